Context: an optimization exercise on an open-source flow, tuned for small area, a short achievable clock period and few clock cycles per item. The choices shown serve that exercise and are no tape-out recipe. At most, simulation tests tie the RTL to the original design; equivalence was not proved. Runs are listed by start time; runs that overlapped did not see each other's results, and the first one shown may already differ from the original design. Some runs may be left out. An edit can pass the tests and still lose a function that they never use. No functional check of the RTL was part of run 2.

File: flow/design.v
module jx_brake (
    input  wire        clk,
    input  wire        rst_n,         
    input  wire        show_load,     
    input  wire        start,         
    input  wire [63:0] acc,           
    input  wire        fallback,      
    input  wire        cfg_enable,    
    input  wire [15:0] cfg_release,   
    input  wire [31:0] cfg_budget,    
    input  wire [31:0] cfg_static,    
    input  wire [31:0] cfg_trim,      
    input  wire [5:0]  cfg_e,         
    output wire        ready,
    output reg         done,
    output reg  [16:0] factor,        
    output reg  [16:0] target,        
    output reg  [63:0] pred,          
    output reg  [63:0] acc_used,      
    output reg         evt_engage,
    output reg         evt_released,
    output reg         evt_fallback,
    output reg         evt_black
);
    localparam [16:0] ONE = 17'd65536;
    localparam [2:0] S_IDLE = 3'd0,
                     S_MUL  = 3'd1,
                     S_PREP = 3'd2,
                     S_DIV  = 3'd3,
                     S_FIN  = 3'd4;
    reg [2:0]  state;
    reg [16:0] f_prev;
    reg [63:0] a_prev;
    reg [63:0] a_r;
    reg        fb_r;
    reg        en_r;
    reg [15:0] rel_r;
    reg [31:0] budget_r;
    reg [31:0] static_r;
    reg [31:0] trim_r;
    reg [5:0]  e_r;
    reg [95:0] prod;
    reg [71:0] dyn;
    reg [63:0] p_r;
    reg [72:0] rem;
    reg [15:0] quo;
    reg [4:0]  cnt;
    reg [16:0] ft_r;
    reg        black_r;
    assign ready = (state == S_IDLE);
    wire [63:0] a_sel = (fallback && a_prev > acc) ? a_prev : acc;
    wire [6:0]  shamt   = 7'd24 + {1'b0, e_r};
    wire [95:0] prod_sh = prod >> shamt;
    wire [71:0] dyn_w   = prod_sh[71:0];
    wire [72:0] p_sum   = {1'b0, dyn_w} + {41'd0, static_r};
    wire [63:0] p_w     = (p_sum[72:64] != 9'd0) ? 64'hFFFF_FFFF_FFFF_FFFF : p_sum[63:0];
    wire [32:0] h_w     = {1'b0, budget_r} - {1'b0, static_r};
    wire        h_le0   = h_w[32] || (h_w == 33'd0);
    wire [72:0] rem_sh  = {rem[71:0], 1'b0};
    wire        q_bit   = (rem_sh >= {1'b0, dyn});
    wire [72:0] rem_nx  = q_bit ? (rem_sh - {1'b0, dyn}) : rem_sh;
    wire [17:0] rise    = {1'b0, f_prev} + {2'b00, rel_r};
    wire [17:0] f_lim   = (rise > {1'b0, ONE}) ? {1'b0, ONE} : rise;
    wire [16:0] f_new   = ({1'b0, ft_r} < f_lim) ? ft_r : f_lim[16:0];
    always @(posedge clk) begin
        if (!rst_n || show_load) begin
            state        <= S_IDLE;
            f_prev       <= ONE;
            a_prev       <= 64'd0;
            done         <= 1'b0;
            factor       <= ONE;
            target       <= ONE;
            pred         <= 64'd0;
            acc_used     <= 64'd0;
            evt_engage   <= 1'b0;
            evt_released <= 1'b0;
            evt_fallback <= 1'b0;
            evt_black    <= 1'b0;
        end else begin
            done <= 1'b0;
            case (state)
                S_IDLE: begin
                    if (start) begin
                        a_r      <= a_sel;
                        fb_r     <= fallback;
                        en_r     <= cfg_enable;
                        rel_r    <= cfg_release;
                        budget_r <= cfg_budget;
                        static_r <= cfg_static;
                        trim_r   <= cfg_trim;
                        e_r      <= cfg_e;
                        state    <= S_MUL;
                    end
                end
                S_MUL: begin
                    prod  <= a_r * trim_r;
                    state <= S_PREP;
                end
                S_PREP: begin
                    dyn     <= dyn_w;
                    p_r     <= p_w;
                    black_r <= 1'b0;
                    if (!en_r || dyn_w == 72'd0 || p_w <= {32'd0, budget_r}) begin
                        ft_r  <= ONE;
                        state <= S_FIN;
                    end else if (h_le0) begin
                        ft_r    <= 17'd0;
                        black_r <= 1'b1;
                        state   <= S_FIN;
                    end else begin
                        rem   <= {41'd0, h_w[31:0]};
                        quo   <= 16'd0;
                        cnt   <= 5'd16;
                        state <= S_DIV;
                    end
                end
                S_DIV: begin
                    rem <= rem_nx;
                    quo <= {quo[14:0], q_bit};
                    cnt <= cnt - 5'd1;
                    if (cnt == 5'd1) begin
                        ft_r  <= {1'b0, quo[14:0], q_bit};
                        state <= S_FIN;
                    end
                end
                S_FIN: begin
                    factor       <= f_new;
                    target       <= ft_r;
                    pred         <= p_r;
                    acc_used     <= a_r;
                    evt_engage   <= (f_new < ONE) && (f_prev == ONE);
                    evt_released <= (f_new == ONE) && (f_prev < ONE);
                    evt_fallback <= fb_r;
                    evt_black    <= black_r;
                    f_prev       <= f_new;
                    a_prev       <= a_r;
                    done         <= 1'b1;
                    state        <= S_IDLE;
                end
                default: state <= S_IDLE;
            endcase
        end
    end
endmodule
File: flow/constraint.sdc
create_clock -name core_clock -period 15.0 [get_ports {clk}]
set_input_delay 3.0000 -clock core_clock [delete_from_list [all_inputs] [get_ports {clk}]]
set_output_delay 3.0000 -clock core_clock [all_outputs]
set_load 0.01 [all_outputs]
File: flow/config.mk
export PLATFORM = sky130hd
export DESIGN_NAME = jx_brake
export DESIGN_NICKNAME = jx_brake
export VERILOG_FILES = /design/flow/design.v
export SDC_FILE = /design/flow/constraint.sdc
export NUM_CORES = 4
export LEC_CHECK = 0
export CAP_MARGIN = 20
export CORE_MARGIN = 2
export CORE_UTILIZATION = 40
export PLACE_DENSITY = 0.6
export SLEW_MARGIN = 20
File: flow/run.sh
#!/bin/bash
# synth_recipe.tcl (not shown) runs the flow's synth.tcl, then flattens the netlist and writes it again
# the make line also repeats each setting of config.mk as NAME=value (left out here)
make -C /OpenROAD-flow-scripts/flow DESIGN_CONFIG=/design/flow/config.mk WORK_HOME=/design/flow/orfs CLKGATE_MAP_FILE= SYNTH_SCRIPT=/design/flow/synth_recipe.tcl finish
==> results of run 1 <==
==> flip-flops by register name (all words and copies together), names as in the netlist, 3 cells and up <==
signal	count
dyn	72
prod	72
rem	72
a_prev	64
a_r	64
p_r	64
pred	64
budget_r	32
static_r	32
trim_r	32
f_prev	17
ft_r	17
target	17
rel_r	16
quo	15
e_r	6
cnt	5
state	3
==> stage by stage <==
| stage | instance area [µm²] | utilization (%) |
|---|---|---|
| global route | 112900 | 44.06 |
| detailed placement | 109800 | 42.85 |
| CTS | 112800 | 44.04 |
| global placement | 109700 | 42.83 |
| floorplan | 102900 | - |
| finish | 112900 | 44.07 |
==> Yosys cell counts (13+ instances only) <==
cell / number
a211oi_1: 46
a21o_1: 132
a21oi_1: 450
a311oi_1: 13
a31oi_1: 29
and2_1: 399
and3_1: 27
buf_1: 33
buf_2: 13
clkbuf_1: 559
dfxtp_1: 170
edfxtp_1: 502
fa_1: 1859
ha_1: 558
inv_1: 2249
mux2_2: 101
mux2i_1: 170
mux4_2: 61
nand2_1: 2352
nand2b_1: 65
nand3_1: 73
nand4_1: 84
nor2_1: 283
nor2b_1: 59
nor3_1: 76
nor4_1: 37
o211ai_1: 37
o21a_1: 42
o21ai_0: 234
o21bai_1: 39
o22ai_1: 27
o31ai_1: 19
or2_2: 16
or3_1: 25
xnor2_1: 135
xor2_1: 89
==> layout make-up <==
type,instances,area [µm²]
Antenna cell,8,20.02
Clock buffer,107,2374
Clock inverter,51,671.9
Fill cell,24720,143300
Inverter,2252,8458
Multi-Input combinational cell,7729,73660
Sequential cell,672,18480
Tap cell,3384,4234
Timing Repair Buffer,536,5017
==> path summary, 6_finish.rpt <==
check,startpoint,slack (ns),end
worst max-delay path,e_r[0],2.30,rem[25]
worst min-delay path,target[8],0.45,target[8]
worst min register to register,target[8],0.45,target[8]
worst max register to register,e_r[0],2.30,rem[25]
==> kinds of logic after synthesis <==
| logic type | synth area share [%] |
|---|---|
| mux | 4.182 |
| fa+ha+maj | 42.96 |
| xor+xnor | 1.907 |
| simple gates | 15.22 |
| compound gates | 7.214 |
| buf+inv | 10.56 |
| flops | 17.96 |
==> layer usage <==
layer,part of all wire (%),global-route usage (%),vias up
met3,7.3,4.320,805
met5,0.031,0,-
met1,40,33.82,40940
met2,48,44.31,3263
met4,4.9,11.03,14
li1,-,-,34870
==> critical path: cells and delay by family (launching register included) <==
| kind | cells | cell delay [ns] |
|---|---|---|
| buffers and inverters | 3 | 0.95 |
| AO/OA/AOI/OAI | 21 | 6.74 |
| AND/OR/NAND/NOR | 10 | 2.97 |
| flip-flops | 1 | 0.85 |
| adder cells (fa/ha/maj) | 2 | 0.72 |
==> flow_metrics.tcl, run 1 <==
set metrics [dict create \
    vias 79890 \
    rsz0062_at_grt "false" \
    most-common-layout-cells "2351 x nand2_1, 2247 x inv_1, 1859 x fa_1, 558 x ha_1, 502 x edfxtp_1" \
    maxCapViolCount 0 \
    num_io_pins 356 \
    holdWs_ns 0.4528 \
    ys_types 104 \
    yosysWarnings 1 \
    cp_common_cell "o211ai_1" \
    crit_path_start_kind "flop" \
    slowest_stage "a311oi_1" \
    synth_top_area_cell "fa_1" \
    root_buffer "clkbuf_16" \
    syn_to_final_growth_pct 9.740 \
    routed_wl_um 343200 \
    clock-sinks 672 \
    drv_slew 0 \
    cts_resized 0 \
    critPathRequiredTime_ns 15.43 \
    htree_levels 3 \
    grt_pass1_wl_um 526400 \
    fin_nets 13880 \
    numPortBuffers 355 \
    synthArstFlopShare_pct 0 \
    relSlewSlack_pct 21.67 \
    fin_ws_ns 2.303 \
    reg2reg_depth 36 \
    grt_pass1_vias 86010 \
    placed_cells 14570 \
    clk_latency_ns 0.79 \
    core.rowCount 186 \
    drt-initial-drc-count 5960 \
    synth_top_area_share_pct 36.17 \
    worstMarginPinSlew_ns 1.175 \
    start_util_pct 40.16 \
    status "finished clean" \
    dieArea_um2 261300 \
    setup_viol 0 \
    cts_setup_buffers 0 \
    die_h_um 511.2 \
    synth_cells 11270 \
    clockBufferDepth 3 \
    postCtsHoldBufs 0 \
    antenna_found_initial 21 \
    dpl.hpwl_um 262800 \
    crit_arrival_ns 13.12 \
    yosys-top-cells-area "fa_1 36%, edfxtp_1 15%, nand2_1 8.6%, inv_1 8.2%, ha_1 6.8%" \
    vias_per_cell 5.421 \
    first_pass_iters 6 \
    end_kind "flop" \
    synth_edf_count 502 \
    remaining_drc_errors 0 \
    place_ws_ns 2.259 \
    crit_fanout 59 \
    die_w_um 511.2 \
    fin_tns_setup_ns 0 \
    hold_path_depth 2 \
    grt_max_degree 72 \
    wl_per_cell_um 23.29 \
    syn_area_um2 102900 \
    cts.clk_slew.worst_paths_ns 0.07 \
    hold_viol_final 0 \
    seq_area_frac_synth_pct 17.96 \
    synthFlopType "edfxtp_1" \
    ant_nets 0 \
    synth.ff_latch_count 672 \
    clock_skew_ns 0.1131 \
    worstSetupPathType "reg -> reg" \
    max_freq_mhz 78.76 \
    overflow 0 \
    min_period_ns 12.70 \
    avgSynthCellArea_um2 9.132 \
    final_common_cell "nand2_1" \
    period_share_pct 84.65 \
    critPathMaxStageDelay_ns 0.95 \
    core_area_um2 256200 \
    cts_tree "done" \
    numCtsBuffers 85 \
    hp-class "reg -> reg" \
    gp_congestion 0.9343 \
    syn_nets 13870 \
    drive_gt1_share_pct 4.803 \
    stdcell_count 14740 \
    track_usage_pct 26.41 \
]
Testbench counts, summed over its fixed seeds: cycles 35,960, frames 3,200.
Power of run 1 is not shown: default switching activity piles up to over one toggle a cycle in this logic, so the estimate is an artifact.
==> run 2, diff against run 1 <==
==> flow/design.v (replaced) <==
module jx_brake (
    input  wire        clk,
    input  wire        rst_n,         
    input  wire        show_load,     
    input  wire        start,         
    input  wire [63:0] acc,           
    input  wire        fallback,      
    input  wire        cfg_enable,    
    input  wire [15:0] cfg_release,   
    input  wire [31:0] cfg_budget,    
    input  wire [31:0] cfg_static,    
    input  wire [31:0] cfg_trim,      
    input  wire [5:0]  cfg_e,         
    output wire        ready,
    output reg         done,
    output reg  [16:0] factor,        
    output reg  [16:0] target,        
    output reg  [63:0] pred,          
    output reg  [63:0] acc_used,      
    output reg         evt_engage,
    output reg         evt_released,
    output reg         evt_fallback,
    output reg         evt_black
);
    localparam [16:0] ONE = 17'd65536;
    reg        busy;
    reg        ph_m1, ph_m2, ph_sh, ph_dec, ph_div;
    reg [2:0]  dcnt;
    assign ready = !busy;
    reg [63:0] acc_r;
    reg        fb_r;
    reg        en_r;
    reg [15:0] rel_r;
    reg [31:0] static_r;
    reg [32:0] h_r;         
    reg [31:0] trim_r;
    reg [5:0]  e_r;
    wire [63:0] a_sel = (fb_r && acc_used > acc_r) ? acc_used : acc_r;
    localparam integer W  = 96;
    localparam integer NR = 18;
    reg  [W-1:0] cs_s, cs_c;
    wire [15:0] gsl = ph_m2 ? trim_r[31:16] : trim_r[15:0];
    function integer nrows(input integer lvl);
        integer n, i;
        begin
            n = NR;
            for (i = 0; i < lvl; i = i + 1)
                n = (n / 3) * 2 + (n % 3);
            nrows = n;
        end
    endfunction
    localparam integer NL = 6;    
    wire [W*NR-1:0] lv [0:NL];
    genvar gj, gl, gg;
    generate
        for (gj = 0; gj < 16; gj = gj + 1) begin : g_pp
            wire [63:0] pp = a_sel & {64{gsl[gj]}};
            assign lv[0][gj*W +: W] = {{(W-80){1'b0}}, pp, 16'd0} << gj;
        end
        assign lv[0][16*W +: W] = ph_m2 ? {16'd0, cs_s[W-1:16]} : {W{1'b0}};
        assign lv[0][17*W +: W] = ph_m2 ? {16'd0, cs_c[W-1:16]} : {W{1'b0}};
        for (gl = 0; gl < NL; gl = gl + 1) begin : g_lvl
            localparam integer N  = nrows(gl);
            localparam integer NG = N / 3;
            localparam integer NN = nrows(gl + 1);
            for (gg = 0; gg < NG; gg = gg + 1) begin : g_csa
                wire [W-1:0] x = lv[gl][(3*gg)*W +: W];
                wire [W-1:0] y = lv[gl][(3*gg+1)*W +: W];
                wire [W-1:0] z = lv[gl][(3*gg+2)*W +: W];
                assign lv[gl+1][(2*gg)*W +: W]   = x ^ y ^ z;
                assign lv[gl+1][(2*gg+1)*W +: W] = {((x & y) | (x & z) | (y & z)), 1'b0};
            end
            for (gg = 3*NG; gg < N; gg = gg + 1) begin : g_pass
                assign lv[gl+1][(gg - NG)*W +: W] = lv[gl][gg*W +: W];
            end
            if (NN < NR) begin : g_pad
                assign lv[gl+1][W*NR-1:W*NN] = {(W*(NR-NN)){1'b0}};
            end
        end
    endgenerate
    wire [W-1:0] t_s = lv[NL][0 +: W];
    wire [W-1:0] t_c = lv[NL][W +: W];
    wire [W-1:0] prod   = cs_s + cs_c;
    wire [71:0]  prod_h = prod[W-1:24];
    wire [71:0]  d_w    = prod_h >> e_r;
    reg  [71:0]  d_r;
    wire [72:0] p_sum = {1'b0, d_r} + {41'd0, static_r};
    wire [63:0] p_w   = (p_sum[72:64] != 9'd0) ? 64'hFFFF_FFFF_FFFF_FFFF : p_sum[63:0];
    wire        h_neg  = h_r[32];
    wire        h_le0  = h_neg || (h_r[31:0] == 32'd0);
    wire        d_zero = (d_r == 72'd0);
    wire        d_le_h = !h_neg && (d_r[71:32] == 40'd0) && (d_r[31:0] <= h_r[31:0]);
    wire        nobrake = !en_r || d_zero || d_le_h;
    wire        black   = !nobrake && h_le0;
    wire        divide  = !nobrake && !h_le0;
    wire [17:0] rise  = {1'b0, factor} + {2'b00, rel_r};
    wire [16:0] lim   = (rise > {1'b0, ONE}) ? ONE : rise[16:0];
    wire [47:0] dv = (d_r[71:48] != 24'd0) ? {48{1'b1}} : d_r[47:0];
    reg  [47:0] rem;
    reg  [15:0] quo;
    reg         q_gt;           
    reg         q_lt;           
    wire [47:0] r0 = ph_dec ? {16'd0, h_r[31:0]} : rem;
    wire [48:0] s1 = {r0, 1'b0};
    wire [49:0] t1 = {1'b0, s1} - {2'b00, dv};
    wire        b1 = !t1[49];
    wire [47:0] r1 = b1 ? t1[47:0] : s1[47:0];
    wire [48:0] s2 = {r1, 1'b0};
    wire [49:0] t2 = {1'b0, s2} - {2'b00, dv};
    wire        b2 = !t2[49];
    wire [47:0] r2 = b2 ? t2[47:0] : s2[47:0];
    wire [3:0]  qpos = ph_dec ? 4'd15 : {dcnt, 1'b0} - 4'd1;
    wire        l1   = lim[qpos];
    wire        l2   = lim[qpos - 4'd1];
    wire        gt0  = ph_dec ? 1'b0 : q_gt;
    wire        lt0  = ph_dec ? lim[16] : q_lt;
    wire        gt1  = gt0 || (!lt0 && b1 && !l1);
    wire        lt1  = lt0 || (!gt0 && !b1 && l1);
    wire        gt2  = gt1 || (!lt1 && b2 && !l2);
    wire        lt2  = lt1 || (!gt1 && !b2 && l2);
    wire [15:0] q_fin = {quo[13:0], b1, b2};
    always @(posedge clk) begin
        cs_s <= t_s;
        cs_c <= t_c;
        if (!rst_n || show_load) begin
            busy         <= 1'b0;
            ph_m1        <= 1'b0;
            ph_m2        <= 1'b0;
            ph_sh        <= 1'b0;
            ph_dec       <= 1'b0;
            ph_div       <= 1'b0;
            done         <= 1'b0;
            factor       <= ONE;
            target       <= ONE;
            pred         <= 64'd0;
            acc_used     <= 64'd0;
            evt_engage   <= 1'b0;
            evt_released <= 1'b0;
            evt_fallback <= 1'b0;
            evt_black    <= 1'b0;
        end else begin
            done   <= 1'b0;
            ph_m1  <= 1'b0;
            ph_m2  <= ph_m1;
            ph_sh  <= ph_m2;
            ph_dec <= ph_sh;
            if (!busy && start) begin
                acc_r    <= acc;
                fb_r     <= fallback;
                en_r     <= cfg_enable;
                rel_r    <= cfg_release;
                static_r <= cfg_static;
                h_r      <= {1'b0, cfg_budget} - {1'b0, cfg_static};
                trim_r   <= cfg_trim;
                e_r      <= cfg_e;
                busy     <= 1'b1;
                ph_m1    <= 1'b1;
            end
            if (ph_sh)
                d_r <= d_w;
            if (ph_dec || ph_div) begin
                rem  <= r2;
                quo  <= q_fin;
                q_gt <= gt2;
                q_lt <= lt2;
            end
            if (ph_dec) begin
                if (divide) begin
                    ph_div <= 1'b1;
                    dcnt   <= 3'd7;
                end else begin
                    factor       <= black ? 17'd0 : lim;
                    target       <= black ? 17'd0 : ONE;
                    pred         <= p_w;
                    acc_used     <= a_sel;
                    evt_engage   <= (black || lim != ONE) && (factor == ONE);
                    evt_released <= !black && (lim == ONE) && (factor != ONE);
                    evt_fallback <= fb_r;
                    evt_black    <= black;
                    done         <= 1'b1;
                    busy         <= 1'b0;
                end
            end
            if (ph_div) begin
                dcnt <= dcnt - 3'd1;
                if (dcnt == 3'd1) begin
                    factor       <= gt2 ? lim : {1'b0, q_fin};
                    target       <= {1'b0, q_fin};
                    pred         <= p_w;
                    acc_used     <= a_sel;
                    evt_engage   <= (factor == ONE);
                    evt_released <= 1'b0;
                    evt_fallback <= fb_r;
                    evt_black    <= 1'b0;
                    done         <= 1'b1;
                    busy         <= 1'b0;
                    ph_div       <= 1'b0;
                end
            end
        end
    end
endmodule
--- a/flow/config.mk
+++ b/flow/config.mk
@@ -7,2 +7,3 @@
 export LEC_CHECK = 0
+export ABC_CLOCK_PERIOD_IN_PS = 4000
 export CAP_MARGIN = 20
==> run 2 against run 1 <==
Synthesized cell count is 27% lower. Wire length down 25%. Clock-buffer cell count up 3. Setup slack improved by 2.3 ns. Via count decreased by 24%. Area after synthesis is 27% lower. Final cell count fell by 25%. Flip-flop and latch count rose by 9. Global-route usage is 0.21 points higher. First-iteration DRC count down 27%. Register-to-register slack improved by 2.3 ns. Highest routed layer unchanged.
==> flow_metrics.tcl, run 2 <==
set metrics [dict create \
    min_period_ns 10.35 \
    post-route-util_pct 45.17 \
    postCtsHoldBufs 0 \
    hold_viol_final 0 \
    yosys-top-cells-area "fa_1 27%, edfxtp_1 13%, dfxtp_1 9.5%, ha_1 8.3%, inv_1 5.8%" \
    cts_tree "done" \
    synth_top_area_cell "fa_1" \
    first_pass_iters 6 \
    start_util_pct 40.21 \
    end_kind "flop" \
    final_common_cell "inv_1" \
    remaining_drc_errors 0 \
    routed_wl_um 256500 \
    drive_gt1_share_pct 5.905 \
    synth_cells 8231 \
    syn_to_final_growth_pct 12.34 \
    core.rowCount 159 \
    setup_viol 0 \
    syn_area_um2 75430 \
    critPathRequiredTime_ns 15.66 \
    netlist_top_cells_count "1160 x inv_1, 999 x fa_1, 904 x nand2_1" \
    track_usage_pct 26.62 \
    vias_per_cell 5.544 \
    cts.clk_slew.worst_paths_ns 0.06 \
    fin_nets 10100 \
    clock-sinks 681 \
    grt_pass1_vias 63900 \
    drv_slew 0 \
    clockBufferDepth 3 \
    grt_use_met3_pct 4.819 \
    synthArstFlopShare_pct 0 \
    syn_nets 9917 \
    reg.largest.list "cs_c (92), cs_s (92), d_r (72)" \
    dpl.hpwl_um 203200 \
    grt_pass1_wl_um 390100 \
    root_buffer "clkbuf_16" \
    rsz0062_at_grt "false" \
    numPortBuffers 355 \
    wl_per_cell_um 23.35 \
    slowest_stage "a2111oi_0" \
    avgSynthCellArea_um2 9.164 \
    synthFlopType "dfxtp_1" \
    num_io_pins 356 \
    core_area_um2 187600 \
    antenna_found_initial 10 \
    die_h_um 438.2 \
    critPathMaxStageDelay_ns 0.63 \
    grt_use_met1_pct 32.83 \
    max_freq_mhz 96.61 \
    fin_tns_setup_ns 0 \
    period_share_pct 69.00 \
    relSlewSlack_pct 17.10 \
    most-common-layout-cells "1159 x inv_1, 999 x fa_1, 901 x nand2_1, 836 x nor2_1, 499 x ha_1" \
    crit_fanout 43 \
    synth_edf_count 324 \
    dieArea_um2 192100 \
    cts_resized 0 \
    grt_busiest_layer "met2" \
    grtUsageMet2_pct 44.79 \
    clk_latency_ns 0.76 \
    die_w_um 438.2 \
    gp_congestion 0.9613 \
    yosysMostFrequentCell "inv_1" \
    synth.ff_latch_count 681 \
    crit_path_start_kind "flop" \
    worstSetupPathType "reg -> reg" \
    numCtsBuffers 89 \
    drt-initial-drc-count 4329 \
    crit_arrival_ns 11.01 \
    hp-class "reg -> reg" \
    ant_nets 0 \
    worstMarginPinSlew_ns 1.209 \
    cts_setup_buffers 0 \
    seq_area_frac_synth_pct 22.37 \
    ys_types 107 \
    htree_levels 3 \
    vias 60890 \
    clock_skew_ns 0.03604 \
    synth_top_area_share_pct 26.51 \
    maxCapViolCount 0 \
    grt_max_degree 88 \
    yosysWarnings 1 \
    status "finished clean" \
    overflow 0 \
]
==> run 2: cell families after synthesis <==
kind of cell | Yosys count | synth area share (%)
buffers and inverters | 1505 | 7.533
AND/OR/NAND/NOR | 2506 | 14.95
AO/OA/AOI/OAI | 1458 | 12.40
XOR/XNOR | 243 | 2.832
adder cells (fa/ha/maj) | 1504 | 34.87
flip-flops | 681 | 22.37
multiplexers | 334 | 5.040
==> run 2: worst paths after layout <==
kind           start         end  slack (ns)  cells after the start
max          d_r[55]  factor[16]        4.65                     30
min             busy        busy        0.46                      1
max reg2reg  d_r[55]  factor[16]        4.65                     30
min reg2reg     busy        busy        0.46                      1
==> run 2: per-layer routing <==
metal	vias up	share of wire, %
li1	27610	-
met1	30460	40
met2	2244	47
met3	574	6.5
met4	10	5.6
met5	-	0.024
==> run 2: worst max-delay path: cells and delay by family (launching register included) <==
family / cells / cell delay (ns)
simple gates: 12 / 3.59
buf+inv: 4 / 1.65
flops: 1 / 0.50
compound gates: 11 / 3.43
fa+ha+maj: 2 / 0.63
mux: 1 / 0.42
==> run 2: area by class of cell <==
class                      count  area [µm²]
antenna                        3       7.507
clock buffer                 110        2480
clock inverter                57       675.6
fill                       18050      102900
inverter                    1166        4379
multi-input combinational   6045       53090
sequential                   681       16880
tap                         2495        3122
timing repair buffer         426        4099
==> run 2: per-stage QoR <==
stage | setup slack, ns | area, µm² | hold slack, ns | std cells
after floorplan | 6.684 | 75430 | 0.4057 | 8231
after global placement | 5.067 | 81530 | 0.4335 | 10810
after detailed placement | 4.793 | 81550 | 0.4433 | 10810
after CTS | 4.716 | 84700 | 0.4578 | 10980
after global routing | 3.993 | 84730 | 0.4706 | 10980
final | 4.649 | 84730 | 0.4558 | 10980
Power of run 2 is not shown: the default activity estimate is doubtful for this run.
==> run 3, diff against run 2 <==
--- a/flow/design.v
+++ b/flow/design.v
@@ -26,6 +26,6 @@
     reg        busy;
-    reg        ph_m1, ph_m2, ph_sh, ph_dec, ph_div;
-    reg [2:0]  dcnt;
+    reg        ph_m1, ph_m2, ph_dec, ph_div;
+    reg [1:0]  dcnt;
     assign ready = !busy;
-    reg [63:0] acc_r;
+    reg [63:0] a_r;         
     reg        fb_r;
@@ -37,3 +37,3 @@
     reg [5:0]  e_r;
-    wire [63:0] a_sel = (fb_r && acc_used > acc_r) ? acc_used : acc_r;
+    wire        use_prev = fallback && (acc_used > acc);
     localparam integer W  = 96;
@@ -41,3 +41,5 @@
     reg  [W-1:0] cs_s, cs_c;
-    wire [15:0] gsl = ph_m2 ? trim_r[31:16] : trim_r[15:0];
+    wire [63:0] a_in = busy ? a_r : acc;
+    wire [15:0] gsl  = !busy ? cfg_trim[15:0] :
+                       ph_m2 ? trim_r[31:16] : trim_r[15:0];
     function integer nrows(input integer lvl);
@@ -56,3 +58,3 @@
         for (gj = 0; gj < 16; gj = gj + 1) begin : g_pp
-            wire [63:0] pp = a_sel & {64{gsl[gj]}};
+            wire [63:0] pp = a_in & {64{gsl[gj]}};
             assign lv[0][gj*W +: W] = {{(W-80){1'b0}}, pp, 16'd0} << gj;
@@ -82,7 +84,7 @@
     wire [W-1:0] t_c = lv[NL][W +: W];
-    wire [W-1:0] prod   = cs_s + cs_c;
-    wire [71:0]  prod_h = prod[W-1:24];
-    wire [71:0]  d_w    = prod_h >> e_r;
-    reg  [71:0]  d_r;
-    wire [72:0] p_sum = {1'b0, d_r} + {41'd0, static_r};
+    wire [W-1:0] prod   = t_s + t_c;
+    wire [71:0] d_w = cs_s[71:0] >> e_r;
+    reg  [71:0] d_r;
+    wire [71:0] d_p   = ph_dec ? d_w : d_r;
+    wire [72:0] p_sum = {1'b0, d_p} + {41'd0, static_r};
     wire [63:0] p_w   = (p_sum[72:64] != 9'd0) ? 64'hFFFF_FFFF_FFFF_FFFF : p_sum[63:0];
@@ -90,4 +92,4 @@
     wire        h_le0  = h_neg || (h_r[31:0] == 32'd0);
-    wire        d_zero = (d_r == 72'd0);
-    wire        d_le_h = !h_neg && (d_r[71:32] == 40'd0) && (d_r[31:0] <= h_r[31:0]);
+    wire        d_zero = (d_w == 72'd0);
+    wire        d_le_h = !h_neg && (d_w[71:32] == 40'd0) && (d_w[31:0] <= h_r[31:0]);
     wire        nobrake = !en_r || d_zero || d_le_h;
@@ -97,3 +99,5 @@
     wire [16:0] lim   = (rise > {1'b0, ONE}) ? ONE : rise[16:0];
-    wire [47:0] dv = (d_r[71:48] != 24'd0) ? {48{1'b1}} : d_r[47:0];
+    wire [47:0] dv_w  = (d_w[71:48] != 24'd0) ? {48{1'b1}} : d_w[47:0];
+    wire [47:0] dv    = (d_r[71:48] != 24'd0) ? {48{1'b1}} : d_r[47:0];
+    reg  [49:0] dv3;
     reg  [47:0] rem;
@@ -102,23 +106,30 @@
     reg         q_lt;           
-    wire [47:0] r0 = ph_dec ? {16'd0, h_r[31:0]} : rem;
-    wire [48:0] s1 = {r0, 1'b0};
-    wire [49:0] t1 = {1'b0, s1} - {2'b00, dv};
-    wire        b1 = !t1[49];
-    wire [47:0] r1 = b1 ? t1[47:0] : s1[47:0];
-    wire [48:0] s2 = {r1, 1'b0};
-    wire [49:0] t2 = {1'b0, s2} - {2'b00, dv};
-    wire        b2 = !t2[49];
-    wire [47:0] r2 = b2 ? t2[47:0] : s2[47:0];
-    wire [3:0]  qpos = ph_dec ? 4'd15 : {dcnt, 1'b0} - 4'd1;
-    wire        l1   = lim[qpos];
-    wire        l2   = lim[qpos - 4'd1];
-    wire        gt0  = ph_dec ? 1'b0 : q_gt;
-    wire        lt0  = ph_dec ? lim[16] : q_lt;
-    wire        gt1  = gt0 || (!lt0 && b1 && !l1);
-    wire        lt1  = lt0 || (!gt0 && !b1 && l1);
-    wire        gt2  = gt1 || (!lt1 && b2 && !l2);
-    wire        lt2  = lt1 || (!gt1 && !b2 && l2);
-    wire [15:0] q_fin = {quo[13:0], b1, b2};
+    function [49:0] r4step(input [47:0] r, input [47:0] d1, input [49:0] d3);
+        reg [49:0] y;
+        reg [50:0] t1, t2, t3;
+        begin
+            y  = {r, 2'b00};
+            t1 = {1'b0, y} - {3'b000, d1};
+            t2 = {1'b0, y} - {2'b00, d1, 1'b0};
+            t3 = {1'b0, y} - {1'b0, d3};
+            if (!t3[50])      r4step = {2'd3, t3[47:0]};
+            else if (!t2[50]) r4step = {2'd2, t2[47:0]};
+            else if (!t1[50]) r4step = {2'd1, t1[47:0]};
+            else              r4step = {2'd0, y[47:0]};
+        end
+    endfunction
+    wire [49:0] st1 = r4step(rem, dv, dv3);
+    wire [1:0]  qd1 = st1[49:48];
+    wire [49:0] st2 = r4step(st1[47:0], dv, dv3);
+    wire [1:0]  qd2 = st2[49:48];
+    wire [3:0]  ln  = (dcnt == 2'd3) ? lim[15:12] :
+                      (dcnt == 2'd2) ? lim[11:8]  :
+                      (dcnt == 2'd1) ? lim[7:4]   : lim[3:0];
+    wire        gt1 = q_gt || (!q_lt && (qd1 > ln[3:2]));
+    wire        lt1 = q_lt || (!q_gt && (qd1 < ln[3:2]));
+    wire        gt2 = gt1 || (!lt1 && (qd2 > ln[1:0]));
+    wire        lt2 = lt1 || (!gt1 && (qd2 < ln[1:0]));
+    wire [15:0] q_fin = {quo[11:0], qd1, qd2};
     always @(posedge clk) begin
-        cs_s <= t_s;
+        cs_s <= ph_m2 ? {24'd0, prod[W-1:24]} : t_s;
         cs_c <= t_c;
@@ -128,3 +139,2 @@
             ph_m2        <= 1'b0;
-            ph_sh        <= 1'b0;
             ph_dec       <= 1'b0;
@@ -144,6 +154,5 @@
             ph_m2  <= ph_m1;
-            ph_sh  <= ph_m2;
-            ph_dec <= ph_sh;
+            ph_dec <= ph_m2;
             if (!busy && start) begin
-                acc_r    <= acc;
+                a_r      <= use_prev ? acc_used : acc;
                 fb_r     <= fallback;
@@ -156,16 +165,14 @@
                 busy     <= 1'b1;
-                ph_m1    <= 1'b1;
-            end
-            if (ph_sh)
-                d_r <= d_w;
-            if (ph_dec || ph_div) begin
-                rem  <= r2;
-                quo  <= q_fin;
-                q_gt <= gt2;
-                q_lt <= lt2;
+                ph_m1    <= use_prev;
+                ph_m2    <= !use_prev;
             end
             if (ph_dec) begin
+                d_r  <= d_w;
+                dv3  <= {2'b00, dv_w} + {1'b0, dv_w, 1'b0};
+                rem  <= {16'd0, h_r[31:0]};
+                q_gt <= 1'b0;
+                q_lt <= lim[16];
+                dcnt <= 2'd3;
                 if (divide) begin
                     ph_div <= 1'b1;
-                    dcnt   <= 3'd7;
                 end else begin
@@ -174,3 +181,3 @@
                     pred         <= p_w;
-                    acc_used     <= a_sel;
+                    acc_used     <= a_r;
                     evt_engage   <= (black || lim != ONE) && (factor == ONE);
@@ -184,4 +191,8 @@
             if (ph_div) begin
-                dcnt <= dcnt - 3'd1;
-                if (dcnt == 3'd1) begin
+                rem  <= st2[47:0];
+                quo  <= q_fin;
+                q_gt <= gt2;
+                q_lt <= lt2;
+                dcnt <= dcnt - 2'd1;
+                if (dcnt == 2'd0) begin
                     factor       <= gt2 ? lim : {1'b0, q_fin};
@@ -189,3 +200,3 @@
                     pred         <= p_w;
-                    acc_used     <= a_sel;
+                    acc_used     <= a_r;
                     evt_engage   <= (factor == ONE);
--- a/flow/config.mk
+++ b/flow/config.mk
@@ -7,3 +7,2 @@
 export LEC_CHECK = 0
-export ABC_CLOCK_PERIOD_IN_PS = 4000
 export CAP_MARGIN = 20
@@ -12,2 +11,4 @@
 export PLACE_DENSITY = 0.6
+export SETUP_SLACK_MARGIN = 5
 export SLEW_MARGIN = 20
+export TNS_END_PERCENT = 100
==> run 3 against run 2 <==
Register-to-register slack improved by 0.46 ns. Sequential share of layout area fell by 3.0 points. Wire length rose by 47%. Final cell count rose by 30%. Critical endpoint is now cs_s[68]. Die area rose by 21%. First-iteration DRC count rose by 66%. Hold slack improved by 0.0079 ns. Clock skew rose by 0.011 ns. Flip-flop and latch count rose by 38. Via count rose by 34%. Critical path depth rose by 2. Still clean.
==> flow_metrics.tcl, run 3 <==
set metrics [dict create \
    seq_area_frac_synth_pct 19.86 \
    r2r-end "factor[10]" \
    overflow 0 \
    status "finished clean" \
    relSlewSlack_pct 19.75 \
    min_from "evt_fallback" \
    vias 81760 \
    ant_nets 0 \
    min_period_ns 10.03 \
    track_usage_pct 31.70 \
    maxCapViolCount 0 \
    critPathMaxStageDelay_ns 0.60 \
    first_pass_iters 8 \
    final_common_cell "inv_1" \
    reg.largest.list "cs_s (96), cs_c (80), d_r (72)" \
    worstSetupPathType "in -> reg" \
    place_ws_ns 2.024 \
    ys_types 106 \
    wl_per_cell_um 26.44 \
    fin_ws_ns 4.973 \
    synthArstFlopShare_pct 0 \
    clock_skew_ns 0.04692 \
    netlist_top_cells_count "1503 x inv_1, 1402 x nor2_1, 1002 x fa_1" \
    most-common-layout-cells "1490 x inv_1, 1345 x nor2_1, 980 x fa_1, 895 x nand2_1, 694 x ha_1" \
    crit_path_start_kind "input port" \
    slowest_stage "fa_1" \
    fin_tns_setup_ns 0 \
    yosys-top-cells-area "fa_1 22%, edfxtp_1 12%, ha_1 10%, dfxtp_1 7.6%, inv_1 6.2%" \
    cp_common_cell "fa_1" \
    root_buffer "clkbuf_16" \
    num_io_pins 356 \
    syn_nets 12620 \
    setup_viol 0 \
    drt-initial-drc-count 7186 \
    die_w_um 481.4 \
    rsz0062_at_grt "true" \
    gp_congestion 0.9959 \
    synth_cells 10700 \
    crit_fanout 5 \
    fillers 21700 \
    synth_edf_count 371 \
    worstMarginPinSlew_ns 1.204 \
    largest_register_ff_count 96 \
    regMostFlops "cs_s" \
    htree_levels 3 \
    clock-sinks 719 \
    synthFlopType "edfxtp_1" \
    syn_area_um2 91170 \
    period_share_pct 66.85 \
    cts_tree "done" \
    r2r_slack_ns 5.11 \
    avgSynthCellArea_um2 8.522 \
    remaining_drc_errors 0 \
    hold_viol_final 0 \
    dieArea_um2 231800 \
    cts.clk_slew.worst_paths_ns 0.06 \
    start_util_pct 40.15 \
    hp-class "reg -> reg" \
    yosysMostFrequentCell "inv_1" \
    clk_latency_ns 0.79 \
    core.rowCount 175 \
    reg2reg_depth 48 \
    hold_path_depth 2 \
    die_h_um 481.4 \
    max_freq_mhz 99.73 \
    vias_per_cell 5.736 \
    crit_arrival_ns 10.67 \
    fin_nets 13060 \
    routed_wl_um 376800 \
    synth.ff_latch_count 719 \
    syn_to_final_growth_pct 17.45 \
    antenna_found_initial 40 \
    numPortBuffers 355 \
    critPathTopFamily "adder cells" \
    drive_gt1_share_pct 11.07 \
    path_buf_inv 2 \
    r2r_start "d_r[53]" \
    critPathRequiredTime_ns 15.64 \
    synth_top_area_cell "fa_1" \
    min_to "evt_fallback" \
    grt_pass1_wl_um 543400 \
    yosysWarnings 1 \
    numCtsBuffers 94 \
    grt_max_degree 86 \
    end_kind "flop" \
    synth_top_area_share_pct 22.00 \
    drv_slew 0 \
    dpl.hpwl_um 292100 \
    grt_pass1_vias 82240 \
    core_area_um2 227100 \
    clockBufferDepth 3 \
]
==> run 3: cell count changes in the layout (fill, tap and decap cells not counted), moves of 80 or more <==
cell,delta
a21oi_1,+206
a21o_1,+80
nand2b_1,+94
buf_4,+272
xnor2_1,+139
nor2_1,+509
o21ai_0,+136
ha_1,+195
inv_1,+331
==> run 3: cells by family after synthesis <==
| family | Yosys count | synth area share (%) |
|---|---|---|
| and+or+nand+nor | 3311 | 16.33 |
| AOI/OAI and AO/OA | 2226 | 15.34 |
| buffers and inverters | 1989 | 8.261 |
| adders and majority gates | 1755 | 32.29 |
| DFF | 719 | 19.86 |
| xor gates and xnor gates | 435 | 4.179 |
| muxes | 263 | 3.738 |
==> run 3: cell type report <==
class,count,area (µm²),share of cell area (%)
Timing Repair Buffer,807,8140,7.603
Clock buffer,123,2633,2.459
Multi-Input combinational cell,8003,68100,63.60
Sequential cell,719,18120,16.92
Tap cell,3009,3765,3.516
Antenna cell,25,62.56,0.05843
Clock inverter,54,566.8,0.5294
Inverter,1512,5689,5.313
==> run 3: worst max path at each step <==
stage	end	depth (start not counted)	slack [ns]	startpoint
after global routing	cs_s[55]	33	4.75	cfg_trim[5]
after detailed placement	factor[9]	48	2.02	d_r[66]
final	cs_s[68]	32	4.97	cfg_trim[5]
after CTS	cs_s[65]	33	4.96	cfg_trim[5]
after global placement	factor[3]	48	2.09	d_r[66]
after floorplan	cs_s[68]	34	4.75	cfg_trim[0]
==> run 3: tightest hold or removal path: cells and delay by family, from the launching register on <==
| family | cells | cell delay (ns) |
|---|---|---|
| AOI/OAI and AO/OA | 1 | 0.05 |
| DFF | 1 | 0.31 |
| and+or+nand+nor | 1 | 0.06 |
==> run 3: what timing repair did <==
item                       CTS  global route
gates cloned                21            11
pin swaps                   96           147
setup endpoints to repair  139           103
gates resized for setup    350           232
hold buffers                 0             0
setup buffers              160            96
==> run 3: layer usage <==
layer / wire length [µm] / vias to the layer above / share of wire (%) / global-route usage, %
li1: - / 36510 / - / -
met5: 55 / - / 0.015 / 0
met1: 141700 / 40760 / 38 / 37.76
met2: 179500 / 3555 / 48 / 53.40
met4: 28340 / 10 / 7.5 / 19.29
met3: 27100 / 914 / 7.2 / 5.404
==> run 3: stage by stage <==
stage               cell area (µm²)  util [%]  hold WS [ns]  instances
finish                       107100     47.16        0.4637      14250
global route                 107000     47.14        0.4936      14240
CTS                          105100     46.27        0.4690      14120
detailed placement            98590     43.42        0.4611      13760
global placement              98590     43.42        0.4458      13760
floorplan                     91640         -        0.4486      10700
Testbench counts for the RTL of run 3, summed over its fixed seeds: cycles 15,498, frames 3,200.
Power of run 3 is not shown: the default activity estimate is doubtful for this run.
==> run 4: too many edits to list; what changed since run 3 <==
flow/design.v: 213 -> 2442 lines; modules unchanged: 0
  jx_brake: edited, 213 -> 2423 lines, shown in part
  jx_fa: new, 10 lines
  jx_ha: new, 9 lines
==> module jx_brake, changes in run 4, first 41 of 2289 lines <==
@@ -44,42 +44,2252 @@
                        ph_m2 ? trim_r[31:16] : trim_r[15:0];
-    function integer nrows(input integer lvl);
-        integer n, i;
-        begin
-            n = NR;
-            for (i = 0; i < lvl; i = i + 1)
-                n = (n / 3) * 2 + (n % 3);
-            nrows = n;
-        end
-    endfunction
-    localparam integer NL = 6;    
-    wire [W*NR-1:0] lv [0:NL];
-    genvar gj, gl, gg;
+    wire [1023:0] ppv;
+    wire [79:0]   fbs = ph_m2 ? cs_s[W-1:16] : 80'd0;
+    wire [79:0]   fbc = ph_m2 ? cs_c[W-1:16] : 80'd0;
+    wire [W-1:0]  t_s, t_c;
+    genvar gj;
     generate
         for (gj = 0; gj < 16; gj = gj + 1) begin : g_pp
-            wire [63:0] pp = a_in & {64{gsl[gj]}};
-            assign lv[0][gj*W +: W] = {{(W-80){1'b0}}, pp, 16'd0} << gj;
-        end
-        assign lv[0][16*W +: W] = ph_m2 ? {16'd0, cs_s[W-1:16]} : {W{1'b0}};
-        assign lv[0][17*W +: W] = ph_m2 ? {16'd0, cs_c[W-1:16]} : {W{1'b0}};
-        for (gl = 0; gl < NL; gl = gl + 1) begin : g_lvl
-            localparam integer N  = nrows(gl);
-            localparam integer NG = N / 3;
-            localparam integer NN = nrows(gl + 1);
-            for (gg = 0; gg < NG; gg = gg + 1) begin : g_csa
-                wire [W-1:0] x = lv[gl][(3*gg)*W +: W];
-                wire [W-1:0] y = lv[gl][(3*gg+1)*W +: W];
-                wire [W-1:0] z = lv[gl][(3*gg+2)*W +: W];
-                assign lv[gl+1][(2*gg)*W +: W]   = x ^ y ^ z;
-                assign lv[gl+1][(2*gg+1)*W +: W] = {((x & y) | (x & z) | (y & z)), 1'b0};
-            end
-            for (gg = 3*NG; gg < N; gg = gg + 1) begin : g_pass
-                assign lv[gl+1][(gg - NG)*W +: W] = lv[gl][gg*W +: W];
-            end
-            if (NN < NR) begin : g_pad
==> module jx_fa as of run 4 <==
module jx_fa (
    input  wire a,
    input  wire b,
    input  wire c,
    output wire s,
    output wire co
);
    assign s  = a ^ b ^ c;
    assign co = (a & b) | (a & c) | (b & c);
endmodule
==> module jx_ha as of run 4 <==
module jx_ha (
    input  wire a,
    input  wire b,
    output wire s,
    output wire co
);
    assign s  = a ^ b;
    assign co = a & b;
endmodule
--- a/flow/config.mk
+++ b/flow/config.mk
@@ -13,2 +13,4 @@
 export SLEW_MARGIN = 20
+export SYNTH_HIERARCHICAL = 1
+export SYNTH_MINIMUM_KEEP_SIZE = 0
 export TNS_END_PERCENT = 100
==> run 4 against run 3 <==
Highest routed layer unchanged. Setup slack got worse by 0.41 ns. Utilization rose by 1.3 points. Sequential share of layout area up 0.87 points. Still clean. Largest cell class unchanged. Register-to-register slack worse by 0.54 ns. Synthesized cell count down 14%. First-iteration DRC count rose by 17%. Design area down 5.0%. Flip-flop and latch count fell by 1. Global-route usage is 1.9 points higher.
==> flow_metrics.tcl, run 4 <==
set metrics [dict create \
    avgSynthCellArea_um2 9.203 \
    root_buffer "clkbuf_16" \
    numCtsBuffers 94 \
    vias_per_cell 6.071 \
    drt-initial-drc-count 8420 \
    grt_pass1_wl_um 531700 \
    drv_slew 0 \
    most-common-layout-cells "1453 x nor2_1, 934 x fa_1, 670 x nand2_1, 669 x a21oi_1, 584 x ha_1" \
    critPathMaxStageDelay_ns 0.49 \
    ant_nets 0 \
    core.rowCount 168 \
    core_area_um2 210000 \
    synth.ff_latch_count 718 \
    synth_edf_count 371 \
    r2r_slack_ns 4.57 \
    crit_path_start_kind "flop" \
    worstSetupPathType "reg -> reg" \
    maxCapViolCount 0 \
    synthArstFlopShare_pct 0 \
    syn_area_um2 84620 \
    grt_max_degree 82 \
    reg.largest.list "cs_s (96), cs_c (79), d_r (72)" \
    syn_to_final_growth_pct 20.19 \
    synth_top_area_cell "fa_1" \
    regArea_um2 18100 \
    seq_area_frac_synth_pct 21.38 \
    netlist_top_cells_count "1544 x nor2_1, 999 x fa_1, 717 x a21oi_1" \
    largest_register_ff_count 96 \
    relSlewSlack_pct 10.43 \
    cts_tree "done" \
    antenna_found_initial 24 \
    yosysMostFrequentCell "nor2_1" \
    yosysWarnings 7 \
    synth_cells 9195 \
    die_h_um 463.9 \
    remaining_drc_errors 0 \
    top_layer "met5" \
    slowest_stage "a2111oi_4" \
    setup_viol 0 \
    dpl.hpwl_um 278300 \
    synth_top_area_share_pct 23.63 \
    cts.clk_slew.worst_paths_ns 0.06 \
    hp-class "reg -> reg" \
    dr_wl_met3_um 34360 \
    wl_per_cell_um 29.79 \
    cp_common_cell "a21o_1" \
    first_pass_iters 12 \
    worstMarginPinSlew_ns 1.331 \
    clk_latency_ns 0.78 \
    num_io_pins 356 \
    grt_pass1_vias 77350 \
    fillers 19530 \
    ys_types 114 \
    end_kind "flop" \
    max_freq_mhz 95.85 \
    period_share_pct 69.55 \
    fin_nets 11540 \
    multi_input_area_um2 65620 \
    critPathRequiredTime_ns 15.64 \
    gp_congestion 1.010 \
    routed_wl_um 376500 \
    fin_tns_setup_ns 0 \
    drive_gt1_share_pct 14.07 \
    crit_arrival_ns 11.08 \
    dieArea_um2 215200 \
    track_usage_pct 33.56 \
    die_w_um 463.9 \
    syn_nets 11000 \
    start_util_pct 40.30 \
    synthFlopType "edfxtp_1" \
    hold_viol_final 0 \
    htree_levels 3 \
    vias 76730 \
    min_period_ns 10.43 \
    status "finished clean" \
    clockBufferDepth 3 \
    path_buf_inv 6 \
    final_common_cell "nor2_1" \
    rsz0062_at_grt "true" \
    postCtsHoldBufs 0 \
    clock_skew_ns 0.05788 \
    crit_fanout 7 \
    critPathTopFamily "compound AO/OA/AOI/OAI gates" \
    numPortBuffers 355 \
    overflow 0 \
    dr_wl_met2_um 174000 \
    wl_met1_um 134300 \
    regMostFlops "cs_s" \
    clock-sinks 718 \
    yosys-top-cells-area "fa_1 24%, edfxtp_1 13%, ha_1 9.1%, dfxtp_1 8.2%, nor2_1 6.8%" \
]
run 4: path summary, 6_finish.rpt:
check | startpoint | to | cells after the start
hold reg to reg | evt_fallback | evt_fallback | 2
hold / removal | evt_fallback | evt_fallback | 2
setup / recovery | d_r[66] | factor[8] | 51
setup reg to reg | d_r[66] | factor[8] | 51
run 4: metrics by stage:
stage	instance area, µm²	hold slack, ns	setup slack (ns)	std cells	util [%]
after floorplan	85400	0.4403	4.728	9195	-
after global placement	91900	0.4471	2.025	12070	43.76
after detailed placement	91900	0.4516	1.884	12070	43.77
after CTS	99480	0.4594	4.762	12500	47.37
after global routing	101700	0.4736	4.195	12630	48.42
final	101700	0.4562	4.568	12640	48.43
run 4: tightest hold or removal path, delay by kind of cell, from the launching register on:
family / cells / cell delay, ns
DFF: 1 / 0.31
and+or+nand+nor: 1 / 0.05
AOI/OAI and AO/OA: 1 / 0.05
run 4: area by class of cell:
class	instances	area share, %
clock inverter	51	0.7061
sequential	718	17.79
multi-input combinational	7623	64.52
antenna	11	0.02706
clock buffer	127	2.565
tap	2805	3.451
inverter	400	1.481
timing repair buffer	904	9.453
run 4: per-layer routing:
layer	vias up	track usage, %
met3	1250	6.960
met5	-	0
met1	38060	39.47
li1	33010	-
met4	16	23.55
met2	4395	54.74
run 4: cells by family (layout without fill, tap and decap cells):
family,count (synthesis),after routing,synth area share (%)
xor+xnor,469,469,4.854
buf+inv,860,1482,3.881
fa+ha+maj,1630,1630,32.93
simple gates,3091,3093,16.22
compound gates,2059,2063,15.37
other cells,1,12,0.004432
mux,367,367,5.373
flops,718,718,21.38
run 4: Yosys stat by module (local to each module, per instance):
module | times used | flops+latches | cells | area [µm²]
jx_brake | 1 | 718 | 8171 | 64350
jx_fa | 993 | 0 | 1 | 20.02
jx_ha | 31 | 0 | 1 | 12.51
run 4: timing repair:
action,in CTS,in global routing
resized for setup,409,275
hold endpoints to repair,0,0
setup endpoints to repair,193,158
pin swaps,151,116
setup buffers,221,113
cloned,28,16
Testbench counts for the RTL of run 4, summed over its fixed seeds: cycles 15,498, frames 3,200.
Power of run 4 is not shown: the default activity estimate is doubtful for this run.
==> run 5, diff against run 4 <==
==> flow/flow/run.sh (new file) <==
#!/bin/bash
set -euo pipefail
bash standard.sh finish SETUP_SLACK_MARGIN=7 > standard_flow.log 2>&1
==> flow/standard.sh (new file) <==
#!/bin/bash
# synth_recipe.tcl (not shown) runs the flow's synth.tcl, then flattens the netlist and writes it again
# the make line also repeats each setting of config.mk as NAME=value (left out here)
make -C /OpenROAD-flow-scripts/flow DESIGN_CONFIG=/design/flow/config.mk WORK_HOME=/design/flow/orfs CLKGATE_MAP_FILE= SYNTH_SCRIPT=/design/flow/synth_recipe.tcl "${@:-finish}"
removed: flow/run.sh
==> run 5 against run 4 <==
Still clean on timing, DRC and antenna. Clock-buffer cell count grew 5. Synthesized cell count unchanged. Register-to-register slack better by 0.24 ns. Setup slack gained 0.21 ns. Flip-flop and latch count did not move. Design area up 4.2%. First-iteration DRC count fell by 8.5%. Sequential share of layout area down 0.72 points. Global-route usage decreased by 1.4 points. Non-clock buffer count rose by 185. Utilization rose by 2.0 points. Die area is the same.
==> flow_metrics.tcl, run 5 <==
set metrics [dict create \
    status "finished clean" \
    hold_path_depth 2 \
    slowest_stage "fa_1" \
    overflow 0 \
    most-common-layout-cells "1422 x nor2_1, 916 x fa_1, 650 x nand2_1, 610 x a21oi_1, 565 x ha_1" \
    synthFlopType "edfxtp_1" \
    hold_viol_final 0 \
    design_area_um2 106000 \
    synth_comb_area_leader "adder cells" \
    dpl.hpwl_um 262100 \
    yosys.area_share.xor_xnor_pct 4.854 \
    crit_path_start_kind "input port" \
    rsz0062_at_grt "true" \
    ant_nets 0 \
    grt_pass1_wl_um 516500 \
    num_io_pins 356 \
    die_h_um 463.9 \
    drt-initial-drc-count 7705 \
    synthMuxAreaShare_pct 5.373 \
    regMostFlops "cs_s" \
    routed_wl_um 358000 \
    largest_register_ff_count 96 \
    seq_area_frac_synth_pct 21.38 \
    htree_levels 3 \
    crit_arrival_ns 10.88 \
    synth_compound_gate_area_share_pct 15.37 \
    max_freq_mhz 97.84 \
    synth-simple-area-share_pct 16.22 \
    multi_input_area_um2 67880 \
    core.rowCount 168 \
    cts.clk_slew.worst_paths_ns 0.06 \
    grt_max_degree 90 \
    clock-sinks 718 \
    drive_gt1_share_pct 18.81 \
    critPathMaxStageDelay_ns 0.63 \
    netlist_top_cells_count "1544 x nor2_1, 999 x fa_1, 717 x a21oi_1" \
    synth_edf_count 371 \
    clockBufferDepth 3 \
    first_pass_iters 7 \
    yosysWarnings 7 \
    syn_nets 11000 \
    regArea_um2 18100 \
    crit_fanout 4 \
    wl_per_cell_um 27.92 \
    worstMarginPinSlew_ns 1.193 \
    post_dp_cell_area_um2 92250 \
    root_buffer "clkbuf_16" \
    ys_types 114 \
    reg.largest.list "cs_s (96), cs_c (79), d_r (72)" \
    cp.depth 36 \
    fillers 19090 \
    path_buf_inv 8 \
    synthAdderAreaFrac_pct 32.93 \
    cts_tree "done" \
    clk_latency_ns 0.79 \
    synth_top_area_share_pct 23.63 \
    syn_to_final_growth_pct 25.28 \
    yosysMostFrequentCell "nor2_1" \
    fin_nets 11730 \
    synth_cells 9195 \
    final_common_cell "nor2_1" \
    critPathRequiredTime_ns 15.66 \
    critPathTopFamily "adder cells" \
    remaining_drc_errors 0 \
    vias 76860 \
    gp_congestion 0.9854 \
    track_usage_pct 32.19 \
    grt_pass1_vias 77330 \
    dieArea_um2 215200 \
    end_kind "flop" \
    numPortBuffers 355 \
    maxCapViolCount 0 \
    antenna_found_initial 25 \
    min_period_ns 10.22 \
    start_util_pct 40.30 \
    period_share_pct 68.14 \
    synth_top_area_cell "fa_1" \
    fin_tns_setup_ns 0 \
    clock_skew_ns 0.05050 \
    numCtsBuffers 92 \
    postCtsHoldBufs 0 \
    drv_slew 0 \
    relSlewSlack_pct 20.50 \
    synthArstFlopShare_pct 0 \
    core_area_um2 210000 \
    reg2reg_depth 43 \
    hp-class "reg -> reg" \
    vias_per_cell 5.994 \
    synth.ff_latch_count 718 \
    yosys-top-cells-area "fa_1 24%, edfxtp_1 13%, ha_1 9.1%, dfxtp_1 8.2%, nor2_1 6.8%" \
    setup_viol 0 \
    syn_area_um2 84620 \
    worstSetupPathType "in -> reg" \
    avgSynthCellArea_um2 9.203 \
    die_w_um 463.9 \
]
==> run 5: changes by cell type in the layout (fill, tap and decap cells not counted), moves of 29 or more <==
cell and delta:
xnor2_1 -29, buf_4 +69, a21oi_2 +52, a21oi_1 -59
buf_6 +80, nor2_1 -31, o21ai_0 -54
==> run 5: final cells by class <==
cell class,instances,area share (%)
clock buffers,132,2.538
multi-input cells,7621,64.03
clock inverters,41,0.4344
well taps,2805,3.311
diodes,16,0.03777
repair buffers,1089,11.14
flip-flops and latches,718,17.07
inverters,400,1.436
==> run 5: cells by family (layout without fill, tap and decap cells) <==
kind of cell               Yosys count  in the layout
DFF                                718            718
adders and majority gates         1630           1630
other                                1             17
and+or+nand+nor                   3091           3094
muxes                              367            367
AOI/OAI and AO/OA                 2059           2060
buffers and inverters              860           1662
xor gates and xnor gates           469            469
==> run 5: Yosys stat by module (local to each module, per instance) <==
| module | copies in the design | area (µm²) | cells inside |
|---|---|---|---|
| jx_fa | 993 | 20.02 | 1 |
| jx_brake | 1 | 64350 | 8171 |
| jx_ha | 31 | 12.51 | 1 |
==> run 5: routing by layer <==
metal	global-route usage, %	share of wire (%)	up-vias
met1	40.68	38	38490
met2	51.21	46	4015
met3	5.691	8.7	982
li1	-	-	33360
met5	0	0.018	-
met4	19.83	7.3	10
==> run 5: metrics by stage <==
stage | hold slack, ns | util [%] | cells | worst slack (ns)
after floorplan | 0.4403 | - | 9195 | 4.726
after global placement | 0.4446 | 43.93 | 12060 | 2.426
after detailed placement | 0.4612 | 43.93 | 12060 | 2.282
after CTS | 0.4680 | 49.13 | 12650 | 4.773
after global routing | 0.4887 | 50.47 | 12820 | 4.535
final | 0.4638 | 50.48 | 12820 | 4.780
==> run 5: timing repair <==
action                                 4_1_cts  5_1_grt
pin swaps                                  240      239
cloned                                      35        8
endpoints found under the hold margin        0        0
setup endpoints to repair                  294      242
gates resized for setup                    870      365
setup buffers                              385      148
==> run 5: worst paths after layout <==
| check | start | slack (ns) | end |
|---|---|---|---|
| hold reg to reg | evt_released | 0.46 | evt_released |
| setup reg to reg | rem[2] | 4.81 | factor[13] |
| hold / removal | evt_released | 0.46 | evt_released |
| setup / recovery | cfg_trim[2] | 4.78 | cs_s[63] |
==> run 5: worst register-to-register path: cells and delay by family (launching register included) <==
kind | cells | cell delay [ns]
DFF | 1 | 0.59
buffers and inverters | 8 | 1.50
and+or+nand+nor | 6 | 0.85
adders and majority gates | 3 | 0.86
AOI/OAI and AO/OA | 26 | 6.29
Power of run 5 is not shown: the default activity estimate is doubtful for this run.
==> run 6, diff against run 5 <==
--- a/flow/design.v
+++ b/flow/design.v
@@ -15,3 +15,3 @@
     output reg         done,
-    output reg  [16:0] factor,        
+    output wire [16:0] factor,        
     output reg  [16:0] target,        
@@ -25,2 +25,5 @@
     localparam [16:0] ONE = 17'd65536;
+    reg  [16:0] lim_r;
+    reg         use_lim;
+    assign factor = use_lim ? lim_r : target;
     reg        busy;
@@ -2295,3 +2298,4 @@
     wire [W-1:0] prod   = t_s + t_c;
-    wire [71:0] d_w = cs_s[71:0] >> e_r;
+    reg  [71:0] p_r;
+    wire [71:0] d_w = p_r >> e_r;
     reg  [71:0] d_r;
@@ -2310,3 +2314,4 @@
     wire [47:0] dv_w  = (d_w[71:48] != 24'd0) ? {48{1'b1}} : d_w[47:0];
-    wire [47:0] dv    = (d_r[71:48] != 24'd0) ? {48{1'b1}} : d_r[47:0];
+    reg         big_r;          
+    wire [47:0] dv    = d_r[47:0] | {48{big_r}};
     reg  [49:0] dv3;
@@ -2343,3 +2348,4 @@
     always @(posedge clk) begin
-        cs_s <= ph_m2 ? {24'd0, prod[W-1:24]} : t_s;
+        cs_s <= t_s;
+        p_r  <= prod[W-1:24];
         cs_c <= t_c;
@@ -2352,3 +2358,3 @@
             done         <= 1'b0;
-            factor       <= ONE;
+            use_lim      <= 1'b0;
             target       <= ONE;
@@ -2381,2 +2387,3 @@
                 dv3  <= {2'b00, dv_w} + {1'b0, dv_w, 1'b0};
+                big_r <= (d_w[71:48] != 24'd0);
                 rem  <= {16'd0, h_r[31:0]};
@@ -2388,3 +2395,4 @@
                 end else begin
-                    factor       <= black ? 17'd0 : lim;
+                    lim_r        <= lim;
+                    use_lim      <= !black;
                     target       <= black ? 17'd0 : ONE;
@@ -2407,3 +2415,4 @@
                 if (dcnt == 2'd0) begin
-                    factor       <= gt2 ? lim : {1'b0, q_fin};
+                    lim_r        <= lim;
+                    use_lim      <= gt2;
                     target       <= {1'b0, q_fin};
==> flow/run.sh (new file) <==
#!/bin/bash
# synth_recipe.tcl (not shown) runs the flow's synth.tcl, then flattens the netlist and writes it again
# the make line also repeats each setting of config.mk as NAME=value (left out here)
make -C /OpenROAD-flow-scripts/flow DESIGN_CONFIG=/design/flow/config.mk WORK_HOME=/design/flow/orfs CLKGATE_MAP_FILE= SYNTH_SCRIPT=/design/flow/synth_recipe.tcl finish
--- a/flow/config.mk
+++ b/flow/config.mk
@@ -9,4 +9,4 @@
 export CORE_MARGIN = 2
-export CORE_UTILIZATION = 40
-export PLACE_DENSITY = 0.6
+export CORE_UTILIZATION = 55
+export PLACE_DENSITY = 0.7
 export SETUP_SLACK_MARGIN = 5
removed: flow/flow/run.sh
removed: flow/standard.sh
==> run 6 against run 5 <==
Final cell count is 6.4% lower. Critical path type unchanged. Register-to-register slack better by 0.27 ns. Wire length is 1.9% lower.
==> flow_metrics.tcl, run 6 <==
set metrics [dict create \
    yosysMostFrequentCell "nor2_1" \
    worstMarginPinSlew_ns 1.146 \
    cts_tree "done" \
    remaining_drc_errors 0 \
    wl_per_cell_um 29.26 \
    ant_nets 0 \
    die_h_um 399.6 \
    num_io_pins 356 \
    synth_cells 9423 \
    post-route-util_pct 63.97 \
    synth_edf_count 389 \
    end_kind "flop" \
    synth_top_area_share_pct 23.23 \
    hp-class "reg -> reg" \
    cp_common_cell "fa_1" \
    worstSetupPathType "in -> reg" \
    largest_register_ff_count 80 \
    clock-sinks 776 \
    period_share_pct 66.26 \
    numPortBuffers 355 \
    grt_max_degree 87 \
    fin_nets 11650 \
    clock_skew_ns 0.04119 \
    relSlewSlack_pct 23.62 \
    critPathMaxStageDelay_ns 0.56 \
    start_util_pct 55.24 \
    clockBufferDepth 3 \
    netlist_top_cells_count "1577 x nor2_1, 999 x fa_1, 750 x nand2_1" \
    htree_levels 3 \
    fin_tns_setup_ns 0 \
    path_buf_inv 3 \
    synthArstFlopShare_pct 0 \
    fillers 12810 \
    critPathTopFamily "adder cells" \
    drv_slew 0 \
    yosysWarnings 7 \
    syn_to_final_growth_pct 15.80 \
    numCtsBuffers 95 \
    grt_pass1_vias 76370 \
    yosys-top-cells-area "fa_1 23%, edfxtp_1 14%, dfxtp_1 9.0%, ha_1 9.0%, nor2_1 6.9%" \
    dieArea_um2 159700 \
    core.rowCount 145 \
    synth.ff_latch_count 776 \
    slowest_stage "fa_1" \
    hold_viol_final 0 \
    overflow 0 \
    most-common-layout-cells "1532 x nor2_1, 965 x fa_1, 747 x nand2_1, 678 x a21oi_1, 599 x ha_1" \
    vias_per_cell 6.618 \
    antenna_found_initial 32 \
    gp_congestion 1.073 \
    dpl.hpwl_um 255300 \
    syn_area_um2 86090 \
    cts.clk_slew.worst_paths_ns 0.06 \
    ys_types 117 \
    regMostFlops "cs_s" \
    crit_path_start_kind "input port" \
    drive_gt1_share_pct 9.986 \
    synth_top_area_cell "fa_1" \
    min_period_ns 9.938 \
    synthFlopType "edfxtp_1" \
    routed_wl_um 351300 \
    maxCapViolCount 0 \
    syn_nets 11230 \
    track_usage_pct 42.25 \
    drt-initial-drc-count 10350 \
    clk_latency_ns 0.75 \
    root_buffer "clkbuf_16" \
    crit_arrival_ns 10.59 \
    reg.largest.list "cs_s (80), cs_c (79)" \
    status "finished clean" \
    first_pass_iters 9 \
    critPathRequiredTime_ns 15.65 \
    core_area_um2 155800 \
    final_common_cell "nor2_1" \
    grt_pass1_wl_um 500300 \
    crit_fanout 7 \
    max_freq_mhz 100.6 \
    die_w_um 399.6 \
    vias 79430 \
    setup_viol 0 \
    rsz0062_at_grt "true" \
    seq_area_frac_synth_pct 22.57 \
    avgSynthCellArea_um2 9.136 \
]
==> run 6: path summary, 6_finish.rpt <==
check / start / to / slack (ns) / depth (start not counted)
worst max-delay path: acc[30] / p_r[50] / 5.06 / 28
worst min-delay path: quo[7] / quo[11] / 0.45 / 0
worst max register to register: big_r / use_lim / 5.08 / 36
worst min register to register: quo[7] / quo[11] / 0.45 / 0
==> run 6: per-stage QoR <==
step           setup slack (ns)  std cells  area, µm²  hold slack, ns
2_1_floorplan             5.000       9423      86200          0.4262
3_3_place_gp              2.841      11550      92000          0.4325
3_5_place_dp              2.702      11550      92010          0.4320
4_1_cts                   4.928      11800      96850          0.4451
5_1_grt                   4.793      11990      99650          0.4581
6_report                  5.062      12000      99690          0.4457
==> run 6: modules after synthesis (local to each module, per instance) <==
module | area [µm²] | times used
jx_fa | 20.02 | 993
jx_brake | 65820 | 1
jx_ha | 12.51 | 31
==> run 6: repair_timing <==
action	in CTS	in global routing
hold buffers	0	0
pin swaps	29	60
gates resized for setup	146	247
setup buffers	52	154
endpoints found under the setup margin	177	137
gates cloned	19	28
==> run 6: cell type report <==
cell class              instances  area, µm²  area share [%]
multi-input cells            7778      64500           64.70
flip-flops and latches        776      19440           19.50
repair buffers                781       8297           8.323
clock buffers                 118       2576           2.584
well taps                    2058       2575           2.583
inverters                     411       1556           1.561
clock inverters                60      689.4          0.6916
diodes                         21      52.55         0.05271
==> run 6: worst reg2reg max path: cells and delay by family (launching register included) <==
family                     cells  cell delay [ns]
and+or+nand+nor                8             2.00
adders and majority gates      3             0.98
AOI/OAI and AO/OA             20             5.45
DFF                            1             0.54
buffers and inverters          4             0.72
xor gates and xnor gates       1             0.16
==> run 6: layer usage <==
layer	global-route usage (%)	wire, µm	vias to the layer above	part of all wire [%]
met5	0.4237	242	-	0.069
met2	59.23	142100	5699	40
met3	14.22	52180	1211	15
li1	-	-	33600	-
met4	19.65	20260	30	5.8
met1	58.64	136400	38900	39
==> run 6: logic make-up after synthesis <==
family / share of synthesized area (%)
buffers and inverters: 3.975
AO/OA/AOI/OAI: 15.90
multiplexers: 4.103
adder cells (fa/ha/maj): 32.31
flip-flops: 22.57
XOR/XNOR: 4.293
AND/OR/NAND/NOR: 16.85
other: 0.004356
Testbench counts for the RTL of run 6, summed over its fixed seeds: cycles 15,498, frames 3,200.
Power of run 6 is not shown: the default activity estimate is doubtful for this run.
==> run 7, diff against run 6 <==
--- a/flow/config.mk
+++ b/flow/config.mk
@@ -7,8 +7,8 @@
 export LEC_CHECK = 0
-export CAP_MARGIN = 20
+export CAP_MARGIN = 10
 export CORE_MARGIN = 2
-export CORE_UTILIZATION = 55
-export PLACE_DENSITY = 0.7
+export CORE_UTILIZATION = 65
+export PLACE_DENSITY = 0.8
 export SETUP_SLACK_MARGIN = 5
-export SLEW_MARGIN = 20
+export SLEW_MARGIN = 10
 export SYNTH_HIERARCHICAL = 1
==> run 7 against run 6 <==
Utilization grew 11 points. Wire length grew 1.5%. Synthesized cell count unchanged. Design area is 0.93% lower. Flip-flop and latch count is the same. Clock-buffer cell count rose by 19. Fmax down 1.9%. Die area decreased by 15%. Area after synthesis is the same. Register-to-register slack about the same. Setup slack lost 0.19 ns. Largest cell class unchanged.
==> flow_metrics.tcl, run 7 <==
set metrics [dict create \
    clk_latency_ns 0.78 \
    final_common_cell "nor2_1" \
    syn_area_um2 86090 \
    status "finished clean" \
    most-common-layout-cells "1534 x nor2_1, 947 x fa_1, 747 x nand2_1, 685 x a21oi_1, 602 x ha_1" \
    worstSetupPathType "in -> reg" \
    maxCapViolCount 0 \
    rsz0062_at_grt "true" \
    track_usage_pct 48.45 \
    fin_nets 11630 \
    setup_viol 0 \
    root_buffer "clkbuf_16" \
    yosysMostFrequentCell "nor2_1" \
    grt_busiest_layer "met2" \
    grt_use_met1_pct 64.89 \
    clock-sinks 776 \
    grt_pass1_wl_um 492600 \
    core.rowCount 133 \
    die_h_um 367.9 \
    core_area_um2 131500 \
    numPortBuffers 355 \
    min_period_ns 10.13 \
    grt_max_degree 95 \
    yosys-top-cells-area "fa_1 23%, edfxtp_1 14%, dfxtp_1 9.0%, ha_1 9.0%, nor2_1 6.9%" \
    synth_top_area_share_pct 23.23 \
    dieArea_um2 135400 \
    vias 83080 \
    clockBufferDepth 3 \
    cts.clk_slew.worst_paths_ns 0.06 \
    reg.largest.list "cs_s (80), cs_c (79)" \
    clock_skew_ns 0.07377 \
    seq_area_frac_synth_pct 22.57 \
    end_kind "flop" \
    drive_gt1_share_pct 9.792 \
    slowest_stage "fa_2" \
    synth_cells 9423 \
    syn_nets 11230 \
    gp_congestion 1.106 \
    avgSynthCellArea_um2 9.136 \
    synthArstFlopShare_pct 0 \
    first_pass_iters 13 \
    grt_pass1_vias 78560 \
    largest_register_ff_count 80 \
    overflow 0 \
    stdcell_count 11680 \
    netlist_top_cells_count "1577 x nor2_1, 999 x fa_1, 750 x nand2_1" \
    relSlewSlack_pct 5.131 \
    period_share_pct 67.55 \
    num_io_pins 356 \
    crit_fanout 10 \
    regMostFlops "cs_s" \
    grt_use_met3_pct 19.65 \
    yosysWarnings 7 \
    fin_tns_setup_ns 0 \
    numCtsBuffers 93 \
    remaining_drc_errors 0 \
    drt-initial-drc-count 14110 \
    htree_levels 3 \
    grtUsageMet2_pct 67.66 \
    synth.ff_latch_count 776 \
    ant_nets 0 \
    ys_types 117 \
    worstMarginPinSlew_ns 1.405 \
    synthFlopType "edfxtp_1" \
    critPathTopFamily "adder cells" \
    syn_to_final_growth_pct 14.72 \
    start_util_pct 65.49 \
    cp.depth 29 \
    reg2reg_depth 30 \
    routed_wl_um 356400 \
    crit_path_start_kind "input port" \
    path_buf_inv 4 \
    max_freq_mhz 98.69 \
    die_w_um 367.9 \
    wl_per_cell_um 30.50 \
    crit_arrival_ns 10.80 \
    hold_path_depth 0 \
    hp-class "reg -> reg" \
    drv_slew 0 \
    antenna_found_initial 29 \
    placed_cells 11240 \
    critPathMaxStageDelay_ns 0.65 \
    cts_tree "done" \
    vias_per_cell 7.110 \
    synth_edf_count 389 \
    hold_viol_final 0 \
    dpl.hpwl_um 245700 \
    cp_common_cell "fa_2" \
    synth_top_area_cell "fa_1" \
    critPathRequiredTime_ns 15.66 \
]
[run 7: cell counts after synthesis]
Identical to the previous run, type by type.
[run 7: worst paths after layout]
check                    start       to  slack (ns)
setup / recovery  cfg_trim[14]  p_r[50]        4.87
hold / removal          quo[6]  quo[10]        0.45
setup reg to reg        e_r[0]  dv3[48]        5.08
hold reg to reg         quo[6]  quo[10]        0.45
[run 7: routing by layer]
metal	wire length, µm	share of wire, %
met2	140800	39
met4	27300	7.7
met5	553	0.16
met1	124400	35
met3	63400	18
[run 7: metrics by stage]
stage	instance area, µm²	utilization, %	hold slack (ns)	worst slack [ns]
after global routing	98720	75.09	0.4614	4.737
after detailed placement	91630	69.70	0.4352	2.843
after global placement	91630	69.70	0.4337	2.987
after CTS	95990	73.01	0.4475	4.966
after floorplan	86200	-	0.4262	5.000
final	98760	75.12	0.4483	4.867
[run 7: repair_timing]
action	in CTS	in global routing
endpoints found under the setup margin	168	136
setup buffers	32	178
resized for setup	106	262
pin swaps	22	72
cloned	17	18
hold buffers	0	0
[run 7: layout make-up]
| cell class | count | area (µm²) |
|---|---|---|
| inverters | 411 | 1556 |
| clock buffers | 137 | 2680 |
| fillers | 8863 | 32700 |
| well taps | 1755 | 2196 |
| flip-flops and latches | 776 | 19440 |
| clock inverters | 37 | 519.2 |
| diodes | 23 | 57.56 |
| repair buffers | 767 | 7833 |
| multi-input cells | 7778 | 64480 |
[run 7: kinds of logic (layout without fill, tap and decap cells)]
| logic type | count (synthesis) | after routing | synth area share [%] |
|---|---|---|---|
| AO/OA/AOI/OAI | 2180 | 2185 | 15.90 |
| other | 1 | 24 | 0.004356 |
| adder cells (fa/ha/maj) | 1626 | 1626 | 32.31 |
| buffers and inverters | 875 | 1352 | 3.975 |
| XOR/XNOR | 422 | 422 | 4.293 |
| AND/OR/NAND/NOR | 3270 | 3271 | 16.85 |
| flip-flops | 776 | 776 | 22.57 |
| multiplexers | 273 | 273 | 4.103 |
[run 7: Yosys stat by module (local to each module, per instance)]
module	copies in the design	cells inside	flip-flops and latches
jx_brake	1	8399	776
jx_fa	993	1	0
jx_ha	31	1	0
[run 7: worst reg2reg max path: cells and delay by family, from the launching register on]
kind / cells / cell delay, ns
flip-flops: 1 / 0.57
XOR/XNOR: 1 / 0.13
multiplexers: 2 / 0.90
AO/OA/AOI/OAI: 17 / 4.93
AND/OR/NAND/NOR: 7 / 1.98
adder cells (fa/ha/maj): 1 / 0.31
buffers and inverters: 2 / 0.75
Power of run 7 is not shown: the default activity estimate is doubtful for this run.
==> run 8, diff against run 7 <==
--- a/flow/design.v
+++ b/flow/design.v
@@ -2300,5 +2300,3 @@
     wire [71:0] d_w = p_r >> e_r;
-    reg  [71:0] d_r;
-    wire [71:0] d_p   = ph_dec ? d_w : d_r;
-    wire [72:0] p_sum = {1'b0, d_p} + {41'd0, static_r};
+    wire [72:0] p_sum = {1'b0, d_w} + {41'd0, static_r};
     wire [63:0] p_w   = (p_sum[72:64] != 9'd0) ? 64'hFFFF_FFFF_FFFF_FFFF : p_sum[63:0];
@@ -2313,5 +2311,6 @@
     wire [16:0] lim   = (rise > {1'b0, ONE}) ? ONE : rise[16:0];
-    wire [47:0] dv_w  = (d_w[71:48] != 24'd0) ? {48{1'b1}} : d_w[47:0];
-    reg         big_r;          
-    wire [47:0] dv    = d_r[47:0] | {48{big_r}};
+    wire        big_w = (d_w[71:48] != 24'd0);
+    wire [47:0] dv_w  = big_w ? {48{1'b1}} : d_w[47:0];
+    wire [49:0] d3_w  = {2'b00, d_w[47:0]} + {1'b0, d_w[47:0], 1'b0};
+    reg  [47:0] dv;             
     reg  [49:0] dv3;
@@ -2349,3 +2348,4 @@
         cs_s <= t_s;
-        p_r  <= prod[W-1:24];
+        if (ph_m2)
+            p_r <= prod[W-1:24];
         cs_c <= t_c;
@@ -2385,5 +2385,4 @@
             if (ph_dec) begin
-                d_r  <= d_w;
-                dv3  <= {2'b00, dv_w} + {1'b0, dv_w, 1'b0};
-                big_r <= (d_w[71:48] != 24'd0);
+                dv   <= dv_w;
+                dv3  <= big_w ? 50'h2_FFFF_FFFF_FFFD : d3_w;
                 rem  <= {16'd0, h_r[31:0]};
--- a/flow/config.mk
+++ b/flow/config.mk
@@ -7,8 +7,8 @@
 export LEC_CHECK = 0
-export CAP_MARGIN = 10
+export CAP_MARGIN = 20
 export CORE_MARGIN = 2
-export CORE_UTILIZATION = 65
-export PLACE_DENSITY = 0.8
+export CORE_UTILIZATION = 55
+export PLACE_DENSITY = 0.7
 export SETUP_SLACK_MARGIN = 5
-export SLEW_MARGIN = 10
+export SLEW_MARGIN = 20
 export SYNTH_HIERARCHICAL = 1
==> run 8 against run 7 <==
The layout now fails its checks (capacitance limit, slew limit). Sequential share of layout area about the same. Synthesized cell count down 0.27%. Wire length down 9.6%. Utilization down 13 points. Clock skew down 0.033 ns. Critical path type unchanged. Highest routed layer unchanged.
==> flow_metrics.tcl, run 8 <==
set metrics [dict create \
    status "failed layout checks" \
    violations "capacitance limit, slew limit" \
    worstSetupPathType "in -> reg" \
    startpoint "cfg_trim[7]" \
    core_area_um2 158400 \
    gp_congestion 1.044 \
    holdWs_ns 0.4489 \
    min_period_ns 9.917 \
    crit_chain "clkdlybuf4s50_1, a21oi_4, buf_4, clkbuf_16, bufbuf_16, nor2_1, fa_1, fa_1, fa_1, fa_1, fa_1, fa_1, ha_4, a21o_1, a21oi_1, o221a_2, o21ai_0, or3b_2, a21oi_4, o21ai_1, and3_2, a21o_1, a311o_1" \
    most-common-layout-cells "1464 x nor2_1, 992 x fa_1, 767 x nand2_1, 657 x ha_1, 652 x a21oi_1" \
    synth_top_area_cell "fa_1" \
    end_kind "flop" \
    setup_viol 0 \
    ys_types 112 \
    final_common_cell "nor2_1" \
    synth_cells 9398 \
    regMostFlops "cs_s" \
    remaining_drc_errors 0 \
    rsz0062_at_grt "false" \
    synth_top_area_share_pct 22.80 \
    seq_area_frac_synth_pct 22.10 \
    stdcell_count 11780 \
    grt_pass1_vias 77440 \
    synthFlopType "edfxtp_1" \
    grt_busiest_layer "met2" \
    hold_viol_final 0 \
    placed_cells 11520 \
    cts_tree "done" \
    postCtsHoldBufs 0 \
    die_h_um 403.2 \
    core.rowCount 146 \
    fin_nets 11470 \
    worstMarginPinSlew_ns 1.577 \
    track_usage_pct 38.55 \
    fin_ws_ns 5.083 \
    htree_levels 3 \
    first_pass_iters 8 \
    synth.ff_latch_count 750 \
    drt-initial-drc-count 7637 \
    place_ws_ns 3.247 \
    yosys-top-cells-area "fa_1 23%, edfxtp_1 15%, ha_1 9.5%, dfxtp_1 7.2%, nor2_1 6.3%" \
    syn_nets 11250 \
    numCtsBuffers 91 \
    ant_nets 0 \
    slowest_stage "fa_1" \
    grt_max_degree 111 \
    clock_skew_ns 0.04053 \
    reg.largest.list "cs_s (80), cs_c (79), p_r (72)" \
    yosysMostFrequentCell "nor2_1" \
    clockBufferDepth 3 \
    grt_use_met1_pct 47.95 \
    dieArea_um2 162600 \
    antenna_found_initial 13 \
    crit_path_start_kind "input port" \
    drive_gt1_share_pct 7.487 \
    cp_common_cell "fa_1" \
    drv_slew 5 \
    hp-class "reg -> reg" \
    yosysWarnings 7 \
    maxCapViolCount 1 \
    max_freq_mhz 100.8 \
    grt_pass1_wl_um 474900 \
    crit_fanout 19 \
    clk_latency_ns 0.74 \
    critPathRequiredTime_ns 15.46 \
    clock-sinks 750 \
    cts.clk_slew.worst_paths_ns 0.06 \
    grt_use_met3_pct 7.917 \
    vias 76030 \
    fillers 13290 \
    dpl.hpwl_um 241800 \
    grtUsageMet2_pct 63.18 \
    critPathMaxStageDelay_ns 0.69 \
    synthArstFlopShare_pct 0 \
    syn_area_um2 87640 \
    routed_wl_um 322400 \
    start_util_pct 55.34 \
    avgSynthCellArea_um2 9.326 \
    largest_register_ff_count 80 \
    netlist_top_cells_count "1472 x nor2_1, 998 x fa_1, 770 x nand2_1" \
    root_buffer "clkbuf_16" \
    synth_edf_count 435 \
    vias_per_cell 6.457 \
    wl_per_cell_um 27.38 \
    syn_to_final_growth_pct 12.16 \
    numPortBuffers 355 \
    overflow 0 \
    fin_tns_setup_ns 0 \
    relSlewSlack_pct -6.215 \
    period_share_pct 66.11 \
    crit_arrival_ns 10.38 \
    num_io_pins 356 \
    r2r_start "e_r[3]" \
    die_w_um 403.2 \
    min_from "quo[7]" \
]
==> run 8: cells by family after synthesis <==
group | synth area share (%)
xor+xnor | 4.387
compound gates | 15.94
flops | 22.10
mux | 5.331
fa+ha+maj | 32.32
other cells | 0.004279
simple gates | 15.90
buf+inv | 4.020
==> run 8: stage by stage <==
stage,area (µm²),util [%]
final,98300,62.06
after global placement,93350,58.94
after floorplan,87660,-
after global routing,98290,62.06
after detailed placement,93360,58.95
after CTS,97130,61.33
==> run 8: final timing paths <==
check | to | slack, ns | cells past startpoint
max | p_r[71] | 5.08 | 23
min | quo[11] | 0.45 | 0
min reg2reg | quo[11] | 0.45 | 0
max reg2reg | pred[1] | 5.32 | 20
==> run 8: area by class of cell <==
cell class | count | area [µm²] | area share (%)
Antenna cell | 6 | 15.01 | 0.01527
Inverter | 436 | 1645 | 1.674
Tap cell | 2072 | 2592 | 2.637
Multi-Input combinational cell | 7761 | 65460 | 66.60
Clock inverter | 59 | 624.3 | 0.6352
Sequential cell | 750 | 19380 | 19.71
Clock buffer | 111 | 2446 | 2.488
Timing Repair Buffer | 580 | 6133 | 6.240
==> run 8: timing repair <==
item,4_1_cts,5_1_grt
gates resized for setup,75,117
endpoints found under the setup margin,193,177
setup buffers,17,35
pin swaps,10,18
cloned,9,14
==> run 8: worst max-delay path: cells and delay by family <==
family	cells	cell delay (ns)
adder cells (fa/ha/maj)	7	3.42
AO/OA/AOI/OAI	9	1.77
AND/OR/NAND/NOR	3	0.85
buffers and inverters	4	1.31
==> run 8: routing by layer <==
| layer | routed length, µm | part of all wire, % |
|---|---|---|
| met5 | 115 | 0.036 |
| met4 | 21240 | 6.6 |
| met3 | 29010 | 9.0 |
| met2 | 149800 | 46 |
| met1 | 122200 | 38 |
==> run 8: Yosys stat by module, one instance, submodules excluded <==
module	times used	cells inside	flip-flops and latches
jx_brake	1	8374	750
jx_fa	993	1	0
jx_ha	31	1	0
Testbench counts for the RTL of run 8, summed over its fixed seeds: cycles 15,498, frames 3,200.
Power of run 8 is not shown: the default activity estimate is doubtful for this run.
==> run 9, diff against run 8 <==
--- a/flow/config.mk
+++ b/flow/config.mk
@@ -9,4 +9,4 @@
 export CORE_MARGIN = 2
-export CORE_UTILIZATION = 55
-export PLACE_DENSITY = 0.7
+export CORE_UTILIZATION = 45
+export PLACE_DENSITY = 0.65
 export SETUP_SLACK_MARGIN = 5
==> run 9 against run 8 <==
The run now finishes clean. First-iteration DRC count is 7.9% lower. Critical path type is now reg -> reg. Wire length is 0.37% lower. Highest routed layer unchanged. Clock skew is 0.028 ns higher. Synthesized cell count stayed put. Die area is 22% higher. Utilization is 11 points lower. Area after synthesis stayed put. Global-route usage is 7.0 points lower. Non-clock buffer count is 6 lower. Setup slack better by 0.045 ns. Design area is 0.14% higher.
==> flow_metrics.tcl, run 9 <==
set metrics [dict create \
    syn_to_final_growth_pct 12.31 \
    dpl.hpwl_um 243800 \
    rsz0062_at_grt "true" \
    hp-class "reg -> reg" \
    ant_nets 0 \
    antenna_found_initial 10 \
    most-common-layout-cells "1468 x nor2_1, 997 x fa_1, 767 x nand2_1, 659 x a21oi_1, 657 x ha_1" \
    numPortBuffers 355 \
    reg.largest.list "cs_s (80), cs_c (79), p_r (72)" \
    core_area_um2 193000 \
    fin_nets 11460 \
    num_io_pins 356 \
    first_pass_iters 6 \
    vias_per_cell 6.142 \
    slowest_stage "edfxtp_1" \
    status "finished clean" \
    drv_slew 0 \
    synthArstFlopShare_pct 0 \
    die_w_um 445.3 \
    crit_path_start_kind "flop" \
    vias 75050 \
    dr_wl_met3_um 25560 \
    synth.ff_latch_count 750 \
    yosys-top-cells-area "fa_1 23%, edfxtp_1 15%, ha_1 9.5%, dfxtp_1 7.2%, nor2_1 6.3%" \
    yosysMostFrequentCell "nor2_1" \
    syn_area_um2 87640 \
    core.rowCount 161 \
    grt_pass1_vias 76900 \
    overflow 0 \
    start_util_pct 45.41 \
    fillers 17570 \
    routed_wl_um 321200 \
    cts_tree "done" \
    die_h_um 445.3 \
    min_period_ns 9.871 \
    critPathMaxStageDelay_ns 0.66 \
    fin_tns_setup_ns 0 \
    worstMarginPinSlew_ns 1.105 \
    avgSynthCellArea_um2 9.326 \
    maxCapViolCount 0 \
    top_layer "met5" \
    critPathRequiredTime_ns 15.64 \
    ys_types 112 \
    dr_wl_met2_um 151800 \
    regMostFlops "cs_s" \
    wl_per_cell_um 26.28 \
    grt_pass1_wl_um 475100 \
    synth_cells 9398 \
    htree_levels 3 \
    period_share_pct 65.81 \
    worstSetupPathType "reg -> reg" \
    gp_congestion 0.9910 \
    max_freq_mhz 101.3 \
    synth_top_area_share_pct 22.80 \
    wl_met1_um 121900 \
    remaining_drc_errors 0 \
    syn_nets 11250 \
    cts.clk_slew.worst_paths_ns 0.06 \
    crit_fanout 20 \
    grt_max_degree 83 \
    regArea_um2 19380 \
    clk_latency_ns 0.78 \
    largest_register_ff_count 80 \
    postCtsHoldBufs 0 \
    crit_arrival_ns 10.52 \
    final_common_cell "nor2_1" \
    track_usage_pct 31.57 \
    netlist_top_cells_count "1472 x nor2_1, 998 x fa_1, 770 x nand2_1" \
    setup_viol 0 \
    yosysWarnings 7 \
    synthFlopType "edfxtp_1" \
    relSlewSlack_pct 26.33 \
    dieArea_um2 198300 \
    drive_gt1_share_pct 7.206 \
    clockBufferDepth 3 \
    drt-initial-drc-count 7031 \
    hold_viol_final 0 \
    clock_skew_ns 0.06900 \
    clock-sinks 750 \
    synth_top_area_cell "fa_1" \
    end_kind "flop" \
    numCtsBuffers 89 \
    multi_input_area_um2 65310 \
    synth_edf_count 435 \
    seq_area_frac_synth_pct 22.10 \
    root_buffer "clkbuf_16" \
]
## run 9: cell counts after synthesis
Identical to the previous run, type by type.
## run 9: path summary, 6_finish.rpt
| check | depth (start not counted) | end | startpoint | slack (ns) |
|---|---|---|---|---|
| worst max register to register | 38 | use_lim | dv3[0] | 5.13 |
| worst max-delay path | 38 | use_lim | dv3[0] | 5.13 |
| worst min-delay path | 0 | quo[8] | quo[4] | 0.46 |
| worst min register to register | 0 | quo[8] | quo[4] | 0.46 |
## run 9: final cells by class
class,instances,share of cell area (%)
Antenna cell,7,0.01780
Clock buffer,107,2.383
Clock inverter,60,0.7398
Inverter,436,1.672
Multi-Input combinational cell,7760,66.35
Sequential cell,750,19.69
Tap cell,2526,3.211
Timing Repair Buffer,574,5.939
## run 9: critical path, delay by kind of cell (launching register included)
family | cells | cell delay, ns
flip-flops | 1 | 0.66
AND/OR/NAND/NOR | 5 | 1.08
adder cells (fa/ha/maj) | 3 | 1.00
buffers and inverters | 8 | 1.40
AO/OA/AOI/OAI | 22 | 5.55
## run 9: routing by layer
layer / up-vias / global-route usage, %
met3: 893 / 5.384
met5: - / 0
met2: 3522 / 53.00
li1: 33360 / -
met4: 10 / 17.48
met1: 37270 / 38.54
## run 9: cell families (layout without fill, tap and decap cells)
| logic type | after synthesis | count (layout) | synth area share [%] |
|---|---|---|---|
| and+or+nand+nor | 3143 | 3143 | 15.90 |
| buffers and inverters | 893 | 1177 | 4.020 |
| adders and majority gates | 1665 | 1665 | 32.32 |
| xor gates and xnor gates | 439 | 439 | 4.387 |
| DFF | 750 | 750 | 22.10 |
| AOI/OAI and AO/OA | 2138 | 2143 | 15.94 |
| other | 1 | 8 | 0.004279 |
| muxes | 369 | 369 | 5.331 |
## run 9: timing repair
action / CTS / global route
endpoints found under the setup margin: 191 / 53
hold endpoints to repair: 0 / 0
pin swaps: 14 / 9
resized for setup: 60 / 77
setup buffers: 30 / 26
gates cloned: 7 / 9
## run 9: modules after synthesis (local to each module, per instance)
module / cells inside / copies in the design / flops+latches
jx_fa: 1 / 993 / 0
jx_ha: 1 / 31 / 0
jx_brake: 8374 / 1 / 750
## run 9: per-stage QoR
stage	area [µm²]	worst slack (ns)	std cells	utilization (%)	hold slack, ns
final	98430	5.129	12220	51.01	0.4570
after global routing	98430	4.876	12220	51.00	0.4633
after CTS	97620	4.963	12180	50.59	0.4510
after detailed placement	93880	3.301	11970	48.65	0.4335
after global placement	93880	3.310	11970	48.65	0.4335
after floorplan	87660	5.007	9398	-	0.4262
Power of run 9 is not shown: the default activity estimate is doubtful for this run.

what the ideal ports hide:
No port has a modelled driver above. Below, the same layouts with a new extraction and two added sets of constraints.
Step 1 (the two cells are an assumption about what drives the block):
set clk [get_ports {clk}]
set_driving_cell -lib_cell sky130_fd_sc_hd__clkbuf_16 $clk
set_driving_cell -lib_cell sky130_fd_sc_hd__buf_2 [delete_from_list [all_inputs] $clk]
Step 2 also shifts input and output timing later by t, the mid clock arrival at the registers, as if the neighbouring blocks saw the same clock.
Three values: no drivers, after step 1, after step 2; two values: the first two.
| run | t (ns) | slack for setup (ns) | worst setup path at the end | latest minus earliest clock arrival (ns) |
|---|---|---|---|---|
| run 1 | 0.833 | 2.303 / 2.303 / 2.303 | register to register | 0.113 / 0.113 |
| run 2 | 0.822 | 4.649 / 4.649 / 4.649 | register to register | 0.036 / 0.036 |
| run 3 | 0.873 | 4.973 / 4.979 / 4.107 | input to register | 0.047 / 0.047 |
| run 4 | 0.848 | 4.568 / 4.568 / 3.978 | input to register | 0.059 / 0.058 |
| run 5 | 0.857 | 4.780 / 4.807 / 3.978 | input to register | 0.050 / 0.050 |
| run 6 | 0.805 | 5.062 / 5.085 / 4.310 | input to register | 0.042 / 0.042 |
| run 7 | 0.829 | 4.867 / 4.903 / 4.074 | input to register | 0.077 / 0.077 |
| run 8 | 0.802 | 5.083 / 5.142 / 4.340 | input to register | 0.041 / 0.041 |
| run 9 | 0.834 | 5.129 / 5.129 / 4.360 | input to register | 0.069 / 0.069 |
The setup slack of run 3, which loses most, moves by +0.006 ns with the drivers and by -0.866 ns with both steps.
